From an optimization exercise on the open Yosys and OpenROAD flow, aimed at small area, a short achievable clock period and few clock cycles; shortcuts taken in it are not production practice.
In this exercise RTL edits were held to simulation tests only and were not proved equivalent to the original.
The runs stand in the order in which they began. Some may have run side by side, so a run need not build on the results above it, and the first need not be the original design.
The series may have gaps, and a smaller design here may also do less where the tests do not look.

[design.v]
module oarva_core (
    input  wire        clk,
    input  wire        rst,           
    input  wire [2:0]  core_id,       
    input  wire        shadow,        
    output wire [11:0] imem_addr,
    input  wire [31:0] imem_rdata,
    output wire [10:0] dmem_addr,
    output wire [3:0]  dmem_we,
    output wire [31:0] dmem_wdata,
    input  wire [31:0] dmem_rdata,
    output wire        halted,
    output wire [3:0]  exc_cause,     
    output wire [11:0] halt_pc,       
    output wire [23:0] exc_addr,      
    output wire [3:0]  flags          
);
    localparam [1:0] S_FETCH = 2'd0,
                     S_EXEC  = 2'd1,
                     S_LOAD  = 2'd2,
                     S_HALT  = 2'd3;
    localparam [3:0] EXC_ILLEGAL     = 4'h1,
                     EXC_DMEM_BOUNDS = 4'h2,
                     EXC_TRAP        = 4'h6;
    reg [1:0]  state;
    reg [11:0] pc;
    reg [31:0] sreg [1:31];
    reg        fz, fn, fc, fv;
    reg [3:0]  cause_q;
    reg [11:0] epc_q;
    reg [23:0] eaddr_q;
    reg [4:0]  ld_rd;
    reg [2:0]  ld_kind;       
    reg [1:0]  ld_lo;         
    wire [31:0] ir   = imem_rdata;
    wire [5:0]  op   = ir[31:26];
    wire [4:0]  rd   = ir[25:21];
    wire [4:0]  ra   = ir[20:16];
    wire [4:0]  rb   = ir[15:11];
    wire [15:0] imm  = ir[15:0];
    wire [3:0]  func = ir[3:0];
    wire [3:0]  cond = ir[25:22];
    wire [31:0] simm = {{16{imm[15]}}, imm};
    wire [31:0] uimm = {16'h0000, imm};
    wire [31:0] a   = (ra == 5'd0) ? 32'h0 : sreg[ra];
    wire [31:0] b   = (rb == 5'd0) ? 32'h0 : sreg[rb];
    wire [31:0] rdv = (rd == 5'd0) ? 32'h0 : sreg[rd];
    wire [11:0] pc_next = pc + 12'd1;
    reg  [31:0] add_b;
    reg         add_sub;
    reg         add_cin;
    wire [31:0] add_bx  = add_sub ? ~add_b : add_b;
    wire [32:0] add_sum = {1'b0, a} + {1'b0, add_bx} + {32'h0, add_cin};
    wire [31:0] add_r   = add_sum[31:0];
    wire        add_c   = add_sub ? ~add_sum[32] : add_sum[32];
    wire        add_v   = add_sub ? ((a[31] ^ add_b[31]) & (a[31] ^ add_r[31]))
                                  : (~(a[31] ^ add_b[31]) & (a[31] ^ add_r[31]));
    reg  [4:0]  sh_amt;
    reg  [1:0]  sh_kind;      
    wire [32:0] shl_w = {1'b0, a} << sh_amt;
    wire [32:0] shr_w = {a, 1'b0} >> sh_amt;
    wire [32:0] sar_w = $signed({a, 1'b0}) >>> sh_amt;
    reg  [31:0] sh_r;
    reg         sh_c;
    always @(*) begin
        case (sh_kind)
            2'd0:    begin sh_r = shl_w[31:0];  sh_c = shl_w[32]; end
            2'd1:    begin sh_r = shr_w[32:1];  sh_c = shr_w[0];  end
            default: begin sh_r = sar_w[32:1];  sh_c = sar_w[0];  end
        endcase
    end
    wire        mul_signed = (func == 4'hD);
    wire [32:0] mul_a = {mul_signed & a[31], a};
    wire [32:0] mul_b = {mul_signed & b[31], b};
    wire [65:0] mul_p = $signed(mul_a) * $signed(mul_b);
    reg cond_ok;
    always @(*) begin
        case (cond)
            4'd0:  cond_ok = 1'b1;
            4'd1:  cond_ok = fz;
            4'd2:  cond_ok = ~fz;
            4'd3:  cond_ok = fc;
            4'd4:  cond_ok = ~fc;
            4'd5:  cond_ok = ~fc & ~fz;
            4'd6:  cond_ok = fc | fz;
            4'd7:  cond_ok = fn ^ fv;
            4'd8:  cond_ok = ~(fn ^ fv);
            4'd9:  cond_ok = ~fz & ~(fn ^ fv);
            4'd10: cond_ok = fz | (fn ^ fv);
            4'd11: cond_ok = fn;
            4'd12: cond_ok = ~fn;
            4'd13: cond_ok = fv;
            default: cond_ok = ~fv;
        endcase
    end
    wire [31:0] daddr    = a + simm;
    wire        is_load  = (op == 6'h10) || (op == 6'h11) || (op == 6'h12) ||
                           (op == 6'h13) || (op == 6'h14);
    wire        is_store = (op == 6'h18) || (op == 6'h19) || (op == 6'h1A);
    reg  [2:0]  mwidth;       
    always @(*) begin
        case (op)
            6'h10, 6'h18: mwidth = 3'd4;
            6'h11, 6'h12, 6'h19: mwidth = 3'd2;
            default: mwidth = 3'd1;
        endcase
    end
    wire misaligned = ((mwidth == 3'd4) && (daddr[1:0] != 2'b00)) ||
                      ((mwidth == 3'd2) && daddr[0]);
    wire out_of_range = (daddr[31:13] != 19'h0);
    wire bounds_err = (is_load || is_store) && (misaligned || out_of_range);
    reg        illegal;
    reg        wr_en;         
    reg [4:0]  wr_idx;
    reg [31:0] wr_val;
    reg        set_zn;        
    reg        set_cv;        
    reg        set_c_sh;      
    reg        take;          
    reg [11:0] tgt;
    reg        do_halt;
    reg        do_trap;
    reg [31:0] res;
    always @(*) begin
        illegal  = 1'b0;
        wr_en    = 1'b0;
        wr_idx   = rd;
        res      = 32'h0;
        set_zn   = 1'b0;
        set_cv   = 1'b0;
        set_c_sh = 1'b0;
        take     = 1'b0;
        tgt      = 12'h0;
        do_halt  = 1'b0;
        do_trap  = 1'b0;
        add_b    = b;
        add_sub  = 1'b0;
        add_cin  = 1'b0;
        sh_amt   = b[4:0];
        sh_kind  = 2'd0;
        case (op)
            6'h01: begin                                    
                add_b = simm;
                res = add_r; wr_en = 1'b1; set_zn = 1'b1; set_cv = 1'b1;
            end
            6'h02: begin                                    
                if (ir[10:4] != 7'h0) illegal = 1'b1;
                if ((func == 4'hE || func == 4'hF) && rd != 5'd0) illegal = 1'b1;
                case (func)
                    4'h0: begin res = add_r; set_cv = 1'b1; end
                    4'h1: begin add_cin = fc; res = add_r; set_cv = 1'b1; end
                    4'h2: begin add_sub = 1'b1; add_cin = 1'b1; res = add_r; set_cv = 1'b1; end
                    4'h3: begin add_sub = 1'b1; add_cin = ~fc; res = add_r; set_cv = 1'b1; end
                    4'h4: res = a & b;
                    4'h5: res = a | b;
                    4'h6: res = a ^ b;
                    4'h7: res = a & ~b;
                    4'h8: begin sh_kind = 2'd0; res = sh_r; set_c_sh = (b[4:0] != 5'd0); end
                    4'h9: begin sh_kind = 2'd1; res = sh_r; set_c_sh = (b[4:0] != 5'd0); end
                    4'hA: begin sh_kind = 2'd2; res = sh_r; set_c_sh = (b[4:0] != 5'd0); end
                    4'hB: res = mul_p[31:0];
                    4'hC, 4'hD: res = mul_p[63:32];
                    4'hE: begin add_sub = 1'b1; add_cin = 1'b1; res = add_r; set_cv = 1'b1; end
                    default: res = a & b;                   
                endcase
                wr_en = 1'b1; set_zn = 1'b1;
            end
            6'h03: begin                                    
                if (rd != 5'd0) illegal = 1'b1;
                add_b = simm; add_sub = 1'b1; add_cin = 1'b1;
                res = add_r; wr_en = 1'b1; set_zn = 1'b1; set_cv = 1'b1;
            end
            6'h04: begin res = a & uimm; wr_en = 1'b1; set_zn = 1'b1; end    
            6'h05: begin res = a | uimm; wr_en = 1'b1; set_zn = 1'b1; end    
            6'h06: begin res = a ^ uimm; wr_en = 1'b1; set_zn = 1'b1; end    
            6'h07: begin                                    
                if (ra != 5'd0) illegal = 1'b1;
                res = {imm, 16'h0000}; wr_en = 1'b1;
            end
            6'h08, 6'h09, 6'h0A: begin                      
                if (imm[15:5] != 11'h0) illegal = 1'b1;
                sh_amt = imm[4:0];
                sh_kind = op[1:0];
                res = sh_r; wr_en = 1'b1; set_zn = 1'b1;
                set_c_sh = (imm[4:0] != 5'd0);
            end
            6'h10, 6'h11, 6'h12, 6'h13, 6'h14,
            6'h18, 6'h19, 6'h1A: begin
            end
            6'h20: begin                                    
                if (ir[21:12] != 10'h0 || cond == 4'd15) illegal = 1'b1;
                take = cond_ok; tgt = ir[11:0];
            end
            6'h21: begin                                    
                if (ir[25:12] != 14'h0) illegal = 1'b1;
                take = 1'b1; tgt = ir[11:0];
                wr_en = 1'b1; wr_idx = 5'd31; res = {20'h0, pc_next};
            end
            6'h22: begin                                    
                if (ir[15:0] != 16'h0 || rd != 5'd0) illegal = 1'b1;
                take = 1'b1; tgt = a[11:0];
            end
            6'h23: begin                                    
                if (ir[15:0] != 16'h0) illegal = 1'b1;
                take = 1'b1; tgt = a[11:0];
                wr_en = 1'b1; res = {20'h0, pc_next};
            end
            6'h3E: begin                                    
                if (ir[20:4] != 17'h0) illegal = 1'b1;
                if (func > 4'd4) illegal = 1'b1;
                if (func != 4'd4 && rd != 5'd0) illegal = 1'b1;
                case (func)
                    4'd1: do_halt = 1'b1;
                    4'd2: do_trap = 1'b1;
                    4'd4: begin
                        wr_en = 1'b1;
                        res = {23'h0, shadow, 5'h0, core_id};
                    end
                    default: ;                               
                endcase
            end
            default: illegal = 1'b1;
        endcase
        wr_val = res;
    end
    wire exec_store = (state == S_EXEC) && is_store && !bounds_err;
    reg [3:0]  st_mask;
    reg [31:0] st_data;
    always @(*) begin
        case (op)
            6'h18:   begin st_mask = 4'b1111;                 st_data = rdv; end
            6'h19:   begin st_mask = 4'b0011 << daddr[1:0];   st_data = {2{rdv[15:0]}}; end
            default: begin st_mask = 4'b0001 << daddr[1:0];   st_data = {4{rdv[7:0]}}; end
        endcase
    end
    assign imem_addr  = pc;
    assign dmem_addr  = daddr[12:2];
    assign dmem_we    = exec_store ? st_mask : 4'b0000;
    assign dmem_wdata = st_data;
    reg [31:0] ld_val;
    always @(*) begin
        case (ld_kind)
            3'd0: ld_val = dmem_rdata;
            3'd1: ld_val = ld_lo[1] ? {{16{dmem_rdata[31]}}, dmem_rdata[31:16]}
                                    : {{16{dmem_rdata[15]}}, dmem_rdata[15:0]};
            3'd2: ld_val = ld_lo[1] ? {16'h0, dmem_rdata[31:16]}
                                    : {16'h0, dmem_rdata[15:0]};
            default: begin
                case (ld_lo)
                    2'd0: ld_val = {24'h0, dmem_rdata[7:0]};
                    2'd1: ld_val = {24'h0, dmem_rdata[15:8]};
                    2'd2: ld_val = {24'h0, dmem_rdata[23:16]};
                    default: ld_val = {24'h0, dmem_rdata[31:24]};
                endcase
                if (ld_kind == 3'd3) ld_val[31:8] = {24{ld_val[7]}};
            end
        endcase
    end
    integer i;
    always @(posedge clk) begin
        if (rst) begin
            state   <= S_FETCH;
            pc      <= 12'h000;
            fz <= 1'b0; fn <= 1'b0; fc <= 1'b0; fv <= 1'b0;
            cause_q <= 4'h0;
            epc_q   <= 12'h000;
            eaddr_q <= 24'h0;
            ld_rd   <= 5'd0;
            ld_kind <= 3'd0;
            ld_lo   <= 2'd0;
            for (i = 1; i < 32; i = i + 1)
                sreg[i] <= 32'h0;
        end else begin
            case (state)
                S_FETCH: state <= S_EXEC;
                S_EXEC: begin
                    if (illegal) begin
                        cause_q <= EXC_ILLEGAL;
                        epc_q   <= pc;
                        eaddr_q <= {10'h0, pc, 2'b00};
                        state   <= S_HALT;
                    end else if (bounds_err) begin
                        cause_q <= EXC_DMEM_BOUNDS;
                        epc_q   <= pc;
                        eaddr_q <= daddr[23:0];
                        state   <= S_HALT;
                    end else if (is_load) begin
                        ld_rd   <= rd;
                        ld_kind <= op[2:0];
                        ld_lo   <= daddr[1:0];
                        pc      <= pc_next;
                        state   <= S_LOAD;
                    end else if (is_store) begin
                        pc      <= pc_next;
                        state   <= S_FETCH;
                    end else begin
                        if (wr_en && wr_idx != 5'd0)
                            sreg[wr_idx] <= wr_val;
                        if (set_zn) begin
                            fz <= (wr_val == 32'h0);
                            fn <= wr_val[31];
                        end
                        if (set_cv) begin
                            fc <= add_c;
                            fv <= add_v;
                        end
                        if (set_c_sh)
                            fc <= sh_c;
                        if (do_trap) begin
                            cause_q <= EXC_TRAP;
                            epc_q   <= pc_next;
                            eaddr_q <= {10'h0, pc, 2'b00};
                            state   <= S_HALT;
                        end else if (do_halt) begin
                            epc_q   <= pc_next;
                            state   <= S_HALT;
                        end else begin
                            pc    <= take ? tgt : pc_next;
                            state <= S_FETCH;
                        end
                    end
                end
                S_LOAD: begin
                    if (ld_rd != 5'd0)
                        sreg[ld_rd] <= ld_val;
                    state <= S_FETCH;
                end
                default: state <= S_HALT;
            endcase
        end
    end
    assign halted    = (state == S_HALT);
    assign exc_cause = cause_q;
    assign halt_pc   = epc_q;
    assign exc_addr  = eaddr_q;
    assign flags     = {fv, fc, fn, fz};
endmodule
[run.sh]
#!/bin/bash
# synth_recipe.tcl (not shown) runs the flow's synth.tcl, then flattens the netlist and writes it again
# the make line also repeats each setting of config.mk as NAME=value (left out here)
make -C /OpenROAD-flow-scripts/flow DESIGN_CONFIG=/design/flow/config.mk WORK_HOME=/design/flow/orfs CLKGATE_MAP_FILE= SYNTH_SCRIPT=/design/flow/synth_recipe.tcl finish
[config.mk]
export PLATFORM = sky130hd
export DESIGN_NAME = oarva_core
export DESIGN_NICKNAME = oarva_core
export VERILOG_FILES = /design/flow/design.v
export SDC_FILE = /design/flow/constraint.sdc
export NUM_CORES = 4
export LEC_CHECK = 0
export CAP_MARGIN = 20
export CORE_MARGIN = 2
export CORE_UTILIZATION = 40
export SLEW_MARGIN = 20
[constraint.sdc]
create_clock -name core_clock -period 16.0 [get_ports {clk}]
set_input_delay 3.2000 -clock core_clock [delete_from_list [all_inputs] [get_ports {clk}]]
set_output_delay 3.2000 -clock core_clock [all_outputs]
set_load 0.01 [all_outputs]
==> results of run 1 <==
[per-layer routing]
layer,wire length [um],part of all wire (%),GRT usage [%]
met2,236000,43,55.0
met4,47800,8.7,26.2
met3,75400,14,12.2
met5,214,0.039,0.164
met1,190000,35,45.4
[cells by family (layout without fill, tap and decap cells)]
family	Yosys count	count (layout)	share of synthesized area, %
AO/OA/AOI/OAI	1412	1412	8.37
other	1	51	0.00325
XOR/XNOR	191	191	1.45
flip-flops	1091	1091	27.8
adder cells (fa/ha/maj)	1484	1484	23.5
multiplexers	1217	1217	19.2
AND/OR/NAND/NOR	3272	3272	11.8
buffers and inverters	2209	2330	7.93
[worst reg2reg max path, delay by kind of cell, from the launching register on]
kind | cells | cell delay [ns]
AND/OR/NAND/NOR | 8 | 2.31
buffers and inverters | 7 | 1.91
flip-flops | 1 | 0.37
AO/OA/AOI/OAI | 8 | 2.69
multiplexers | 1 | 0.16
adder cells (fa/ha/maj) | 9 | 4.28
XOR/XNOR | 1 | 0.22
[layout by cell type (no fill, tap or decap), types with 24 or more instances in the layout]
master / netlist / layout
o221ai_1: 25 / 25
conb_1: 1 / 33
a31oi_1: 61 / 58
nand2b_1: 68 / 35
nor3_1: 105 / 90
nand2b_2: 0 / 33
buf_4: 76 / 557
nand3_1: 116 / 114
nor2_1: 1531 / 1524
nand4_1: 36 / 36
clkinv_1: 17 / 31
fa_1: 1128 / 1128
inv_1: 1293 / 1292
o211ai_1: 57 / 57
o22ai_1: 47 / 47
ha_1: 355 / 355
xnor2_1: 150 / 150
a22oi_1: 130 / 128
o21ai_0: 236 / 234
nand2_2: 1 / 33
and3_1: 28 / 27
clkbuf_16: 0 / 118
edfxtp_1: 1024 / 1024
xor2_1: 41 / 41
a221oi_1: 48 / 48
mux2i_1: 377 / 375
bufinv_16: 0 / 24
dfxtp_1: 67 / 67
a21oi_1: 308 / 302
buf_12: 5 / 67
nand2_1: 1190 / 1158
mux2_2: 52 / 52
a21o_1: 77 / 77
a211oi_1: 90 / 88
clkdlybuf4s50_1: 0 / 157
nor2b_1: 43 / 39
mux4_2: 782 / 782
[layout make-up]
class,count,area share [%]
Timing Repair Buffer,790,5.62
Clock buffer,133,2.36
Sequential cell,1091,25.0
Clock inverter,85,0.952
Antenna cell,18,0.0351
Tap cell,3781,3.69
Multi-Input combinational cell,7609,58.4
Inverter,1322,3.88
[how the worst max path moves through the flow]
| stage | endpoint | depth (start not counted) | slack, ns |
|---|---|---|---|
| 6_report | fz$_SDFFE_PP0P_ | 38 | 0.82 |
| 5_1_grt | fz$_SDFFE_PP0P_ | 38 | 0.61 |
| 4_1_cts | fz$_SDFFE_PP0P_ | 38 | 1.11 |
| 3_5_place_dp | fz$_SDFFE_PP0P_ | 38 | 0.33 |
| 2_1_floorplan | fz$_SDFFE_PP0P_ | 44 | 2.03 |
| 3_3_place_gp | fz$_SDFFE_PP0P_ | 38 | 0.38 |
[stage by stage]
| stage | worst slack, ns | instance area (um^2) | utilization [%] | hold WS, ns | instances |
|---|---|---|---|---|---|
| 2_1_floorplan | 2.03 | 115000 | - | 0.476 | 10900 |
| 3_3_place_gp | 0.383 | 124000 | 43.1 | 0.449 | 14600 |
| 3_5_place_dp | 0.327 | 124000 | 43.1 | 0.448 | 14600 |
| 4_1_cts | 1.11 | 128000 | 44.6 | 0.454 | 14800 |
| 5_1_grt | 0.607 | 128000 | 44.6 | 0.474 | 14800 |
| 6_report | 0.820 | 128000 | 44.6 | 0.456 | 14800 |
==> results.py, run 1 <==
metrics = {
    "setup_path": {
        "rr_endpoint": "fz$_SDFFE_PP0P_",
        "rr_worst_depth": 34,
        "endpoint_kind": "register",
        "critPathMaxStageDelay_ns": 0.75,
        "critPathMostFrequentCell": "fa_1",
        "crit_buf_inv": 9,
        "cp-start-kind": "primary input",
        "worst_path_max_delay_cell": "clkdlybuf4s50_1",
        "rrSetupSlack_ns": 3.97,
        "worstPathArrival_ns": 15.92,
        "cp-startpoint": "imem_rdata[20]",
        "crit_type": "primary input to register",
        "path_max_fanout": 20,
        "cp.required_ns": 16.74,
        "cp_top_family": "adder cells",
        "r2r-start": "sreg[3][14]$_SDFFCE_PN0P_",
    },
    "clock_network": {
        "cts_hold_buf": 0,
        "cts.htree.levels": 3,
        "cts_root_buf": "clkbuf_16",
        "cts_inserted_buffers": 118,
        "post_cts_resized": 0,
        "clk_pin_slew_worst_paths_ns": 0.08,
        "cts_buffer_depth": 3,
        "post_cts_buffers": 0,
        "cts_tree": "built",
        "clkSinkCount": 1091,
        "clock_latency_ns": 0.85,
    },
    "layout": {
        "largest_register_ffs": 1024,
        "finalNetCount": 12500,
        "top_regs": "sreg (1024), eaddr_q (24)",
        "area_growth_pct": 11.2,
        "fillers": 26800,
        "ff_latch_area_um2": 32100,
        "multiInputGateArea_um2": 74900,
        "drive_gt1_share_pct": 17.3,
        "regMostFlops": "sreg",
    },
    "timing": {
        "rsz0062_at_grt": "false",
        "slew_headroom_pct": 13.5,
        "hold_viol_final": 0,
        "skew_ns": 0.0916,
        "period_share_pct": 94.9,
        "tightest_slew_ns": 1.26,
        "fmax_ghz": 0.0659,
        "setup_viol": 0,
        "drv_slew": 0,
        "tns_ns": 0,
        "min_period_ns": 15.18,
    },
    "logic_synthesis": {
        "synth_area_leader_cell": "edfxtp_1",
        "synth.top_cell.area_share_pct": 26.7,
        "synth_common_cells": "nor2_1 (1531), inv_1 (1293), nand2_1 (1190)",
        "yosys_warnings": 1,
        "yosys-top-cells-area": "edfxtp_1 (27%), fa_1 (20%), mux4_2 (15%), nor2_1 (5.0%), inv_1 (4.2%)",
        "netlist_area_um2": 115000,
        "yosysMostFrequentCell": "nor2_1",
        "async_flop_share_pct": 0,
        "syn_inst": 10900,
        "synth_edf_count": 1024,
        "ys_ff_latch": 1091,
        "ys_types": 114,
        "ys_seq_area_share_pct": 27.8,
        "synthFlopType": "edfxtp_1",
        "syn-mean-instance-area_um2": 10.6,
    },
    "place": {
        "gp_congestion": 1.04,
        "dpl.hpwl_mm": 388,
        "portBuffers": 172,
    },
    "die": {
        "rows": 197,
        "die_w_um": 541,
        "die-height_um": 541,
        "placeableCoreArea_um2": 287000,
        "initial_utilization_pct": 40.1,
        "io_pins": 174,
        "die_area_um2": 292000,
    },
    "global_route": {
        "grt-ovfl-total": 0,
        "grt_first_pass_wirelength_mm": 762,
        "antenna_found_initial": 27,
        "grtUsageTotal_pct": 37.0,
        "grt_max_degree": 118,
        "grt_pass1_vias": 97900,
    },
    "route": {
        "num_vias": 98000,
        "postRouteAntennaNets": 0,
        "wire_per_inst_um": 37.0,
        "first_pass_iters": 12,
        "wirelength_mm": 549,
        "drt_iter0_drc": 15600,
        "drc": 0,
        "viasPerCell": 6.61,
    },
    "run_status": {
        "status": "complete, no violations",
    },
    "run": {
        "maxCapViolCount": 0,
    },
    "hold_path": {
        "hold_depth": 2,
        "min_to": "eaddr_q[0]$_SDFFE_PP0P_",
        "hold_path.class": "register to register",
        "hp-start": "eaddr_q[0]$_SDFFE_PP0P_",
    },
}
Testbench counts, summed over its fixed seeds: cycles 80,870.
Power of run 1 is not shown: default switching activity piles up to over one toggle a cycle in this logic, so the estimate is an artifact.
==> run 2, diff against run 1 <==
==> design.v (replaced) <==
module oarva_core (
    input  wire        clk,
    input  wire        rst,           
    input  wire [2:0]  core_id,       
    input  wire        shadow,        
    output wire [11:0] imem_addr,
    input  wire [31:0] imem_rdata,
    output wire [10:0] dmem_addr,
    output wire [3:0]  dmem_we,
    output wire [31:0] dmem_wdata,
    input  wire [31:0] dmem_rdata,
    output wire        halted,
    output wire [3:0]  exc_cause,     
    output wire [11:0] halt_pc,       
    output wire [23:0] exc_addr,      
    output wire [3:0]  flags          
);
    localparam [3:0] EXC_ILLEGAL     = 4'h1,
                     EXC_DMEM_BOUNDS = 4'h2,
                     EXC_TRAP        = 4'h6;
    localparam [2:0] R_ADD = 3'd0, R_LOG = 3'd1, R_SHF = 3'd2, R_MUL = 3'd3,
                     R_B   = 3'd4;
    reg        halted_q;
    reg        fz, fn, fc, fv;
    reg [3:0]  cause_q;
    reg [11:0] epc_q;
    reg [23:0] eaddr_q;
    reg [31:0] rf [1:31];
    reg [31:1] rv;
    reg [11:0] pc_f;          
    reg [11:0] d_pc;          
    reg        d_valid;
    reg        replay;        
    reg [31:0] ir_hold;
    reg        ex_valid;
    reg [11:0] ex_pc;
    reg [31:0] ex_a, ex_b;
    reg [15:0] ex_imm;
    reg [4:0]  ex_rd;
    reg        ex_we;         
    reg [2:0]  ex_rsel;
    reg        ex_sub;
    reg [1:0]  ex_cin;        
    reg        ex_set_zn, ex_set_cv, ex_set_sh;
    reg [1:0]  ex_lop;        
    reg [1:0]  ex_shk;        
    reg        ex_mulh, ex_muls;
    reg        ex_load, ex_store;
    reg [2:0]  ex_mk;         
    reg        ex_w4, ex_w2;   
    reg        ex_bcc;
    reg        ex_jmp;        
    reg        ex_jreg;       
    reg        ex_ill, ex_halt, ex_trap;
    reg [2:0]  mc;
    reg [31:0] acc_s, acc_c;
    reg        acc_co;
    reg [23:0] mlo;
    reg        st_pend;
    reg [3:0]  st_we;
    reg [10:0] st_addr;
    reg [31:0] st_data;
    reg        wb_we;
    reg [4:0]  wb_rd;
    reg        wb_load;
    reg [2:0]  wb_lk;
    reg [1:0]  wb_lo;
    reg [31:0] wb_res;
    reg [31:0] ld_val;
    always @(*) begin
        case (wb_lk)
            3'd0: ld_val = dmem_rdata;
            3'd1: ld_val = wb_lo[1] ? {{16{dmem_rdata[31]}}, dmem_rdata[31:16]}
                                    : {{16{dmem_rdata[15]}}, dmem_rdata[15:0]};
            3'd2: ld_val = wb_lo[1] ? {16'h0, dmem_rdata[31:16]}
                                    : {16'h0, dmem_rdata[15:0]};
            default: begin
                case (wb_lo)
                    2'd0: ld_val = {24'h0, dmem_rdata[7:0]};
                    2'd1: ld_val = {24'h0, dmem_rdata[15:8]};
                    2'd2: ld_val = {24'h0, dmem_rdata[23:16]};
                    default: ld_val = {24'h0, dmem_rdata[31:24]};
                endcase
                if (wb_lk == 3'd3) ld_val[31:8] = {24{ld_val[7]}};
            end
        endcase
    end
    wire [31:0] wb_val = wb_load ? ld_val : wb_res;
    wire [31:0] add_bx  = ex_sub ? ~ex_b : ex_b;
    wire        add_ci  = ex_cin[1] ? (fc ^ ex_cin[0]) : ex_cin[0];
    wire [32:0] add_sum = {1'b0, ex_a} + {1'b0, add_bx} + {32'h0, add_ci};
    wire [31:0] add_r   = add_sum[31:0];
    wire        add_c   = ex_sub ? ~add_sum[32] : add_sum[32];
    wire        add_v   = (ex_a[31] ^ add_r[31]) & ~(ex_a[31] ^ add_bx[31]);
    reg [31:0] log_r;
    always @(*) begin
        case (ex_lop)
            2'd0:    log_r = ex_a & ex_b;
            2'd1:    log_r = ex_a | ex_b;
            2'd2:    log_r = ex_a ^ ex_b;
            default: log_r = ex_a & ~ex_b;
        endcase
    end
    function [31:0] rev32(input [31:0] x);
        integer k;
        for (k = 0; k < 32; k = k + 1) rev32[k] = x[31 - k];
    endfunction
    wire        sh_left = (ex_shk == 2'd0);
    wire [31:0] sh_in   = sh_left ? rev32(ex_a) : ex_a;
    wire        sh_fill = (ex_shk == 2'd2) & ex_a[31];
    wire [4:0]  sh_amt  = ex_b[4:0];
    wire [33:0] sh_w    = $signed({sh_fill, sh_in, 1'b0}) >>> sh_amt;
    wire [31:0] sh_o    = sh_w[32:1];
    wire [31:0] sh_r    = sh_left ? rev32(sh_o) : sh_o;
    wire        sh_c    = sh_w[0];
    wire        sh_nz   = (sh_amt != 5'd0);
    reg  [7:0]  m_ch;
    always @(*) begin
        case (mc[1:0])
            2'd0: m_ch = ex_b[7:0];
            2'd1: m_ch = ex_b[15:8];
            2'd2: m_ch = ex_b[23:16];
            default: m_ch = ex_b[31:24];
        endcase
    end
    wire        m_first = (mc == 3'd0);
    wire [39:0] m_r0 = {8'h0, acc_s & {32{~m_first}}};
    wire [39:0] m_r1 = {8'h0, acc_c & {32{~m_first}}};
    wire [39:0] m_p0 = {8'h0, ex_a & {32{m_ch[0]}}};
    wire [39:0] m_p1 = {7'h0, ex_a & {32{m_ch[1]}}, 1'h0};
    wire [39:0] m_p2 = {6'h0, ex_a & {32{m_ch[2]}}, 2'h0};
    wire [39:0] m_p3 = {5'h0, ex_a & {32{m_ch[3]}}, 3'h0};
    wire [39:0] m_p4 = {4'h0, ex_a & {32{m_ch[4]}}, 4'h0};
    wire [39:0] m_p5 = {3'h0, ex_a & {32{m_ch[5]}}, 5'h0};
    wire [39:0] m_p6 = {2'h0, ex_a & {32{m_ch[6]}}, 6'h0};
    wire [39:0] m_p7 = {1'h0, ex_a & {32{m_ch[7]}}, 7'h0};
    wire [39:0] s1a = m_r0 ^ m_r1 ^ m_p0;
    wire [39:0] c1a = {(m_r0 & m_r1 | m_r0 & m_p0 | m_r1 & m_p0), 1'b0};
    wire [39:0] s1b = m_p1 ^ m_p2 ^ m_p3;
    wire [39:0] c1b = {(m_p1 & m_p2 | m_p1 & m_p3 | m_p2 & m_p3), 1'b0};
    wire [39:0] s1c = m_p4 ^ m_p5 ^ m_p6;
    wire [39:0] c1c = {(m_p4 & m_p5 | m_p4 & m_p6 | m_p5 & m_p6), 1'b0};
    wire [39:0] s2a = s1a ^ c1a ^ s1b;
    wire [39:0] c2a = {(s1a & c1a | s1a & s1b | c1a & s1b), 1'b0};
    wire [39:0] s2b = c1b ^ s1c ^ c1c;
    wire [39:0] c2b = {(c1b & s1c | c1b & c1c | s1c & c1c), 1'b0};
    wire [39:0] s3  = s2a ^ c2a ^ s2b;
    wire [39:0] c3  = {(s2a & c2a | s2a & s2b | c2a & s2b), 1'b0};
    wire [39:0] s4  = s3 ^ c3 ^ c2b;
    wire [39:0] c4  = {(s3 & c3 | s3 & c2b | c3 & c2b), 1'b0};
    wire [39:0] s5  = s4 ^ c4 ^ m_p7;
    wire [39:0] c5  = {(s4 & c4 | s4 & m_p7 | c4 & m_p7), 1'b0};
    wire [8:0]  m_lo = {1'b0, s5[7:0]} + {1'b0, c5[7:0]} + {8'h0, acc_co & ~m_first};
    wire [31:0] m_x  = (ex_muls & ex_a[31]) ? ex_b : 32'h0;
    wire [31:0] m_y  = (ex_muls & ex_b[31]) ? ex_a : 32'h0;
    wire [31:0] s6   = acc_s ^ acc_c ^ ~m_x;
    wire [31:0] c6   = {(acc_s & acc_c | acc_s & ~m_x | acc_c & ~m_x), acc_co};
    wire [31:0] s7   = s6 ^ c6 ^ ~m_y;
    wire [31:0] c7   = {(s6 & c6 | s6 & ~m_y | c6 & ~m_y), 1'b1};
    wire [31:0] m_hi = s7 + c7 + 32'd1;
    wire [31:0] mul_r = ex_mulh ? m_hi : {m_lo[7:0], mlo};
    wire        m_last = ex_mulh ? (mc == 3'd4) : (mc == 3'd3);
    wire        ex_busy = ex_valid & (ex_rsel == R_MUL) & ~m_last;
    reg [31:0] ex_res;
    always @(*) begin
        case (ex_rsel)
            R_ADD:   ex_res = add_r;
            R_LOG:   ex_res = log_r;
            R_SHF:   ex_res = sh_r;
            R_MUL:   ex_res = mul_r;
            default: ex_res = ex_b;
        endcase
    end
    reg cond_ok;
    always @(*) begin
        case (ex_imm[15:12])             
            4'd0:  cond_ok = 1'b1;
            4'd1:  cond_ok = fz;
            4'd2:  cond_ok = ~fz;
            4'd3:  cond_ok = fc;
            4'd4:  cond_ok = ~fc;
            4'd5:  cond_ok = ~fc & ~fz;
            4'd6:  cond_ok = fc | fz;
            4'd7:  cond_ok = fn ^ fv;
            4'd8:  cond_ok = ~(fn ^ fv);
            4'd9:  cond_ok = ~fz & ~(fn ^ fv);
            4'd10: cond_ok = fz | (fn ^ fv);
            4'd11: cond_ok = fn;
            4'd12: cond_ok = ~fn;
            4'd13: cond_ok = fv;
            default: cond_ok = ~fv;
        endcase
    end
    wire        ex_redirect = ex_valid & (ex_jmp | (ex_bcc & cond_ok));
    wire [11:0] ex_tgt = ex_jreg ? ex_a[11:0] : ex_imm[11:0];
    wire [31:0] daddr = ex_a + {{16{ex_imm[15]}}, ex_imm};
    wire        misaligned = (ex_w4 & (daddr[1:0] != 2'b00)) | (ex_w2 & daddr[0]);
    wire        oor = (daddr[31:13] != 19'h0);
    wire        bounds_err = (ex_load | ex_store) & (misaligned | oor);
    wire        ex_fire = ex_valid & ~ex_busy;
    wire        ex_exc  = ex_fire & (ex_ill | bounds_err | ex_halt | ex_trap);
    wire        ex_ok   = ex_fire & ~ex_ill & ~bounds_err & ~ex_halt & ~ex_trap;
    reg [3:0]  sm;
    reg [31:0] sd;
    always @(*) begin
        case (ex_mk[1:0])
            2'd0:    begin sm = 4'b1111;               sd = ex_b; end
            2'd1:    begin sm = 4'b0011 << daddr[1:0]; sd = {2{ex_b[15:0]}}; end
            default: begin sm = 4'b0001 << daddr[1:0]; sd = {4{ex_b[7:0]}}; end
        endcase
    end
    wire [31:0] di   = replay ? ir_hold : imem_rdata;
    wire [5:0]  op   = di[31:26];
    wire [4:0]  rd   = di[25:21];
    wire [4:0]  ra   = di[20:16];
    wire [4:0]  rb   = di[15:11];
    wire [15:0] imm  = di[15:0];
    wire [3:0]  func = di[3:0];
    wire op_addi  = (op == 6'h01);
    wire op_alu   = (op == 6'h02);
    wire op_cmpi  = (op == 6'h03);
    wire op_logi  = (op == 6'h04) | (op == 6'h05) | (op == 6'h06);
    wire op_lui   = (op == 6'h07);
    wire op_shi   = (op == 6'h08) | (op == 6'h09) | (op == 6'h0A);
    wire op_load  = (op == 6'h10) | (op == 6'h11) | (op == 6'h12) |
                    (op == 6'h13) | (op == 6'h14);
    wire op_store = (op == 6'h18) | (op == 6'h19) | (op == 6'h1A);
    wire op_bcc   = (op == 6'h20);
    wire op_bl    = (op == 6'h21);
    wire op_jr    = (op == 6'h22);
    wire op_jalr  = (op == 6'h23);
    wire op_sys   = (op == 6'h3E);
    reg d_ill;
    always @(*) begin
        d_ill = 1'b0;
        if (op_alu && (di[10:4] != 7'h0 || ((func == 4'hE || func == 4'hF) && rd != 5'd0))) d_ill = 1'b1;
        if (op_cmpi && rd != 5'd0) d_ill = 1'b1;
        if (op_lui && ra != 5'd0) d_ill = 1'b1;
        if (op_shi && imm[15:5] != 11'h0) d_ill = 1'b1;
        if (op_bcc && (di[21:12] != 10'h0 || di[25:22] == 4'd15)) d_ill = 1'b1;
        if (op_bl && di[25:12] != 14'h0) d_ill = 1'b1;
        if (op_jr && (imm != 16'h0 || rd != 5'd0)) d_ill = 1'b1;
        if (op_jalr && imm != 16'h0) d_ill = 1'b1;
        if (op_sys && (di[20:4] != 17'h0 || func > 4'd4 || (func != 4'd4 && rd != 5'd0))) d_ill = 1'b1;
        if (!(op_addi | op_alu | op_cmpi | op_logi | op_lui | op_shi | op_load |
              op_store | op_bcc | op_bl | op_jr | op_jalr | op_sys)) d_ill = 1'b1;
    end
    wire a_used = op_addi | op_alu | op_cmpi | op_logi | op_shi | op_load |
                  op_store | op_jr | op_jalr;
    wire b_reg  = op_alu | op_store;
    wire [4:0] rb2 = (op[4] & op[3]) ? rd : rb;       
    wire [4:0] d_wrd = op_bl ? 5'd31 : rd;
    wire d_writes = op_addi | op_alu | op_logi | op_lui | op_shi | op_bl |
                    op_jalr | (op_sys & func == 4'd4);
    wire d_we = d_writes & (d_wrd != 5'd0);
    wire [11:0] d_pc1 = d_pc + 12'd1;
    wire [31:0] b_const =
        ((op_addi | op_cmpi) ? {{16{imm[15]}}, imm} : 32'h0) |
        ((op_logi | op_shi)  ? {16'h0, imm}         : 32'h0) |
        (op_lui              ? {imm, 16'h0}         : 32'h0) |
        ((op_bl | op_jalr)   ? {20'h0, d_pc1}       : 32'h0) |
        (op_sys              ? {23'h0, shadow, 5'h0, core_id} : 32'h0);
    wire        ex_wr  = ex_valid & ex_we;
    wire [31:0] rvf    = {rv, 1'b0};
    wire [31:0] rf_a   = rvf[ra]  ? rf[ra]  : 32'h0;
    wire [31:0] rf_b   = rvf[rb2] ? rf[rb2] : 32'h0;
    wire [31:0] opa = (ex_wr && ex_rd == ra)  ? ex_res :
                      (wb_we && wb_rd == ra)  ? wb_val : rf_a;
    wire [31:0] opb = !b_reg ? b_const :
                      (ex_wr && ex_rd == rb2) ? ex_res :
                      (wb_we && wb_rd == rb2) ? wb_val : rf_b;
    wire ld_use = ex_valid & ex_load & (ex_rd != 5'd0) &
                  ((a_used & (ra == ex_rd)) | (b_reg & (rb2 == ex_rd)));
    wire ld_st  = ex_valid & ex_store & op_load;
    wire d_stall = ex_busy | (d_valid & (ld_use | ld_st));
    reg [2:0] d_rsel;
    reg       d_sub;
    reg [1:0] d_cin;
    reg       d_set_zn, d_set_cv, d_set_sh;
    reg [1:0] d_lop, d_shk;
    always @(*) begin
        d_rsel = R_B; d_sub = 1'b0; d_cin = 2'd0;
        d_set_zn = 1'b0; d_set_cv = 1'b0; d_set_sh = 1'b0;
        d_lop = 2'd0; d_shk = 2'd0;
        if (op_addi) begin d_rsel = R_ADD; d_set_zn = 1'b1; d_set_cv = 1'b1; end
        if (op_cmpi) begin d_rsel = R_ADD; d_sub = 1'b1; d_cin = 2'd1; d_set_zn = 1'b1; d_set_cv = 1'b1; end
        if (op_logi) begin d_rsel = R_LOG; d_lop = op[1:0]; d_set_zn = 1'b1; end
        if (op_shi)  begin d_rsel = R_SHF; d_shk = op[1:0]; d_set_zn = 1'b1; d_set_sh = 1'b1; end
        if (op_alu) begin
            d_set_zn = 1'b1;
            case (func)
                4'h0: begin d_rsel = R_ADD; d_set_cv = 1'b1; end
                4'h1: begin d_rsel = R_ADD; d_cin = 2'd2; d_set_cv = 1'b1; end
                4'h2: begin d_rsel = R_ADD; d_sub = 1'b1; d_cin = 2'd1; d_set_cv = 1'b1; end
                4'h3: begin d_rsel = R_ADD; d_sub = 1'b1; d_cin = 2'd3; d_set_cv = 1'b1; end
                4'h4: begin d_rsel = R_LOG; d_lop = 2'd0; end
                4'h5: begin d_rsel = R_LOG; d_lop = 2'd1; end
                4'h6: begin d_rsel = R_LOG; d_lop = 2'd2; end
                4'h7: begin d_rsel = R_LOG; d_lop = 2'd3; end
                4'h8: begin d_rsel = R_SHF; d_shk = 2'd0; d_set_sh = 1'b1; end
                4'h9: begin d_rsel = R_SHF; d_shk = 2'd1; d_set_sh = 1'b1; end
                4'hA: begin d_rsel = R_SHF; d_shk = 2'd2; d_set_sh = 1'b1; end
                4'hB, 4'hC, 4'hD: d_rsel = R_MUL;
                4'hE: begin d_rsel = R_ADD; d_sub = 1'b1; d_cin = 2'd1; d_set_cv = 1'b1; end
                default: begin d_rsel = R_LOG; d_lop = 2'd0; end
            endcase
        end
    end
    assign imem_addr = ex_redirect ? ex_tgt : pc_f;
    always @(posedge clk) begin
        if (wb_we && !halted_q)
            rf[wb_rd] <= wb_val;
        ir_hold <= di;
    end
    always @(posedge clk) begin
        if (rst) begin
            halted_q <= 1'b0;
            fz <= 1'b0; fn <= 1'b0; fc <= 1'b0; fv <= 1'b0;
            cause_q <= 4'h0;
            epc_q   <= 12'h000;
            eaddr_q <= 24'h0;
            rv      <= 31'h0;
            pc_f    <= 12'h000;
            d_pc    <= 12'h000;
            d_valid <= 1'b0;
            replay  <= 1'b0;
            ex_valid <= 1'b0;
            mc      <= 3'd0;
            st_pend <= 1'b0;
            st_we   <= 4'h0;
            wb_we   <= 1'b0;
        end else if (!halted_q) begin
            if (wb_we)
                rv[wb_rd] <= 1'b1;
            wb_we   <= ex_ok & (ex_we | (ex_load & (ex_rd != 5'd0)));
            wb_rd   <= ex_rd;
            wb_load <= ex_load;
            wb_lk   <= ex_mk;
            wb_lo   <= daddr[1:0];
            wb_res  <= ex_res;
            st_pend <= ex_ok & ex_store;
            st_we   <= (ex_ok & ex_store) ? sm : 4'h0;
            st_addr <= daddr[12:2];
            st_data <= sd;
            if (ex_exc) begin
                halted_q <= 1'b1;
                if (ex_ill) begin
                    cause_q <= EXC_ILLEGAL;
                    epc_q   <= ex_pc;
                    eaddr_q <= {10'h0, ex_pc, 2'b00};
                end else if (bounds_err) begin
                    cause_q <= EXC_DMEM_BOUNDS;
                    epc_q   <= ex_pc;
                    eaddr_q <= daddr[23:0];
                end else if (ex_trap) begin
                    cause_q <= EXC_TRAP;
                    epc_q   <= ex_pc + 12'd1;
                    eaddr_q <= {10'h0, ex_pc, 2'b00};
                end else begin
                    epc_q   <= ex_pc + 12'd1;
                end
            end
            if (ex_ok) begin
                if (ex_set_zn) begin
                    fz <= (ex_res == 32'h0);
                    fn <= ex_res[31];
                end
                if (ex_set_cv) begin
                    fc <= add_c;
                    fv <= add_v;
                end
                if (ex_set_sh && sh_nz)
                    fc <= sh_c;
            end
            if (ex_valid && ex_rsel == R_MUL) begin
                acc_s  <= s5[39:8];
                acc_c  <= c5[39:8];
                acc_co <= m_lo[8];
                mlo    <= {m_lo[7:0], mlo[23:8]};
            end
            mc <= ex_busy ? mc + 3'd1 : 3'd0;
            if (!ex_busy) begin
                ex_valid  <= d_valid & ~d_stall & ~ex_redirect;
                ex_pc     <= d_pc;
                ex_a      <= opa;
                ex_b      <= opb;
                ex_imm    <= op_bcc ? {di[25:22], di[11:0]} : imm;
                ex_rd     <= d_wrd;
                ex_we     <= d_we;
                ex_rsel   <= d_rsel;
                ex_sub    <= d_sub;
                ex_cin    <= d_cin;
                ex_set_zn <= d_set_zn;
                ex_set_cv <= d_set_cv;
                ex_set_sh <= d_set_sh;
                ex_lop    <= d_lop;
                ex_shk    <= d_shk;
                ex_mulh   <= (func != 4'hB);
                ex_muls   <= (func == 4'hD);
                ex_load   <= op_load;
                ex_store  <= op_store;
                ex_mk     <= op[2:0];
                ex_w4     <= (op[2:0] == 3'd0);
                ex_w2     <= (op[2:0] == 3'd1) | (op_load & (op[2:0] == 3'd2));
                ex_bcc    <= op_bcc;
                ex_jmp    <= op_bl | op_jr | op_jalr;
                ex_jreg   <= op_jr | op_jalr;
                ex_ill    <= d_ill;
                ex_halt   <= op_sys & (func == 4'd1);
                ex_trap   <= op_sys & (func == 4'd2);
            end
            if (ex_redirect) begin
                pc_f    <= ex_tgt + 12'd1;
                d_pc    <= ex_tgt;
                d_valid <= 1'b1;
                replay  <= 1'b0;
            end else if (d_stall) begin
                replay  <= 1'b1;
            end else begin
                pc_f    <= pc_f + 12'd1;
                d_pc    <= pc_f;
                d_valid <= 1'b1;
                replay  <= 1'b0;
            end
        end
    end
    assign dmem_addr  = st_pend ? st_addr : daddr[12:2];
    assign dmem_we    = st_we;
    assign dmem_wdata = st_data;
    assign halted    = halted_q;
    assign exc_cause = cause_q;
    assign halt_pc   = epc_q;
    assign exc_addr  = eaddr_q;
    assign flags     = {fv, fc, fn, fz};
endmodule
==> run 2 against run 1 <==
Net effect: final area down 22%; highest routed layer unchanged; wire length is 35% lower; synthesized cell count decreased by 23%.
==> results.py, run 2 <==
metrics = {
    "setup_path": {
        "cp-start-kind": "primary input",
        "critPathMaxStageDelay_ns": 0.79,
        "cp-startpoint": "imem_rdata[29]",
        "r2r-start": "mc[0]$_SDFFE_PP0N_",
        "crit_chain": "clkdlybuf4s50_1 > nor2b_1 > a32o_1 > buf_4 > mux2i_4 > buf_12 > buf_4 > buf_12 > mux4_2 > nor2b_1 > a211oi_1 > a21oi_1 > a21oi_1 > nor2_1 > a211oi_1 > o221ai_1",
        "crit_type": "primary input to register",
        "cp.required_ns": 16.53,
        "worst_path_max_delay_cell": "buf_4",
        "worstPathArrival_ns": 9.35,
        "endpoint_kind": "register",
        "path_max_fanout": 92,
    },
    "die": {
        "die-height_um": 477,
        "die_w_um": 477,
        "placeableCoreArea_um2": 222000,
        "io_pins": 174,
        "die_area_um2": 227000,
        "rows": 173,
        "initial_utilization_pct": 40.2,
    },
    "clock_network": {
        "post_cts_resized": 0,
        "clk_pin_slew_worst_paths_ns": 0.06,
        "cts_root_buf": "clkbuf_16",
        "clkSinkCount": 1435,
        "clock_latency_ns": 0.85,
        "cts_inserted_buffers": 161,
        "cts.htree.levels": 4,
        "cts_hold_buf": 0,
        "cts_tree": "built",
        "cts_buffer_depth": 3,
        "post_cts_buffers": 0,
    },
    "timing": {
        "min_period_ns": 8.81,
        "period_share_pct": 55.1,
        "tns_ns": 0,
        "fmax_ghz": 0.113,
        "hold_viol_final": 0,
        "skew_ns": 0.0526,
        "tightest_slew_ns": 1.27,
        "rsz0062_at_grt": "false",
        "slew_headroom_pct": 15.4,
        "setup_viol": 0,
        "drv_slew": 0,
    },
    "logic_synthesis": {
        "syn-mean-instance-area_um2": 10.7,
        "yosysMostFrequentCell": "nand2_1",
        "netlist_area_um2": 89500,
        "synth.top_cell.area_share_pct": 43.4,
        "async_flop_share_pct": 0,
        "syn_inst": 8399,
        "synthFlopType": "edfxtp_1",
        "synth_area_leader_cell": "edfxtp_1",
        "ys_seq_area_share_pct": 46.6,
        "yosys-top-cells-area": "edfxtp_1 (43%), fa_1 (7.0%), mux4_2 (6.7%), nand2_1 (6.3%), dfxtp_1 (3.2%)",
        "synth_common_cells": "nand2_1 (1506), edfxtp_1 (1292), clkbuf_1 (538)",
        "synth_edf_count": 1292,
        "yosys_warnings": 1,
        "ys_ff_latch": 1435,
        "ys_types": 91,
    },
    "layout": {
        "drive_gt1_share_pct": 11.5,
        "final_cell_mix": "nand2_1 (1506), edfxtp_1 (1292), a21oi_1 (483), nor2_1 (429), inv_1 (356)",
        "layout.cells.most_common": "nand2_1",
        "area_growth_pct": 12.3,
        "largest_register_ffs": 992,
        "finalNetCount": 8903,
        "regMostFlops": "rf",
    },
    "global_route": {
        "grtUsageTotal_pct": 30.5,
        "grt_max_degree": 170,
        "grt_first_pass_wirelength_mm": 507,
        "grt_pass1_vias": 69500,
        "grt-ovfl-total": 0,
        "antenna_found_initial": 26,
    },
    "route": {
        "wirelength_mm": 357,
        "viasPerCell": 6.40,
        "num_vias": 73400,
        "drt_iter0_drc": 11100,
        "postRouteAntennaNets": 0,
        "drc": 0,
        "wire_per_inst_um": 31.1,
        "first_pass_iters": 7,
    },
    "place": {
        "dpl.hpwl_mm": 230,
        "portBuffers": 172,
        "gp_congestion": 1.02,
    },
    "hold_path": {
        "hp-start": "ex_mk[2]$_DFFE_PP_",
        "hold_path.class": "register to register",
    },
    "run_status": {
        "status": "complete, no violations",
    },
    "run": {
        "maxCapViolCount": 0,
    },
}
run 2: cell types whose count changed in the layout (fill, tap and decap cells not counted), moves of 268 or more:
cell      change
nand2_1     +348
inv_1       -936
mux4_2      -515
nor2_1     -1095
buf_4       -302
fa_1        -816
edfxtp_1    +268
run 2: kinds of logic after synthesis:
kind of cell | share of synthesized area [%]
xor gates and xnor gates | 1.79
and+or+nand+nor | 15.4
muxes | 9.92
other | 0.00419
AOI/OAI and AO/OA | 12.5
adders and majority gates | 9.39
DFF | 46.6
buffers and inverters | 4.35
run 2: stage by stage:
| stage | hold WS [ns] | util, % | area [um^2] | std cells | worst slack (ns) |
|---|---|---|---|---|---|
| floorplan | 0.400 | - | 89500 | 8399 | 2.87 |
| global placement | 0.421 | 42.8 | 95100 | 11200 | 6.54 |
| detailed placement | 0.418 | 42.8 | 95200 | 11200 | 6.46 |
| CTS | 0.421 | 45.1 | 100000 | 11500 | 7.33 |
| global route | 0.421 | 45.2 | 100000 | 11500 | 6.88 |
| finish | 0.419 | 45.2 | 100000 | 11500 | 7.19 |
run 2: final timing paths:
kind | end | slack (ns) | depth (start not counted)
setup / recovery | ex_b[18]$_DFFE_PP_ | 7.19 | 16
setup reg to reg | fz$_SDFFE_PP0P_ | 8.31 | 22
hold reg to reg | wb_lk[2]$_DFFE_PP_ | 0.42 | 0
hold / removal | wb_lk[2]$_DFFE_PP_ | 0.42 | 0
run 2: worst max-delay path: cells and delay by family:
family | cells | cell delay, ns
AND/OR/NAND/NOR | 3 | 0.43
buffers and inverters | 5 | 2.89
multiplexers | 2 | 1.20
AO/OA/AOI/OAI | 6 | 1.20
run 2: per-layer routing:
| layer | part of all wire (%) | global-route usage, % |
|---|---|---|
| met5 | 0.016 | 0 |
| met4 | 6.4 | 16.9 |
| met3 | 12 | 8.00 |
| met2 | 43 | 45.4 |
| met1 | 38 | 40.6 |
run 2: layout make-up:
class | instances | area, um^2
inverter | 364 | 1390
antenna | 12 | 30.0
multi-input combinational | 5951 | 44600
clock buffer | 198 | 4230
fill | 20500 | 122000
sequential | 1435 | 41700
timing repair buffer | 437 | 3830
clock inverter | 97 | 966
tap | 2975 | 3720
Testbench counts for the RTL of run 2, summed over its fixed seeds: cycles 48,546.
Power of run 2 is not shown: the default activity estimate is doubtful for this run.
==> run 3, diff against run 2 <==
--- a/design.v
+++ b/design.v
@@ -21,3 +21,3 @@
     localparam [2:0] R_ADD = 3'd0, R_LOG = 3'd1, R_SHF = 3'd2, R_MUL = 3'd3,
-                     R_B   = 3'd4;
+                     R_B   = 3'd4, R_ST = 3'd5;
     reg        halted_q;
@@ -27,3 +27,3 @@
     reg [23:0] eaddr_q;
-    reg [31:0] rf [1:31];
+    reg [32*31-1:0] rf;       
     reg [31:1] rv;
@@ -50,5 +50,4 @@
     reg        ex_w4, ex_w2;   
-    reg        ex_bcc;
-    reg        ex_jmp;        
-    reg        ex_jreg;       
+    reg        take_reg;      
+    reg        redir_q;       
     reg        ex_ill, ex_halt, ex_trap;
@@ -57,7 +56,13 @@
     reg        acc_co;
-    reg [23:0] mlo;
-    reg        st_pend;
+    reg [31:0] mlo_w;
+    reg [10:0] mem_addr;
     reg [3:0]  st_we;
-    reg [10:0] st_addr;
-    reg [31:0] st_data;
+    reg        m_we;          
+    reg [4:0]  m_rd;
+    reg        m_load;
+    reg [2:0]  m_lk;
+    reg [1:0]  m_alo;
+    reg [31:0] m_res;
+    reg        m_mul;         
+    reg        m_mulh;
     reg        wb_we;
@@ -126,2 +131,3 @@
     wire        m_first = (mc == 3'd0);
+    wire        m_third = (mc == 3'd3);
     wire [39:0] m_r0 = {8'h0, acc_s & {32{~m_first}}};
@@ -136,29 +142,40 @@
     wire [39:0] m_p7 = {1'h0, ex_a & {32{m_ch[7]}}, 7'h0};
-    wire [39:0] s1a = m_r0 ^ m_r1 ^ m_p0;
-    wire [39:0] c1a = {(m_r0 & m_r1 | m_r0 & m_p0 | m_r1 & m_p0), 1'b0};
-    wire [39:0] s1b = m_p1 ^ m_p2 ^ m_p3;
-    wire [39:0] c1b = {(m_p1 & m_p2 | m_p1 & m_p3 | m_p2 & m_p3), 1'b0};
-    wire [39:0] s1c = m_p4 ^ m_p5 ^ m_p6;
-    wire [39:0] c1c = {(m_p4 & m_p5 | m_p4 & m_p6 | m_p5 & m_p6), 1'b0};
-    wire [39:0] s2a = s1a ^ c1a ^ s1b;
-    wire [39:0] c2a = {(s1a & c1a | s1a & s1b | c1a & s1b), 1'b0};
-    wire [39:0] s2b = c1b ^ s1c ^ c1c;
-    wire [39:0] c2b = {(c1b & s1c | c1b & c1c | s1c & c1c), 1'b0};
-    wire [39:0] s3  = s2a ^ c2a ^ s2b;
-    wire [39:0] c3  = {(s2a & c2a | s2a & s2b | c2a & s2b), 1'b0};
-    wire [39:0] s4  = s3 ^ c3 ^ c2b;
-    wire [39:0] c4  = {(s3 & c3 | s3 & c2b | c3 & c2b), 1'b0};
-    wire [39:0] s5  = s4 ^ c4 ^ m_p7;
-    wire [39:0] c5  = {(s4 & c4 | s4 & m_p7 | c4 & m_p7), 1'b0};
-    wire [8:0]  m_lo = {1'b0, s5[7:0]} + {1'b0, c5[7:0]} + {8'h0, acc_co & ~m_first};
     wire [31:0] m_x  = (ex_muls & ex_a[31]) ? ex_b : 32'h0;
     wire [31:0] m_y  = (ex_muls & ex_b[31]) ? ex_a : 32'h0;
-    wire [31:0] s6   = acc_s ^ acc_c ^ ~m_x;
-    wire [31:0] c6   = {(acc_s & acc_c | acc_s & ~m_x | acc_c & ~m_x), acc_co};
-    wire [31:0] s7   = s6 ^ c6 ^ ~m_y;
-    wire [31:0] c7   = {(s6 & c6 | s6 & ~m_y | c6 & ~m_y), 1'b1};
-    wire [31:0] m_hi = s7 + c7 + 32'd1;
-    wire [31:0] mul_r = ex_mulh ? m_hi : {m_lo[7:0], mlo};
-    wire        m_last = ex_mulh ? (mc == 3'd4) : (mc == 3'd3);
-    wire        ex_busy = ex_valid & (ex_rsel == R_MUL) & ~m_last;
+    wire [39:0] m_qx = {~m_x & {32{m_third}}, 8'h0};
+    wire [39:0] m_qy = {~m_y & {32{m_third}}, 8'h0};
+    wire [39:0] m_qk = {30'h0, m_third, 9'h0};
+    function [79:0] csa(input [39:0] x, input [39:0] y, input [39:0] z);
+        csa = {x ^ y ^ z, (x & y | x & z | y & z) << 1};
+    endfunction
+    wire [79:0] l1a = csa(m_r0, m_r1, m_p0);
+    wire [79:0] l1b = csa(m_p1, m_p2, m_p3);
+    wire [79:0] l1c = csa(m_p4, m_p5, m_p6);
+    wire [79:0] l1d = csa(m_p7, m_qx, m_qy);
+    wire [79:0] l2a = csa(l1a[79:40], l1a[39:0], l1b[79:40]);
+    wire [79:0] l2b = csa(l1b[39:0], l1c[79:40], l1c[39:0]);
+    wire [79:0] l2c = csa(l1d[79:40], l1d[39:0], m_qk);
+    wire [79:0] l3a = csa(l2a[79:40], l2a[39:0], l2b[79:40]);
+    wire [79:0] l3b = csa(l2b[39:0], l2c[79:40], l2c[39:0]);
+    wire [79:0] l4  = csa(l3a[79:40], l3a[39:0], l3b[79:40]);
+    wire [79:0] l5  = csa(l4[79:40], l4[39:0], l3b[39:0]);
+    wire [39:0] s5  = l5[79:40];
+    wire [39:0] c5  = l5[39:0];
+    wire [8:0]  m_lo = {1'b0, s5[7:0]} + {1'b0, c5[7:0]} + {8'h0, acc_co & ~m_first};
+    wire [31:0] m_hi = acc_s + acc_c + {31'h0, acc_co};
+    wire        ex_mul  = (ex_rsel == R_MUL);
+    wire        m_last  = (mc == 3'd3);
+    wire        ex_busy = ex_valid & ex_mul & ~m_last;
+    wire [31:0] m_val   = m_mul ? (m_mulh ? m_hi : mlo_w) : m_res;
+    wire        m_z     = m_mulh ? (m_hi == 32'h0) : (mlo_w == 32'h0);
+    wire        m_n     = m_mulh ? m_hi[31] : mlo_w[31];
+    reg [3:0]  sm;
+    reg [31:0] sd;
+    always @(*) begin
+        case (ex_mk[1:0])
+            2'd0:    begin sm = 4'b1111;               sd = ex_b; end
+            2'd1:    begin sm = 4'b0011 << daddr[1:0]; sd = {2{ex_b[15:0]}}; end
+            default: begin sm = 4'b0001 << daddr[1:0]; sd = {4{ex_b[7:0]}}; end
+        endcase
+    end
     reg [31:0] ex_res;
@@ -169,3 +186,3 @@
             R_SHF:   ex_res = sh_r;
-            R_MUL:   ex_res = mul_r;
+            R_ST:    ex_res = sd;
             default: ex_res = ex_b;
@@ -173,24 +190,21 @@
     end
-    reg cond_ok;
+    wire        f_upd = ex_valid & ~ex_busy;
+    wire [31:0] add_ca = {ex_a[30:0] | add_bx[30:0], add_ci};
+    wire        z_add = ((ex_a ^ add_bx) == add_ca);
+    reg         z_res;
     always @(*) begin
-        case (ex_imm[15:12])             
-            4'd0:  cond_ok = 1'b1;
-            4'd1:  cond_ok = fz;
-            4'd2:  cond_ok = ~fz;
-            4'd3:  cond_ok = fc;
-            4'd4:  cond_ok = ~fc;
-            4'd5:  cond_ok = ~fc & ~fz;
-            4'd6:  cond_ok = fc | fz;
-            4'd7:  cond_ok = fn ^ fv;
-            4'd8:  cond_ok = ~(fn ^ fv);
-            4'd9:  cond_ok = ~fz & ~(fn ^ fv);
-            4'd10: cond_ok = fz | (fn ^ fv);
-            4'd11: cond_ok = fn;
-            4'd12: cond_ok = ~fn;
-            4'd13: cond_ok = fv;
-            default: cond_ok = ~fv;
+        case (ex_rsel)
+            R_ADD:   z_res = z_add;
+            R_LOG:   z_res = (log_r == 32'h0);
+            R_SHF:   z_res = (sh_r == 32'h0);
+            default: z_res = (ex_b == 32'h0);
         endcase
     end
-    wire        ex_redirect = ex_valid & (ex_jmp | (ex_bcc & cond_ok));
-    wire [11:0] ex_tgt = ex_jreg ? ex_a[11:0] : ex_imm[11:0];
+    wire        zn_ex = ex_set_zn & ~ex_mul;
+    wire        fz_n = (f_upd & zn_ex) ? z_res : m_mul ? m_z : fz;
+    wire        fn_n = (f_upd & zn_ex) ? ex_res[31] : m_mul ? m_n : fn;
+    wire        fc_n = (f_upd & ex_set_cv) ? add_c :
+                       (f_upd & ex_set_sh & sh_nz) ? sh_c : fc;
+    wire        fv_n = (f_upd & ex_set_cv) ? add_v : fv;
+    wire        ex_redirect = redir_q;
     wire [31:0] daddr = ex_a + {{16{ex_imm[15]}}, ex_imm};
@@ -199,14 +213,5 @@
     wire        bounds_err = (ex_load | ex_store) & (misaligned | oor);
-    wire        ex_fire = ex_valid & ~ex_busy;
+    wire        ex_fire = ex_valid & ~ex_busy & ~halted_q;
     wire        ex_exc  = ex_fire & (ex_ill | bounds_err | ex_halt | ex_trap);
     wire        ex_ok   = ex_fire & ~ex_ill & ~bounds_err & ~ex_halt & ~ex_trap;
-    reg [3:0]  sm;
-    reg [31:0] sd;
-    always @(*) begin
-        case (ex_mk[1:0])
-            2'd0:    begin sm = 4'b1111;               sd = ex_b; end
-            2'd1:    begin sm = 4'b0011 << daddr[1:0]; sd = {2{ex_b[15:0]}}; end
-            default: begin sm = 4'b0001 << daddr[1:0]; sd = {4{ex_b[7:0]}}; end
-        endcase
-    end
     wire [31:0] di   = replay ? ir_hold : imem_rdata;
@@ -250,3 +255,2 @@
     wire b_reg  = op_alu | op_store;
-    wire [4:0] rb2 = (op[4] & op[3]) ? rd : rb;       
     wire [4:0] d_wrd = op_bl ? 5'd31 : rd;
@@ -262,15 +266,70 @@
         (op_sys              ? {23'h0, shadow, 5'h0, core_id} : 32'h0);
-    wire        ex_wr  = ex_valid & ex_we;
-    wire [31:0] rvf    = {rv, 1'b0};
-    wire [31:0] rf_a   = rvf[ra]  ? rf[ra]  : 32'h0;
-    wire [31:0] rf_b   = rvf[rb2] ? rf[rb2] : 32'h0;
-    wire [31:0] opa = (ex_wr && ex_rd == ra)  ? ex_res :
-                      (wb_we && wb_rd == ra)  ? wb_val : rf_a;
-    wire [31:0] opb = !b_reg ? b_const :
-                      (ex_wr && ex_rd == rb2) ? ex_res :
-                      (wb_we && wb_rd == rb2) ? wb_val : rf_b;
-    wire ld_use = ex_valid & ex_load & (ex_rd != 5'd0) &
-                  ((a_used & (ra == ex_rd)) | (b_reg & (rb2 == ex_rd)));
-    wire ld_st  = ex_valid & ex_store & op_load;
-    wire d_stall = ex_busy | (d_valid & (ld_use | ld_st));
+    wire        ex_wr  = ex_valid & ex_we & ~ex_mul;
+    wire        m_wr   = m_we & ~m_load;
+    wire        st_sel = op[4] & op[3];                  
+    wire nb = ~ex_busy;
+    wire bx = nb & ex_wr;
+    wire bm = nb & m_wr  & ~(ex_wr & (ex_rd == m_rd));
+    wire bw = nb & wb_we & ~(ex_wr & (ex_rd == wb_rd)) & ~(m_we & (m_rd == wb_rd));
+    wire [31:0] byp_oh = ({31'h0, ex_wr} << ex_rd) | ({31'h0, m_we} << m_rd) |
+                         ({31'h0, wb_we} << wb_rd);
+    wire [31:1] rdbl = {31{nb}} & rv & ~byp_oh[31:1];
+    wire ua_ex = bx & (ra == ex_rd);
+    wire ua_m  = bm & (ra == m_rd);
+    wire ua_w  = bw & (ra == wb_rd);
+    wire ub_ex = b_reg & bx & (st_sel ? (rd == ex_rd) : (rb == ex_rd));
+    wire ub_m  = b_reg & bm & (st_sel ? (rd == m_rd)  : (rb == m_rd));
+    wire ub_w  = b_reg & bw & (st_sel ? (rd == wb_rd) : (rb == wb_rd));
+    wire ub_k  = nb & ~b_reg;
+    wire [31:1] sel_a, sel_b;
+    wire [31:0] rf_a, rf_b;
+    genvar gi, gb;
+    generate
+        for (gi = 1; gi < 32; gi = gi + 1) begin : g_sel
+            assign sel_a[gi] = rdbl[gi] & (ra == gi);
+            assign sel_b[gi] = rdbl[gi] & b_reg & (st_sel ? (rd == gi) : (rb == gi));
+        end
+        for (gb = 0; gb < 32; gb = gb + 1) begin : g_rd
+            wire [31:1] col;
+            for (gi = 1; gi < 32; gi = gi + 1) begin : g_col
+                assign col[gi] = rf[32*(gi-1) + gb];
+            end
+            assign rf_a[gb] = |(col & sel_a);
+            assign rf_b[gb] = |(col & sel_b);
+        end
+    endgenerate
+    wire [31:0] opa = rf_a | ({32{ua_ex}} & ex_res) | ({32{ua_m}} & m_val) |
+                      ({32{ua_w}} & wb_val) | ({32{ex_busy}} & ex_a);
+    wire [31:0] opb = rf_b | ({32{ub_ex}} & ex_res) | ({32{ub_m}} & m_val) |
+                      ({32{ub_w}} & wb_val) | ({32{ub_k}} & b_const) |
+                      ({32{ex_busy}} & ex_b);
+    wire ld_use = (ex_valid & (ex_load | ex_mul) & (ex_rd != 5'd0) &
+                   ((a_used & (ra == ex_rd)) |
+                    (b_reg & (st_sel ? (rd == ex_rd) : (rb == ex_rd))))) |
+                  (m_we & m_load &
+                   ((a_used & (ra == m_rd)) |
+                    (b_reg & (st_sel ? (rd == m_rd) : (rb == m_rd)))));
+    wire bcc_mul = ex_valid & ex_mul & op_bcc;
+    wire d_stall = ex_busy | (d_valid & (ld_use | bcc_mul));
+    reg cond_ok;
+    always @(*) begin
+        case (di[25:22])
+            4'd0:  cond_ok = 1'b1;
+            4'd1:  cond_ok = fz_n;
+            4'd2:  cond_ok = ~fz_n;
+            4'd3:  cond_ok = fc_n;
+            4'd4:  cond_ok = ~fc_n;
+            4'd5:  cond_ok = ~fc_n & ~fz_n;
+            4'd6:  cond_ok = fc_n | fz_n;
+            4'd7:  cond_ok = fn_n ^ fv_n;
+            4'd8:  cond_ok = ~(fn_n ^ fv_n);
+            4'd9:  cond_ok = ~fz_n & ~(fn_n ^ fv_n);
+            4'd10: cond_ok = fz_n | (fn_n ^ fv_n);
+            4'd11: cond_ok = fn_n;
+            4'd12: cond_ok = ~fn_n;
+            4'd13: cond_ok = fv_n;
+            default: cond_ok = ~fv_n;
+        endcase
+    end
+    wire d_enter = d_valid & ~d_stall & ~ex_redirect;
     reg [2:0] d_rsel;
@@ -287,2 +346,3 @@
         if (op_logi) begin d_rsel = R_LOG; d_lop = op[1:0]; d_set_zn = 1'b1; end
+        if (op_store) d_rsel = R_ST;
         if (op_shi)  begin d_rsel = R_SHF; d_shk = op[1:0]; d_set_zn = 1'b1; d_set_sh = 1'b1; end
@@ -302,3 +362,3 @@
                 4'hA: begin d_rsel = R_SHF; d_shk = 2'd2; d_set_sh = 1'b1; end
-                4'hB, 4'hC, 4'hD: d_rsel = R_MUL;
+                4'hB, 4'hC, 4'hD: d_rsel = d_ill ? R_B : R_MUL;
                 4'hE: begin d_rsel = R_ADD; d_sub = 1'b1; d_cin = 2'd1; d_set_cv = 1'b1; end
@@ -308,8 +368,60 @@
     end
-    assign imem_addr = ex_redirect ? ex_tgt : pc_f;
+    assign imem_addr = take_reg ? ex_a[11:0] : pc_f;
+    wire t_imm = ~ex_busy & d_enter & (op_bl | (op_bcc & cond_ok));
     always @(posedge clk) begin
-        if (wb_we && !halted_q)
-            rf[wb_rd] <= wb_val;
         ir_hold <= di;
     end
+    generate
+        for (gi = 1; gi < 32; gi = gi + 1) begin : g_wr
+            always @(posedge clk)
+                if (wb_we && wb_rd == gi)
+                    rf[32*(gi-1) +: 32] <= wb_val;
+        end
+    endgenerate
+    always @(posedge clk) begin
+        m_rd     <= ex_rd;
+        m_load   <= ex_load;
+        m_lk     <= ex_mk;
+        m_alo     <= daddr[1:0];
+        m_res    <= ex_res;
+        mem_addr <= daddr[12:2];
+        wb_rd    <= m_rd;
+        wb_load  <= m_load;
+        wb_lk    <= m_lk;
+        wb_lo    <= m_alo;
+        wb_res   <= m_val;
+        m_mulh   <= ex_mulh;
+        acc_s  <= s5[39:8];
+        acc_c  <= c5[39:8];
+        acc_co <= m_lo[8];
+        mlo_w  <= {m_lo[7:0], mlo_w[31:8]};
+        ex_pc   <= d_pc;
+        ex_imm  <= op_bcc ? {di[25:22], di[11:0]} : imm;
+        ex_sub  <= d_sub;
+        ex_cin  <= d_cin;
+        ex_lop  <= d_lop;
+        ex_shk  <= d_shk;
+        ex_mk   <= op[2:0];
+        ex_w4   <= (op[2:0] == 3'd0);
+        ex_w2   <= (op[2:0] == 3'd1) | (op_load & (op[2:0] == 3'd2));
+    end
+    always @(posedge clk) begin
+        ex_a <= opa;
+        ex_b <= opb;
+        if (!ex_busy) begin
+            ex_rd     <= d_wrd;
+            ex_we     <= d_we;
+            ex_rsel   <= d_rsel;
+            ex_set_zn <= d_set_zn;
+            ex_set_cv <= d_set_cv;
+            ex_set_sh <= d_set_sh;
+            ex_mulh   <= (func != 4'hB);
+            ex_muls   <= (func == 4'hD);
+            ex_load   <= op_load;
+            ex_store  <= op_store;
+            ex_ill    <= d_ill;
+            ex_halt   <= op_sys & (func == 4'd1);
+            ex_trap   <= op_sys & (func == 4'd2);
+        end
+    end
     always @(posedge clk) begin
@@ -328,18 +440,15 @@
             mc      <= 3'd0;
-            st_pend <= 1'b0;
             st_we   <= 4'h0;
+            m_we    <= 1'b0;
+            m_mul   <= 1'b0;
             wb_we   <= 1'b0;
-        end else if (!halted_q) begin
+            take_reg <= 1'b0;
+            redir_q  <= 1'b0;
+        end else begin
             if (wb_we)
                 rv[wb_rd] <= 1'b1;
-            wb_we   <= ex_ok & (ex_we | (ex_load & (ex_rd != 5'd0)));
-            wb_rd   <= ex_rd;
-            wb_load <= ex_load;
-            wb_lk   <= ex_mk;
-            wb_lo   <= daddr[1:0];
-            wb_res  <= ex_res;
-            st_pend <= ex_ok & ex_store;
+            m_we    <= ex_ok & (ex_we | (ex_load & (ex_rd != 5'd0)));
+            m_mul   <= ex_ok & ex_mul;
+            wb_we   <= m_we;
             st_we   <= (ex_ok & ex_store) ? sm : 4'h0;
-            st_addr <= daddr[12:2];
-            st_data <= sd;
             if (ex_exc) begin
@@ -363,18 +472,11 @@
             if (ex_ok) begin
-                if (ex_set_zn) begin
-                    fz <= (ex_res == 32'h0);
-                    fn <= ex_res[31];
-                end
-                if (ex_set_cv) begin
-                    fc <= add_c;
-                    fv <= add_v;
-                end
-                if (ex_set_sh && sh_nz)
-                    fc <= sh_c;
+                fc <= fc_n;
+                fv <= fv_n;
             end
-            if (ex_valid && ex_rsel == R_MUL) begin
-                acc_s  <= s5[39:8];
-                acc_c  <= c5[39:8];
-                acc_co <= m_lo[8];
-                mlo    <= {m_lo[7:0], mlo[23:8]};
+            if (ex_ok & zn_ex) begin
+                fz <= z_res;
+                fn <= ex_res[31];
+            end else if (m_mul) begin
+                fz <= m_z;
+                fn <= m_n;
             end
@@ -382,43 +484,16 @@
             if (!ex_busy) begin
-                ex_valid  <= d_valid & ~d_stall & ~ex_redirect;
-                ex_pc     <= d_pc;
-                ex_a      <= opa;
-                ex_b      <= opb;
-                ex_imm    <= op_bcc ? {di[25:22], di[11:0]} : imm;
-                ex_rd     <= d_wrd;
-                ex_we     <= d_we;
-                ex_rsel   <= d_rsel;
-                ex_sub    <= d_sub;
-                ex_cin    <= d_cin;
-                ex_set_zn <= d_set_zn;
-                ex_set_cv <= d_set_cv;
-                ex_set_sh <= d_set_sh;
-                ex_lop    <= d_lop;
-                ex_shk    <= d_shk;
-                ex_mulh   <= (func != 4'hB);
-                ex_muls   <= (func == 4'hD);
-                ex_load   <= op_load;
-                ex_store  <= op_store;
-                ex_mk     <= op[2:0];
-                ex_w4     <= (op[2:0] == 3'd0);
-                ex_w2     <= (op[2:0] == 3'd1) | (op_load & (op[2:0] == 3'd2));
-                ex_bcc    <= op_bcc;
-                ex_jmp    <= op_bl | op_jr | op_jalr;
-                ex_jreg   <= op_jr | op_jalr;
-                ex_ill    <= d_ill;
-                ex_halt   <= op_sys & (func == 4'd1);
-                ex_trap   <= op_sys & (func == 4'd2);
+                ex_valid <= d_enter;
+                take_reg <= d_enter & (op_jr | op_jalr);
+                redir_q  <= d_enter & (op_bl | (op_bcc & cond_ok) | op_jr | op_jalr);
             end
-            if (ex_redirect) begin
-                pc_f    <= ex_tgt + 12'd1;
-                d_pc    <= ex_tgt;
+            if (t_imm)
+                pc_f    <= di[11:0];
+            else if (redir_q | ~d_stall)
+                pc_f    <= imem_addr + 12'd1;
+            if (redir_q | ~d_stall) begin
+                d_pc    <= imem_addr;
                 d_valid <= 1'b1;
                 replay  <= 1'b0;
-            end else if (d_stall) begin
-                replay  <= 1'b1;
             end else begin
-                pc_f    <= pc_f + 12'd1;
-                d_pc    <= pc_f;
-                d_valid <= 1'b1;
-                replay  <= 1'b0;
+                replay  <= 1'b1;
             end
@@ -426,5 +501,5 @@
     end
-    assign dmem_addr  = st_pend ? st_addr : daddr[12:2];
+    assign dmem_addr  = mem_addr;
     assign dmem_we    = st_we;
-    assign dmem_wdata = st_data;
+    assign dmem_wdata = m_res;            
     assign halted    = halted_q;
==> flow/run.sh (new file) <==
#!/bin/bash
export SETUP_SLACK_MARGIN=11
export TNS_END_PERCENT=0
bash standard.sh > standard.log 2>&1
==> standard.sh (new file) <==
#!/bin/bash
# synth_recipe.tcl (not shown) runs the flow's synth.tcl, then flattens the netlist and writes it again
# the make line also repeats each setting of config.mk as NAME=value (left out here)
make -C /OpenROAD-flow-scripts/flow DESIGN_CONFIG=/design/flow/config.mk WORK_HOME=/design/flow/orfs CLKGATE_MAP_FILE= SYNTH_SCRIPT=/design/flow/synth_recipe.tcl "${@:-finish}"
removed: run.sh
==> run 3 against run 2 <==
Net effect: via count grew 8.4%; utilization grew 2.1 points; worst hold slack lost 0.091 ns; clock-buffer cell count grew 4; die area shrank 5.2%; wire length grew 24%; non-clock buffer count grew 205; final area shrank 1.0%; maximum frequency grew 50%; clock skew grew 0.039 ns; worst setup slack gained 2.9 ns; critical path type unchanged; highest routed layer unchanged.
==> results.py, run 3 <==
metrics = {
    "logic_synthesis": {
        "synth_xor_area_share_pct": 2.42,
        "synthFlopType": "edfxtp_1",
        "syn-mean-instance-area_um2": 10.5,
        "synth_comb_area_leader": "compound AO/OA/AOI/OAI gates",
        "yosys.area_share.simple_pct": 13.0,
        "syn_inst": 8033,
        "netlist_area_um2": 84700,
        "async_flop_share_pct": 0,
        "synthAdderAreaFrac_pct": 10.8,
        "synth_common_cells": "edfxtp_1 (1011), nand2_1 (637), clkbuf_1 (548)",
        "ys_types": 102,
        "synth_edf_count": 1011,
        "synth.top_cell.area_share_pct": 35.8,
        "ys_ff_latch": 1441,
        "ys_seq_area_share_pct": 46.0,
        "synth_area_leader_cell": "edfxtp_1",
        "yosys-top-cells-area": "edfxtp_1 (36%), dfxtp_1 (10%), fa_1 (7.3%), a22oi_1 (4.3%), ha_1 (3.5%)",
        "synth_compound_area_share_pct": 19.4,
        "yosysMostFrequentCell": "edfxtp_1",
        "yosys_warnings": 1,
        "yosys-mux-area-fraction_pct": 3.28,
    },
    "route": {
        "drt_iter0_drc": 15800,
        "viasPerCell": 7.12,
        "met2_length_mm": 179,
        "postRouteAntennaNets": 0,
        "first_pass_iters": 15,
        "drt-met1-wl_mm": 154,
        "wirelength_mm": 444,
        "met3_length_mm": 65.3,
        "num_vias": 79600,
        "wire_per_inst_um": 39.7,
        "top_layer": "met5",
        "drc": 0,
    },
    "die": {
        "rows": 168,
        "die_area_um2": 216000,
        "io_pins": 174,
        "placeableCoreArea_um2": 210000,
        "initial_utilization_pct": 40.4,
        "die-height_um": 464,
        "die_w_um": 464,
    },
    "timing": {
        "fmax_ghz": 0.170,
        "tightest_slew_ns": 1.30,
        "hold_viol_final": 0,
        "skew_ns": 0.0912,
        "min_period_ns": 5.88,
        "tns_ns": 0,
        "period_share_pct": 36.7,
        "rsz0062_at_grt": "true",
        "setup_viol": 0,
        "slew_headroom_pct": 13.3,
        "drv_slew": 0,
    },
    "layout": {
        "layout.cells.most_common": "edfxtp_1",
        "drive_gt1_share_pct": 14.3,
        "largest_register_ffs": 992,
        "area_growth_pct": 17.3,
        "final_cell_mix": "edfxtp_1 (1011), nand2_1 (630), a22oi_1 (482), inv_1 (460), dfxtp_1 (414)",
        "postLayoutCoreUtil_pct": 47.3,
        "regMostFlops": "rf",
        "finalNetCount": 8819,
    },
    "run": {
        "maxCapViolCount": 0,
    },
    "clock_network": {
        "cts_hold_buf": 0,
        "cts_root_buf": "clkbuf_16",
        "cts_tree": "built",
        "clk_pin_slew_worst_paths_ns": 0.06,
        "clkSinkCount": 1441,
        "cts_inserted_buffers": 154,
        "clock_latency_ns": 0.88,
        "cts_buffer_depth": 3,
        "cts.htree.levels": 4,
    },
    "setup_path": {
        "cp-start-kind": "primary input",
        "worstPathArrival_ns": 6.59,
        "cp.required_ns": 16.72,
        "endpoint_kind": "register",
        "path_max_fanout": 5,
        "crit_type": "primary input to register",
    },
    "run_status": {
        "status": "complete, no violations",
    },
    "global_route": {
        "antenna_found_initial": 36,
        "grtUsageTotal_pct": 39.8,
        "grt-ovfl-total": 0,
        "grt_max_degree": 78,
        "grt_first_pass_wirelength_mm": 603,
        "grt_pass1_vias": 74400,
    },
    "place": {
        "dpl.hpwl_mm": 275,
        "gp_congestion": 1.03,
        "portBuffers": 172,
    },
    "hold_path": {
        "hold_path.class": "register to register",
    },
}
==> run 3: cell count changes after synthesis, sizes merged, moves of 139 or more <==
cell and delta:
a211oi -139, a221oi +287, a22o +210, a22oi +462, a311oi -237, dfxtp +287
edfxtp -281, mux4 -231, nand2 -869, nand4 +142
==> run 3: cells by family after synthesis <==
| kind of cell | count (synthesis) |
|---|---|
| AOI/OAI and AO/OA | 2225 |
| xor gates and xnor gates | 234 |
| adders and majority gates | 547 |
| buffers and inverters | 1125 |
| DFF | 1441 |
| muxes | 225 |
| other | 1 |
| and+or+nand+nor | 2235 |
==> run 3: metal layers <==
layer	vias to the layer above	global-route usage [%]
li1	30800	-
met1	38900	47.4
met2	7513	56.1
met3	2401	16.8
met4	17	31.2
met5	-	1.40
==> run 3: final cells by class <==
class	instances	area [um^2]
flip-flops and latches	1441	39000
repair inverters	4	20.0
multi-input cells	5472	43300
diodes	41	103
inverters	489	1880
repair buffers	642	6350
clock inverters	84	936
well taps	2805	3510
clock buffers	202	4240
fillers	19100	111000
==> run 3: stage by stage <==
step	setup WS, ns	area [um^2]	cells	hold WS (ns)
after floorplan	10.20	85000	8033	0.310
after global routing	10.30	99300	11100	0.330
final	10.12	99400	11200	0.328
after global placement	7.71	90400	10700	0.313
after CTS	10.56	99100	11100	0.327
after detailed placement	8.13	90500	10700	0.315
==> run 3: final timing paths <==
| check | depth (start not counted) | endpoint | slack, ns | from |
|---|---|---|---|---|
| setup / recovery | 13 | ex_b[12]$_DFF_P_ | 10.12 | imem_rdata[11] |
| hold / removal | 0 | wb_lo[1]$_DFF_P_ | 0.33 | m_alo[1]$_DFF_P_ |
| setup reg to reg | 14 | pc_f[11]$_SDFFE_PP0P_ | 10.33 | ex_b[1]$_DFF_P_ |
| hold reg to reg | 0 | wb_lo[1]$_DFF_P_ | 0.33 | m_alo[1]$_DFF_P_ |
==> run 3: repair_timing <==
item | 4_1_cts | 5_1_grt
gates cloned | 22 | 0
pin swaps | 57 | 10
setup buffers | 166 | 7
endpoints found under the setup margin | 759 | 430
gates resized for setup | 458 | 15
==> run 3: critical path, cell delays in order <==
cell and delay (ns):
clkdlybuf4s15_1 0.27, mux2i_4 0.10, buf_12 0.19, mux2i_4 0.28
buf_4 0.18, nor3b_4 0.05, and3_4 0.19, buf_12 0.13
a222oi_1 0.75, nand3_1 0.20, nor3_2 0.22, nand4_1 0.40
a221o_1 0.41
Testbench counts for the RTL of run 3, summed over its fixed seeds: cycles 47,625.
Power of run 3 is not shown: the default activity estimate is doubtful for this run.
==> run 4, diff against run 3 <==
--- a/config.mk
+++ b/config.mk
@@ -8,4 +8,6 @@
 export CAP_MARGIN = 20
+export CELL_PAD_IN_SITES_DETAIL_PLACEMENT = 1
 export CORE_MARGIN = 2
-export CORE_UTILIZATION = 40
+export CORE_UTILIZATION = 35
+export PLACE_DENSITY = 0.45
 export SLEW_MARGIN = 20
==> run 4 against run 3 <==
Net effect: worst setup slack better by 0.35 ns; final cell count up 4.2%; critical path depth up 1; synthesized cell count unchanged; register-to-register slack better by 0.29 ns; critical endpoint is now ex_b[10]$_DFF_P_; highest routed layer unchanged.
==> results.py, run 4 <==
metrics = {
    "clock_network": {
        "cts_tree": "built",
        "cts_buffer_depth": 3,
        "cts_hold_buf": 0,
        "clk_pin_slew_worst_paths_ns": 0.06,
        "cts_inserted_buffers": 167,
        "cts.htree.levels": 4,
        "clkSinkCount": 1441,
        "cts_root_buf": "clkbuf_16",
        "clock_latency_ns": 0.88,
    },
    "setup_path": {
        "path_max_fanout": 7,
        "cp-start-kind": "primary input",
        "cp.required_ns": 16.76,
        "rr_endpoint": "pc_f[2]$_SDFFE_PP0P_",
        "endpoint_kind": "register",
        "rr_worst_depth": 18,
        "r2r-start": "ex_a[9]$_DFF_P_",
        "crit_type": "primary input to register",
        "rrSetupSlack_ns": 10.62,
        "worstPathArrival_ns": 6.28,
        "cp-startpoint": "imem_rdata[28]",
    },
    "logic_synthesis": {
        "syn_inst": 8033,
        "synth.top_cell.area_share_pct": 35.8,
        "netlist_area_um2": 84700,
        "yosysMostFrequentCell": "edfxtp_1",
        "synth_area_leader_cell": "edfxtp_1",
        "async_flop_share_pct": 0,
        "synth_edf_count": 1011,
        "yosys-top-cells-area": "edfxtp_1 (36%), dfxtp_1 (10%), fa_1 (7.3%), a22oi_1 (4.3%), ha_1 (3.5%)",
        "yosys_warnings": 1,
        "syn-mean-instance-area_um2": 10.5,
        "ys_seq_area_share_pct": 46.0,
        "synth_common_cells": "edfxtp_1 (1011), nand2_1 (637), clkbuf_1 (548)",
        "ys_types": 102,
        "synthFlopType": "edfxtp_1",
        "ys_ff_latch": 1441,
    },
    "layout": {
        "final_cell_mix": "edfxtp_1 (1011), nand2_1 (626), a22oi_1 (483), inv_1 (455), dfxtp_1 (407)",
        "largest_register_ffs": 992,
        "layout.cells.most_common": "edfxtp_1",
        "stdcell_count": 11700,
        "finalNetCount": 8913,
        "area_growth_pct": 20.7,
        "drive_gt1_share_pct": 16.5,
        "fillers": 25800,
        "regMostFlops": "rf",
    },
    "route": {
        "wirelength_mm": 507,
        "wire_per_inst_um": 43.5,
        "postRouteAntennaNets": 0,
        "drc": 0,
        "viasPerCell": 6.89,
        "first_pass_iters": 10,
        "drt_iter0_drc": 12700,
        "num_vias": 80300,
    },
    "hold_path": {
        "hp-start": "m_alo[0]$_DFF_P_",
        "min_to": "wb_lo[0]$_DFF_P_",
        "hold_depth": 0,
        "hold_path.class": "register to register",
    },
    "timing": {
        "slew_headroom_pct": 12.3,
        "rsz0062_at_grt": "true",
        "skew_ns": 0.0691,
        "tightest_slew_ns": 1.31,
        "setup_viol": 0,
        "min_period_ns": 5.52,
        "tns_ns": 0,
        "drv_slew": 0,
        "hold_viol_final": 0,
        "period_share_pct": 34.5,
        "fmax_ghz": 0.181,
    },
    "die": {
        "placeableCoreArea_um2": 241000,
        "die_w_um": 496,
        "die_area_um2": 246000,
        "io_pins": 174,
        "initial_utilization_pct": 35.2,
        "rows": 180,
        "die-height_um": 496,
    },
    "global_route": {
        "grt_first_pass_wirelength_mm": 680,
        "antenna_found_initial": 46,
        "grt_pass1_vias": 78800,
        "grt-ovfl-total": 0,
        "grtUsageTotal_pct": 40.2,
        "grt_max_degree": 65,
    },
    "run_status": {
        "status": "complete, no violations",
    },
    "place": {
        "dpl.hpwl_mm": 323,
        "portBuffers": 172,
        "dp.cells": 11000,
        "gp_congestion": 1.03,
    },
    "run": {
        "maxCapViolCount": 0,
    },
}
run 4: cell counts after synthesis:
Identical to the previous run, type by type.
run 4: area by class of cell:
type | count | area [um^2] | share of cell area [%]
well taps | 3185 | 3990 | 3.90
multi-input cells | 5470 | 43800 | 42.9
inverters | 489 | 1920 | 1.88
clock buffers | 216 | 4620 | 4.52
diodes | 25 | 62.6 | 0.0611
repair buffers | 719 | 7490 | 7.32
clock inverters | 97 | 1320 | 1.29
flip-flops and latches | 1441 | 39000 | 38.1
repair inverters | 10 | 55.1 | 0.0538
run 4: worst max-delay path, cell delays in order:
cell and delay, ns:
buf_6 0.10, mux2i_4 0.21, clkinvlp_4 0.20, buf_6 0.15
nor3_4 0.14, a2111oi_4 0.09, buf_6 0.17, buf_4 0.14
a221oi_2 0.51, o21ai_2 0.17, a221oi_1 0.25, nand4_1 0.13
or4_4 0.55, a221o_1 0.27
run 4: worst max-delay path by stage:
stage                       endpoint  slack (ns)  depth (start not counted)
6_report            ex_b[10]$_DFF_P_       10.48                         14
4_1_cts        pc_f[10]$_SDFFE_PP0P_       10.67                         18
3_3_place_gp        ex_b[27]$_DFF_P_        8.34                         16
5_1_grt         pc_f[7]$_SDFFE_PP0P_       10.48                         18
3_5_place_dp        ex_b[27]$_DFF_P_        8.29                         14
2_1_floorplan       ex_b[10]$_DFF_P_       10.20                         13
run 4: layer usage:
| metal | part of all wire [%] | track usage (%) | vias to the layer above |
|---|---|---|---|
| met5 | 0.031 | 0 | - |
| met4 | 9.6 | 29.8 | 28 |
| met3 | 12 | 13.6 | 2121 |
| met2 | 42 | 59.3 | 6336 |
| met1 | 36 | 48.8 | 40900 |
| li1 | - | - | 30900 |
run 4: kinds of logic (layout without fill, tap and decap cells):
logic type | Yosys count | after routing | share of synthesized area (%)
muxes | 225 | 226 | 3.28
DFF | 1441 | 1441 | 46.0
and+or+nand+nor | 2235 | 2235 | 13.0
adders and majority gates | 547 | 547 | 10.8
xor gates and xnor gates | 234 | 234 | 2.42
buffers and inverters | 1125 | 1531 | 5.08
other | 1 | 26 | 0.00443
AOI/OAI and AO/OA | 2225 | 2227 | 19.4
run 4: through the flow:
| step | worst slack (ns) | utilization (%) | hold slack [ns] | cell area, um^2 |
|---|---|---|---|---|
| 2_1_floorplan | 10.20 | - | 0.310 | 85000 |
| 3_3_place_gp | 8.34 | 37.9 | 0.312 | 91100 |
| 3_5_place_dp | 8.29 | 37.9 | 0.314 | 91100 |
| 4_1_cts | 10.67 | 42.3 | 0.308 | 102000 |
| 5_1_grt | 10.48 | 42.5 | 0.315 | 102000 |
| 6_report | 10.48 | 42.5 | 0.307 | 102000 |
run 4: repair_timing:
action,4_1_cts,5_1_grt
setup buffers,207,28
gates cloned,31,0
pin swaps,72,36
setup endpoints to repair,956,470
gates resized for setup,606,75
Power of run 4 is not shown: the default activity estimate is doubtful for this run.
==> run 5, diff against run 4 <==
--- a/config.mk
+++ b/config.mk
@@ -10,4 +10,4 @@
 export CORE_MARGIN = 2
-export CORE_UTILIZATION = 35
-export PLACE_DENSITY = 0.45
+export CORE_UTILIZATION = 40
+export PLACE_DENSITY = 0.55
 export SLEW_MARGIN = 20
==> run 5 against run 4 <==
Net effect: clock skew increased by 0.015 ns; synthesized cell count is the same; final cell count decreased by 2.8%; final area fell by 0.55%; area after synthesis is the same; global-route usage grew 3.8 points; flip-flop and latch count did not move; register-to-register slack lost 0.11 ns; critical path depth is the same; critical path type unchanged.
==> results.py, run 5 <==
metrics = {
    "run_status": {
        "status": "complete, no violations",
    },
    "timing": {
        "drv_slew": 0,
        "slew_headroom_pct": 10.1,
        "rsz0062_at_grt": "true",
        "period_share_pct": 35.2,
        "tightest_slew_ns": 1.35,
        "tns_ns": 0,
        "whs_ns": 0.331,
        "min_period_ns": 5.64,
        "hold_viol_final": 0,
        "fmax_ghz": 0.177,
        "setup_viol": 0,
        "skew_ns": 0.0840,
    },
    "logic_synthesis": {
        "synth.top_cell.area_share_pct": 35.8,
        "syn-mean-instance-area_um2": 10.5,
        "ys_ff_latch": 1441,
        "synth_edf_count": 1011,
        "synthFlopType": "edfxtp_1",
        "synth_common_cells": "edfxtp_1 (1011), nand2_1 (637), clkbuf_1 (548)",
        "syn_inst": 8033,
        "yosys-top-cells-area": "edfxtp_1 (36%), dfxtp_1 (10%), fa_1 (7.3%), a22oi_1 (4.3%), ha_1 (3.5%)",
        "ys_seq_area_share_pct": 46.0,
        "yosys_warnings": 1,
        "ys_types": 102,
        "synth_area_leader_cell": "edfxtp_1",
        "yosysMostFrequentCell": "edfxtp_1",
        "async_flop_share_pct": 0,
        "netlist_area_um2": 84700,
    },
    "die": {
        "rows": 168,
        "die_w_um": 464,
        "die-height_um": 464,
        "io_pins": 174,
        "die_area_um2": 216000,
        "initial_utilization_pct": 40.4,
        "placeableCoreArea_um2": 210000,
    },
    "setup_path": {
        "crit_type": "primary input to register",
        "rr_worst_depth": 17,
        "endpoint_kind": "register",
        "rr_endpoint": "pc_f[5]$_SDFFE_PP0P_",
        "cp.required_ns": 16.75,
        "r2r-start": "ex_b[2]$_DFF_P_",
        "worstPathArrival_ns": 6.39,
        "cp-start-kind": "primary input",
        "path_max_fanout": 32,
        "rrSetupSlack_ns": 10.51,
    },
    "clock_network": {
        "cts_root_buf": "clkbuf_16",
        "cts_tree": "built",
        "cts_hold_buf": 0,
        "cts.htree.levels": 4,
        "cts_inserted_buffers": 162,
        "clk_pin_slew_worst_paths_ns": 0.06,
        "clkSinkCount": 1441,
        "cts_buffer_depth": 3,
        "clock_latency_ns": 0.88,
    },
    "hold_path": {
        "min_to": "wb_lk[0]$_DFF_P_",
        "hold_path.class": "register to register",
        "hold_depth": 0,
        "hp-start": "m_lk[0]$_DFF_P_",
    },
    "route": {
        "drt_iter0_drc": 14400,
        "wire_per_inst_um": 43.0,
        "viasPerCell": 7.23,
        "num_vias": 81800,
        "drc": 0,
        "postRouteAntennaNets": 0,
        "wirelength_mm": 487,
        "first_pass_iters": 13,
    },
    "global_route": {
        "grt_max_degree": 71,
        "grt_pass1_vias": 79800,
        "antenna_found_initial": 64,
        "grt_first_pass_wirelength_mm": 661,
        "grtUsageTotal_pct": 44.0,
        "grt-ovfl-total": 0,
    },
    "run": {
        "maxCapViolCount": 0,
    },
    "layout": {
        "fillers": 22200,
        "area_growth_pct": 20.1,
        "layout.cells.most_common": "edfxtp_1",
        "largest_register_ffs": 992,
        "drive_gt1_share_pct": 16.6,
        "finalNetCount": 8940,
        "regMostFlops": "rf",
        "ff_latch_area_um2": 39000,
        "final_cell_mix": "edfxtp_1 (1011), nand2_1 (626), a22oi_1 (478), inv_1 (457), dfxtp_1 (411)",
        "postLayoutCoreUtil_pct": 48.5,
        "multiInputGateArea_um2": 44000,
    },
    "place": {
        "gp_congestion": 1.03,
        "dpl.hpwl_mm": 300,
        "portBuffers": 172,
    },
}
[run 5: cell types whose count changed in the layout (fill, tap and decap cells not counted), moves of 8 or more]
cell | previous run | this run
dlymetal6s2s_1 | 0 | 8
diode_2 | 25 | 52
buf_12 | 57 | 78
bufinv_16 | 21 | 13
buf_4 | 392 | 410
buf_16 | 16 | 7
[run 5: worst max path at each step]
| stage | from | to |
|---|---|---|
| after floorplan | imem_rdata[30] | ex_b[10]$_DFF_P_ |
| after global placement | imem_rdata[31] | ex_b[16]$_DFF_P_ |
| after detailed placement | imem_rdata[31] | ex_b[12]$_DFF_P_ |
| after CTS | imem_rdata[28] | pc_f[2]$_SDFFE_PP0P_ |
| after global routing | imem_rdata[28] | ex_b[11]$_DFF_P_ |
| final | imem_rdata[29] | ex_b[12]$_DFF_P_ |
[run 5: timing repair]
item	CTS	global route
endpoints found under the setup margin	916	515
cloned	35	3
setup buffers	217	51
pin swaps	83	75
gates resized for setup	524	167
[run 5: layer usage]
metal	routed length [um]	GRT usage, %
met1	167000	51.3
met3	68100	18.3
met4	53300	36.3
met5	622	2.23
met2	198000	62.7
[run 5: kinds of logic after synthesis]
family                     count (synthesis)  synth area share [%]
xor gates and xnor gates                 234                  2.42
DFF                                     1441                  46.0
buffers and inverters                   1125                  5.08
and+or+nand+nor                         2235                  13.0
other                                      1               0.00443
adders and majority gates                547                  10.8
AOI/OAI and AO/OA                       2225                  19.4
muxes                                    225                  3.28
[run 5: final cells by class]
cell class                      instances  share of cell area, %
Timing Repair inverter                 11                 0.0615
Antenna cell                           52                  0.128
Tap cell                             2805                   3.45
Timing Repair Buffer                  745                   7.61
Clock inverter                         98                   1.09
Multi-Input combinational cell       5475                   43.2
Clock buffer                          204                   4.25
Inverter                              489                   1.86
Sequential cell                      1441                   38.3
[run 5: metrics by stage]
stage          cells  worst slack, ns  instance area (um^2)
2_1_floorplan   8033            10.20                 85000
3_3_place_gp   10700             7.46                 90500
3_5_place_dp   10700             8.09                 90500
4_1_cts        11200            10.57                100000
5_1_grt        11300            10.41                102000
6_report       11300            10.36                102000
[run 5: worst max-delay path, stage by stage]
cell	delay, ns
buf_12	0.11
nand2_8	0.07
o21a_4	0.25
mux2i_4	0.30
buf_6	0.12
nand2b_4	0.20
nor3b_4	0.09
and3_2	0.21
buf_12	0.22
a22oi_2	0.25
nand3_1	0.12
nor3_2	0.21
nand4_1	0.51
a221o_1	0.46
Power of run 5 is not shown: the default activity estimate is doubtful for this run.
==> run 6, diff against run 5 <==
--- a/config.mk
+++ b/config.mk
@@ -10,4 +10,4 @@
 export CORE_MARGIN = 2
-export CORE_UTILIZATION = 40
-export PLACE_DENSITY = 0.55
+export CORE_UTILIZATION = 30
+export PLACE_DENSITY = 0.4
 export SLEW_MARGIN = 20
==> run 6 against run 5 <==
Net effect: worst setup slack gained 0.076 ns; wire length grew 8.0%; synthesized cell count is the same; global-route usage shrank 8.5 points; maximum frequency grew 1.4%; die area grew 33%; final area grew 1.1%; register-to-register slack is essentially flat; highest routed layer unchanged; utilization shrank 12 points; via count shrank 3.6%; flip-flop and latch count is the same; largest cell class unchanged.
==> results.py, run 6 <==
metrics = {
    "run_status": {
        "status": "complete, no violations",
    },
    "timing": {
        "skew_ns": 0.110,
        "min_period_ns": 5.56,
        "slew_headroom_pct": 16.8,
        "period_share_pct": 34.8,
        "drv_slew": 0,
        "setup_viol": 0,
        "rsz0062_at_grt": "true",
        "tightest_slew_ns": 1.25,
        "hold_viol_final": 0,
        "tns_ns": 0,
        "fmax_ghz": 0.180,
    },
    "logic_synthesis": {
        "yosys-top-cells-area": "edfxtp_1 (36%), dfxtp_1 (10%), fa_1 (7.3%), a22oi_1 (4.3%), ha_1 (3.5%)",
        "synth_common_cells": "edfxtp_1 (1011), nand2_1 (637), clkbuf_1 (548)",
        "synthFlopType": "edfxtp_1",
        "yosysMostFrequentCell": "edfxtp_1",
        "ys_ff_latch": 1441,
        "ys_types": 102,
        "syn-mean-instance-area_um2": 10.5,
        "yosys_warnings": 1,
        "synth_area_leader_cell": "edfxtp_1",
        "synth_edf_count": 1011,
        "netlist_area_um2": 84700,
        "synth.top_cell.area_share_pct": 35.8,
        "ys_seq_area_share_pct": 46.0,
        "async_flop_share_pct": 0,
        "syn_inst": 8033,
    },
    "layout": {
        "multiInputGateArea_um2": 43900,
        "stdcell_count": 12200,
        "area_growth_pct": 21.4,
        "drive_gt1_share_pct": 16.5,
        "layout.cells.most_common": "edfxtp_1",
        "final_cell_mix": "edfxtp_1 (1011), nand2_1 (629), a22oi_1 (477), inv_1 (455), dfxtp_1 (405)",
        "final_cell_area_um2": 103000,
        "largest_register_ffs": 992,
        "fillers": 30600,
        "ff_latch_area_um2": 39000,
        "finalNetCount": 8930,
        "regMostFlops": "rf",
    },
    "setup_path": {
        "rr_endpoint": "pc_f[8]$_SDFFE_PP0P_",
        "r2r-start": "ex_b[2]$_DFF_P_",
        "rrSetupSlack_ns": 10.50,
        "worstPathArrival_ns": 6.29,
        "rr_worst_depth": 16,
        "cp-start-kind": "primary input",
        "crit_type": "primary input to register",
        "endpoint_kind": "register",
        "path_max_fanout": 4,
        "crit_end": "ex_b[4]$_DFF_P_",
        "cp.required_ns": 16.73,
        "cp-startpoint": "imem_rdata[4]",
    },
    "die": {
        "die_area_um2": 287000,
        "initial_utilization_pct": 30.1,
        "io_pins": 174,
        "die-height_um": 535,
        "rows": 195,
        "placeableCoreArea_um2": 282000,
        "die_w_um": 535,
    },
    "route": {
        "wirelength_mm": 526,
        "drt_iter0_drc": 11300,
        "drc": 0,
        "wire_per_inst_um": 43.1,
        "top_layer": "met5",
        "postRouteAntennaNets": 0,
        "drt-met1-wl_mm": 196,
        "viasPerCell": 6.46,
        "met2_length_mm": 227,
        "num_vias": 78900,
        "met3_length_mm": 56.2,
        "first_pass_iters": 10,
    },
    "place": {
        "gp_congestion": 0.955,
        "portBuffers": 172,
        "dpl.hpwl_mm": 329,
        "place_area_um2": 91700,
        "dp.cells": 11600,
    },
    "run": {
        "maxCapViolCount": 0,
    },
    "global_route": {
        "grt_pass1_vias": 78200,
        "antenna_found_initial": 43,
        "grtUsageTotal_pct": 35.5,
        "grt_max_degree": 68,
        "grt-ovfl-total": 0,
        "grt_first_pass_wirelength_mm": 697,
    },
    "clock_network": {
        "cts.htree.levels": 4,
        "clk_pin_slew_worst_paths_ns": 0.06,
        "cts_inserted_buffers": 178,
        "clock_latency_ns": 0.91,
        "cts_root_buf": "clkbuf_16",
        "cts_tree": "built",
        "clkSinkCount": 1441,
        "cts_buffer_depth": 4,
    },
    "hold_path": {
        "hold_path.class": "register to register",
    },
}
-- run 6: layer usage --
| layer | vias up | track usage (%) |
|---|---|---|
| met5 | - | 0 |
| met4 | 32 | 25.2 |
| met3 | 1792 | 9.96 |
| met2 | 5458 | 54.1 |
| met1 | 40700 | 43.2 |
| li1 | 30900 | - |
-- run 6: metrics by stage --
step	hold WS [ns]	util, %	worst slack, ns
detailed placement	0.313	32.6	8.13
finish	0.326	36.5	10.44
global placement	0.311	32.6	8.01
global route	0.335	36.5	10.43
CTS	0.329	36.2	10.54
floorplan	0.310	-	10.20
-- run 6: area by class of cell --
class                   count  share of cell area [%]
diodes                     16                  0.0389
clock buffers             227                    4.70
clock inverters            91                   0.844
inverters                 489                    1.87
multi-input cells        5473                    42.7
flip-flops and latches   1441                    37.9
well taps                3743                    4.55
repair buffers            721                    7.36
repair inverters           11                  0.0584
-- run 6: kinds of logic after synthesis --
kind of cell / synth area share (%)
AND/OR/NAND/NOR: 13.0
multiplexers: 3.28
flip-flops: 46.0
buffers and inverters: 5.08
XOR/XNOR: 2.42
other: 0.00443
adder cells (fa/ha/maj): 10.8
AO/OA/AOI/OAI: 19.4
-- run 6: critical path, cell delays in order --
cell             delay [ns]
clkdlybuf4s50_1        0.48
mux2i_1                0.36
inv_1                  0.39
a22oi_2                0.55
nor2_1                 0.29
a221oi_1               0.38
nand4_1                0.17
nor4_2                 0.32
nand4_1                0.13
-- run 6: repair_timing --
action / CTS / global route
gates cloned: 30 / 4
setup buffers: 214 / 31
endpoints found under the setup margin: 907 / 478
pin swaps: 75 / 44
gates resized for setup: 552 / 107
hold buffers: 0 / 0
-- run 6: worst min-delay path by stage --
stage | start | to | cells after the start
after global placement | m_lk[1]$_DFF_P_ | wb_lk[1]$_DFF_P_ | 0
after detailed placement | m_lk[2]$_DFF_P_ | wb_lk[2]$_DFF_P_ | 0
after floorplan | m_lk[0]$_DFF_P_ | wb_lk[0]$_DFF_P_ | 0
after CTS | m_lk[1]$_DFF_P_ | wb_lk[1]$_DFF_P_ | 0
final | m_lk[1]$_DFF_P_ | wb_lk[1]$_DFF_P_ | 0
after global routing | m_lk[2]$_DFF_P_ | wb_lk[2]$_DFF_P_ | 0
Power of run 6 is not shown: the default activity estimate is doubtful for this run.

[static timing again, ports no longer ideal]
The results above use ideal ports. As a check the final layouts listed here were re-extracted and re-timed, cells and wires unchanged. Step 1: set_driving_cell puts a clkbuf_16 on clk and a buf_2 on each other input, an assumption about the parent block. Step 2 adds t to the input delays and takes it off the output delays; t is the mean of the earliest and latest rising clock arrival at the registers after step 1. Input paths then give back, and output paths get back, about the clock's delay inside the block. a / b / c = ideal / step 1 / step 2; a / b = the first two.
| run | shift t [ns] | setup WS [ns] | latest minus earliest clock arrival (ns) |
|---|---|---|---|
| run 1 | 0.903 | 0.820 / 0.900 / -0.003 | 0.092 / 0.091 |
| run 2 | 0.918 | 7.186 / 7.253 / 6.335 | 0.053 / 0.054 |
| run 3 | 0.926 | 10.123 / 10.179 / 9.253 | 0.093 / 0.092 |
| run 4 | 0.937 | 10.475 / 10.539 / 9.602 | 0.082 / 0.082 |
| run 5 | 0.933 | 10.363 / 10.401 / 9.468 | 0.085 / 0.086 |
| run 6 | 0.957 | 10.438 / 10.469 / 9.556 | 0.112 / 0.112 |
With both steps, setup timing fails in run 1, where it was met with ideal ports. For run 5, which loses most, drivers alone change the setup slack by +0.038 ns; drivers and shift together by -0.895 ns.
